Background: an optimization exercise with open tools, aiming at small area, a short achievable clock period and few clock cycles. Do not read the settings as production practice.
At most, simulation tests tie the RTL to the original design; equivalence was not proved.
Order is by start time. A run may have started before the one above it ended, and the first run may already hold edits.
Not every run is shown, and edits may drop behaviour that the tests do not exercise.
Function not checked in run 2: the RTL went through the layout flow alone.

<file path="design/flow/run.sh">
#!/bin/bash
# synth_recipe.tcl (not shown) runs the flow's synth.tcl, then flattens the netlist and writes it again
# the make line also repeats each setting of config.mk as NAME=value (left out here)
make -C /OpenROAD-flow-scripts/flow DESIGN_CONFIG=/design/flow/config.mk WORK_HOME=/design/flow/orfs CLKGATE_MAP_FILE= SYNTH_SCRIPT=/design/flow/synth_recipe.tcl finish
</file>
<file path="design/flow/constraint.sdc">
create_clock -name core_clock -period 64.0 [get_ports {clk}]
set_input_delay 12.8000 -clock core_clock [delete_from_list [all_inputs] [get_ports {clk}]]
set_output_delay 12.8000 -clock core_clock [all_outputs]
set_load 0.01 [all_outputs]
</file>
<file path="design/flow/config.mk">
export PLATFORM = sky130hd
export DESIGN_NAME = cp0_bit_engine
export DESIGN_NICKNAME = cp0_bit_engine
export VERILOG_FILES = /design/flow/design.v
export SDC_FILE = /design/flow/constraint.sdc
export NUM_CORES = 8
export LEC_CHECK = 0
export CAP_MARGIN = 20
export CORE_MARGIN = 2
export CORE_UTILIZATION = 40
export SLEW_MARGIN = 20
</file>
<file path="design/flow/design.v">
module cp0_bit_engine (
    input  wire        clk,
    input  wire        rst,
    input  wire        cmd_valid,
    output wire        cmd_ready,
    input  wire [5:0]  cmd_func,
    input  wire [7:0]  cmd_mode,
    input  wire [23:0] cmd_n,
    input  wire [31:0] cmd_arg0,
    input  wire [31:0] cmd_arg1,
    input  wire [15:0] cmd_tag,
    input  wire        in_valid,
    output wire        in_ready,
    input  wire [31:0] in_data,
    output wire        out_valid,
    input  wire        out_ready,
    output wire [31:0] out_data,
    output wire        sts_valid,
    input  wire        sts_ready,
    output wire [31:0] sts_word,
    output wire [31:0] sts_crc
);
    localparam [5:0] F_CRC_GEN  = 6'h00;
    localparam [5:0] F_CRC_CHK  = 6'h01;
    localparam [5:0] F_GOLD     = 6'h08;
    localparam [5:0] F_SCRAMBLE = 6'h09;
    localparam [2:0] R_OK       = 3'd0;
    localparam [2:0] R_PARAM    = 3'd2;
    localparam [2:0] R_MISMATCH = 3'd4;
    localparam [2:0] S_IDLE = 3'd0;
    localparam [2:0] S_CRC  = 3'd1;
    localparam [2:0] S_SKIP = 3'd2;
    localparam [2:0] S_GEN  = 3'd3;
    localparam [2:0] S_DRAIN = 3'd4;
    localparam [2:0] S_STS  = 3'd5;
    localparam [32:0] NC = 33'd1600;
    function [5:0] crc_len(input [2:0] code);
        case (code)
            3'd0, 3'd1, 3'd2: crc_len = 6'd24;
            3'd3:             crc_len = 6'd16;
            3'd4:             crc_len = 6'd11;
            3'd5:             crc_len = 6'd6;
            3'd6:             crc_len = 6'd8;
            default:          crc_len = 6'd32;
        endcase
    endfunction
    function [31:0] crc_poly(input [2:0] code);
        case (code)
            3'd0:    crc_poly = 32'h0086_4CFB;   
            3'd1:    crc_poly = 32'h0080_0063;   
            3'd2:    crc_poly = 32'h00B2_B117;   
            3'd3:    crc_poly = 32'h0000_1021;   
            3'd4:    crc_poly = 32'h0000_0621;   
            3'd5:    crc_poly = 32'h0000_0021;   
            3'd6:    crc_poly = 32'h0000_009B;   
            default: crc_poly = 32'h82F6_3B78;   
        endcase
    endfunction
    function [31:0] crc_mask(input [2:0] code);
        crc_mask = (code == 3'd7) ? 32'hFFFF_FFFF : ((32'd1 << crc_len(code)) - 32'd1);
    endfunction
    function [31:0] crc_step(input [31:0] c, input b, input [2:0] code);
        reg fb;
        begin
            if (code == 3'd7) begin
                fb = c[0] ^ b;
                crc_step = (c >> 1) ^ (fb ? crc_poly(code) : 32'd0);
            end else begin
                fb = c[crc_len(code) - 6'd1] ^ b;
                crc_step = ((c << 1) ^ (fb ? crc_poly(code) : 32'd0)) & crc_mask(code);
            end
        end
    endfunction
    function stream_bit(input [31:0] w, input [4:0] i);
        stream_bit = w[{i[4:3], ~i[2:0]}];
    endfunction
    function [30:0] x1_step(input [30:0] s);
        x1_step = {s[3] ^ s[0], s[30:1]};
    endfunction
    function [30:0] x2_step(input [30:0] s);
        x2_step = {s[3] ^ s[2] ^ s[1] ^ s[0], s[30:1]};
    endfunction
    reg [2:0]  state;
    reg [5:0]  func;
    reg [2:0]  code;
    reg [15:0] tag;
    reg [23:0] bits_left;    
    reg [23:0] crc_bits;     
    reg [31:0] crc;
    reg [31:0] recv;         
    reg [32:0] skip;         
    reg [30:0] x1;
    reg [30:0] x2;
    reg [2:0]  result;
    reg        out_v;
    reg [31:0] out_d;
    reg [31:0] sts_c;
    wire [2:0] c_code = cmd_mode[2:0];
    wire       c_is_crc  = (cmd_func == F_CRC_GEN) || (cmd_func == F_CRC_CHK);
    wire       c_is_gold = (cmd_func == F_GOLD) || (cmd_func == F_SCRAMBLE);
    wire [5:0] c_len = crc_len(c_code);
    reg        c_param;
    always @(*) begin
        c_param = 1'b0;
        if (!c_is_crc && !c_is_gold)
            c_param = 1'b1;
        if (c_is_crc) begin
            if (cmd_mode[3])
                c_param = 1'b1;
            if (c_code == 3'd7 && cmd_n[2:0] != 3'd0)
                c_param = 1'b1;
            if (cmd_func == F_CRC_CHK && cmd_n <= {18'd0, c_len})
                c_param = 1'b1;
        end
    end
    function [63:0] crc_word(input [31:0] c_in, input [31:0] r_in, input [31:0] w,
                             input [23:0] nb, input [23:0] cb, input [2:0] cd);
        reg [31:0] c, r;
        reg [4:0]  p;
        integer    i;
        begin
            c = c_in;
            r = r_in;
            for (i = 0; i < 32; i = i + 1) begin
                if (i < nb) begin
                    if (i < cb) begin
                        p = (cd == 3'd7) ? (i[4:0] ^ 5'd7) : i[4:0];
                        c = crc_step(c, stream_bit(w, p), cd);
                    end else begin
                        r = {r[30:0], stream_bit(w, i[4:0])};
                    end
                end
            end
            crc_word = {c, r};
        end
    endfunction
    wire [31:0] crc_next;
    wire [31:0] recv_next;
    assign {crc_next, recv_next} = crc_word(crc, recv, in_data, bits_left, crc_bits, code);
    wire [23:0] word_bits = (bits_left > 24'd32) ? 24'd32 : bits_left;
    wire [23:0] crc_used  = (crc_bits > 24'd32) ? 24'd32 : crc_bits;
    wire [31:0] crc_final = (code == 3'd7) ? ~crc : crc;
    wire [31:0] recv_val  = (code == 3'd7) ? {recv[7:0], recv[15:8], recv[23:16], recv[31:24]}
                                           : (recv & crc_mask(code));
    wire [32:0] adv_n = (state == S_SKIP) ? ((skip > 33'd32) ? 33'd32 : skip)
                                          : {9'd0, word_bits};
    function [125:0] gold_adv(input [30:0] a_in, input [30:0] b_in, input [32:0] n);
        reg [30:0] a, b;
        reg [31:0] g, m;
        integer    j;
        begin
            a = a_in;
            b = b_in;
            g = 32'd0;
            m = 32'd0;
            for (j = 0; j < 32; j = j + 1) begin
                if (j < n) begin
                    g[{j[4:3], ~j[2:0]}] = a[0] ^ b[0];
                    m[{j[4:3], ~j[2:0]}] = 1'b1;
                    a = x1_step(a);
                    b = x2_step(b);
                end
            end
            gold_adv = {a, b, g, m};
        end
    endfunction
    wire [30:0] x1_next;
    wire [30:0] x2_next;
    wire [31:0] gold_word;
    wire [31:0] word_mask;    
    assign {x1_next, x2_next, gold_word, word_mask} = gold_adv(x1, x2, adv_n);
    wire out_free = !out_v || out_ready;
    wire gen_go   = (state == S_GEN) && (bits_left != 24'd0) && out_free &&
                    (func == F_GOLD || in_valid);
    assign cmd_ready = (state == S_IDLE);
    assign in_ready  = ((state == S_CRC) && (bits_left != 24'd0)) ||
                       ((state == S_GEN) && (func == F_SCRAMBLE) && (bits_left != 24'd0) && out_free);
    assign out_valid = out_v;
    assign out_data  = out_d;
    assign sts_valid = (state == S_STS);
    assign sts_word  = {tag, 6'd0, func, result, 1'b1};
    assign sts_crc   = sts_c;
    wire cmd_fire = cmd_valid && cmd_ready;
    wire in_fire  = in_valid && in_ready;
    always @(posedge clk) begin
        if (rst) begin
            state     <= S_IDLE;
            func      <= 6'd0;
            code      <= 3'd0;
            tag       <= 16'd0;
            bits_left <= 24'd0;
            crc_bits  <= 24'd0;
            crc       <= 32'd0;
            recv      <= 32'd0;
            skip      <= 33'd0;
            x1        <= 31'd0;
            x2        <= 31'd0;
            result    <= R_OK;
            out_v     <= 1'b0;
            out_d     <= 32'd0;
            sts_c     <= 32'd0;
        end else begin
            if (out_v && out_ready)
                out_v <= 1'b0;
            case (state)
            S_IDLE: if (cmd_fire) begin
                func      <= cmd_func;
                code      <= c_code;
                tag       <= cmd_tag;
                bits_left <= cmd_n;
                recv      <= 32'd0;
                sts_c     <= 32'd0;
                result    <= R_OK;
                if (c_param) begin
                    result <= R_PARAM;
                    state  <= S_STS;
                end else if (c_is_crc) begin
                    crc      <= (c_code == 3'd7) ? 32'hFFFF_FFFF : (cmd_arg0 & crc_mask(c_code));
                    crc_bits <= (cmd_func == F_CRC_CHK) ? (cmd_n - {18'd0, c_len}) : cmd_n;
                    state    <= S_CRC;
                end else begin
                    x1    <= 31'd1;
                    x2    <= cmd_arg0[30:0];
                    skip  <= NC + {1'b0, cmd_arg1};
                    state <= S_SKIP;
                end
            end
            S_CRC: begin
                if (bits_left == 24'd0) begin
                    sts_c <= crc_final;
                    if (func == F_CRC_CHK && crc_final != recv_val)
                        result <= R_MISMATCH;
                    state <= S_STS;
                end else if (in_fire) begin
                    crc       <= crc_next;
                    recv      <= recv_next;
                    bits_left <= bits_left - word_bits;
                    crc_bits  <= crc_bits - crc_used;
                end
            end
            S_SKIP: begin
                x1   <= x1_next;
                x2   <= x2_next;
                skip <= skip - adv_n;
                if (skip == 33'd0)
                    state <= S_GEN;
            end
            S_GEN: begin
                if (bits_left == 24'd0) begin
                    state <= S_DRAIN;
                end else if (gen_go) begin
                    x1        <= x1_next;
                    x2        <= x2_next;
                    bits_left <= bits_left - word_bits;
                    out_v     <= 1'b1;
                    if (func == F_SCRAMBLE)
                        out_d <= (in_data & word_mask) ^ gold_word;
                    else
                        out_d <= gold_word;
                end
            end
            S_DRAIN: if (!out_v || out_ready)
                state <= S_STS;
            S_STS: if (sts_ready)
                state <= S_IDLE;
            default: state <= S_IDLE;
            endcase
        end
    end
endmodule
</file>
==> results.toml, run 1 <==
[critical_path]
critical_path_class = "input pin to register"
rrSetupSlack_ns = 12.42
start_kind = "input pin"
path_max_fanout = 15
crit_arrival_ns = 60.81
endpoint_kind = "register"
required_ns = 64.42
cp_common_cell = "buf_4"
cp_slowest_cell = "o41ai_1"
critPathMaxStageDelay_ns = 0.84

[logic_synthesis]
yosys.area_share.xor_xnor = 0.101
netlist_area_um2 = 106000
synth_flop_cell = "dfxtp_1"
synth_most_common_cell = "nor2_1"
synth_commonest_cells = "nor2_1 (2463), nand2_1 (2362), a21oi_1 (1838)"
synth_cell_types = 176
synth_edf_count = 0
async_flop_share = 0
netlist_instances = 17000
yosys.area.top_type = "mux2i_1"
yosysWarnings = 1
ys_seq_area_frac = 0.0572
ys_seq_elements = 302
synth.area.top_cells = "mux2i_1 (8.8%), nor2_1 (8.7%), a21oi_1 (8.7%)"
syn_area_per_cell_um2 = 6.21
yosys.area_share.adder = 0.00547
synthSimpleGateAreaFrac = 0.277
synth_comb_area_leader = "compound AO/OA/AOI/OAI gates"
synthMuxAreaShare = 0.0964
synth_top_area_frac = 0.0875
synth_compound_area_frac = 0.377

[timing]
layout_min_cycle_time_ns = 60.39
skew_ns = 0.0328
hold_viol = 0
drv_slew = 0
max_freq_mhz = 16.6
maxSlewHeadroom = 0.103
fin_setup_tns_ns = 0
worst_pin_slew_ns = 1.34
fin_crit_sh = 0.944
rsz0062_at_grt = "false"
setup_viol = 0

[place]
globalplace.congestion = 1.08
hpwl_um = 433000
io_buffers = 242
placed_area_um2 = 112000

[grt]
grt_max_degree = 118
grt_overflow_total = 0
grt.total_usage = 0.410
antenna_found_initial = 61
first_global_vias = 121000
grt_pass1_wl_um = 840000

[run]
maxCapViolCount = 0

[clock_network]
cts.repair.resized = 0
clk_latency_ns = 0.63
cts_buffers = 37
cts_setup_buffers = 0
clockRootBuffer = "clkbuf_16"
cts.sinks = 302
cts_hold_buf = 0
clk_pin_slew_ns = 0.06
clk_path_buf_depth = 3
htree_levels = 2
cts_tree = "done"

[die]
io_pins = 256
core_area_um2 = 263000
num_rows = 188
die_x_um = 518
die-area_um2 = 268000
die_h_um = 518
start_util = 0.403

[routing]
wl_per_cell_um = 29.0
vias_per_cell = 6.80
post-route-drc-count = 0
drt-initial-drc-count = 21300
wl_um = 588000
dr_total_vias = 138000
firstDrtPassIters = 9
detail-route-antenna-nets = 0

[cells_and_area]
finalInstanceArea_um2 = 113000
n_fill_cell = 28900
area_growth_pct = 7.33
finalNetCount = 16900
drive_gt1_frac = 0.0956

[min_path]
hp-class = "register to register"

[run_status]
status = "complete, no violations"
==> cell usage in the layout, fill, tap and decap left out, types with 285 or more instances in the layout <==
cell type  count
o22ai_1      420
o211ai_1     304
nor2_1      2387
o21ai_0     1198
a211oi_1     285
nand3_1      400
xnor2_1      766
mux2i_1      924
xor2_1       382
nor3_1       439
nand2_1     2341
a21oi_1     1804
dfxtp_1      299
buf_4        866
==> sequential cells by signal, indices dropped and copies added (netlist names) <==
register and count:
x2 31, code 3, result 2, skip 33
sts_c 32, out_v 1, crc_bits 24, crc 32
recv 32, bits_left 24, out_d 32, tag 16
func 6, x1 31, state 3
==> area by class of cell <==
type	count	area [um2]	share of cell area
Sequential cell	302	6050	0.0534
Timing Repair Buffer	1116	9090	0.0801
Multi-Input combinational cell	15100	92000	0.811
Clock inverter	22	298	0.00263
Clock buffer	46	1040	0.00917
Antenna cell	79	198	0.00174
Inverter	92	365	0.00322
Tap cell	3515	4400	0.0388
==> per-layer routing <==
layer	up-vias	track usage	share of wire
li1	61700	-	-
met1	64400	0.511	0.38
met2	9510	0.583	0.40
met3	2307	0.129	0.14
met4	32	0.310	0.088
met5	-	0	0.00050
==> stage by stage <==
step           std cells  worst slack (ns)   util  hold slack (ns)
4_1_cts            20200              5.63  0.431            0.458
6_report           20300              3.61  0.432            0.454
3_3_place_gp       20100              5.06  0.426            0.443
3_5_place_dp       20100              5.12  0.426            0.449
2_1_floorplan      17000             13.78      -            0.442
5_1_grt            20200              1.93  0.431            0.474
==> cell families after synthesis <==
| logic type | Yosys count |
|---|---|
| other | 2 |
| and+or+nand+nor | 6700 |
| DFF | 302 |
| AOI/OAI and AO/OA | 6150 |
| xor gates and xnor gates | 1180 |
| buffers and inverters | 1627 |
| adders and majority gates | 45 |
| muxes | 999 |
==> path summary, 6_finish.rpt <==
check / cells past startpoint / from / endpoint
setup / recovery: 157 / in_data[0] / crc[2]$_SDFFE_PP0P_
hold / removal: 2 / tag[1]$_SDFFE_PP0P_ / tag[1]$_SDFFE_PP0P_
setup reg to reg: 162 / code[1]$_SDFFE_PP0P_ / crc[2]$_SDFFE_PP0P_
hold reg to reg: 2 / tag[1]$_SDFFE_PP0P_ / tag[1]$_SDFFE_PP0P_
==> critical path: cells and delay by family <==
kind	cells	cell delay (ns)
AO/OA/AOI/OAI	84	27.71
multiplexers	10	4.53
buffers and inverters	12	2.84
XOR/XNOR	8	2.16
AND/OR/NAND/NOR	43	10.59
Testbench counts, summed over its fixed seeds: cycles 27,837.
Power of run 1 is not shown: default switching activity piles up to over one toggle a cycle in this logic, so the estimate is an artifact.
==> run 2, diff against run 1 <==
==> design/flow/design.v (replaced) <==
module cp0_bit_engine (
    input  wire        clk,
    input  wire        rst,
    input  wire        cmd_valid,
    output wire        cmd_ready,
    input  wire [5:0]  cmd_func,
    input  wire [7:0]  cmd_mode,
    input  wire [23:0] cmd_n,
    input  wire [31:0] cmd_arg0,
    input  wire [31:0] cmd_arg1,
    input  wire [15:0] cmd_tag,
    input  wire        in_valid,
    output wire        in_ready,
    input  wire [31:0] in_data,
    output wire        out_valid,
    input  wire        out_ready,
    output wire [31:0] out_data,
    output wire        sts_valid,
    input  wire        sts_ready,
    output wire [31:0] sts_word,
    output wire [31:0] sts_crc
);
    localparam [2:0] S_IDLE  = 3'd0;
    localparam [2:0] S_DEC   = 3'd1;
    localparam [2:0] S_CRC   = 3'd2;
    localparam [2:0] S_TAIL  = 3'd3;
    localparam [2:0] S_SKIP  = 3'd4;
    localparam [2:0] S_GEN   = 3'd5;
    localparam [2:0] S_DRAIN = 3'd6;
    localparam [2:0] S_STS   = 3'd7;
    localparam [27:0] JW = 28'd3;    
    function [5:0] crc_len(input [2:0] code);
        case (code)
            3'd0, 3'd1, 3'd2: crc_len = 6'd24;
            3'd3:             crc_len = 6'd16;
            3'd4:             crc_len = 6'd11;
            3'd5:             crc_len = 6'd6;
            3'd6:             crc_len = 6'd8;
            default:          crc_len = 6'd32;
        endcase
    endfunction
    function [31:0] len_mask(input [2:0] code);
        case (code)
            3'd0, 3'd1, 3'd2: len_mask = 32'h00FF_FFFF;
            3'd3:             len_mask = 32'h0000_FFFF;
            3'd4:             len_mask = 32'h0000_07FF;
            3'd5:             len_mask = 32'h0000_003F;
            3'd6:             len_mask = 32'h0000_00FF;
            default:          len_mask = 32'hFFFF_FFFF;
        endcase
    endfunction
    function [31:0] crc_inv(input [31:0] c, input [2:0] code);
        reg [31:0] p;
        begin
            case (code)
                3'd0:    p = 32'h00C3_267D;
                3'd1:    p = 32'h00C0_0031;
                3'd2:    p = 32'h00D9_588B;
                3'd3:    p = 32'h0000_8810;
                3'd4:    p = 32'h0000_0710;
                3'd5:    p = 32'h0000_0030;
                3'd6:    p = 32'h0000_00CD;
                default: p = 32'h05EC_76F1;
            endcase
            if (code == 3'd7)
                crc_inv = {c[30:0], 1'b1} ^ (c[31] ? 32'd0 : p);
            else
                crc_inv = {1'b0, c[31:1]} ^ (c[0] ? p : 32'd0);
        end
    endfunction
    function [4:0] sb(input [4:0] p);
        sb = {p[4:3], ~p[2:0]};
    endfunction
    function [31:0] stream_mask(input [4:0] k);
        integer i;
        begin
            for (i = 0; i < 32; i = i + 1)
                stream_mask[sb(i)] = (i <= k);
        end
    endfunction
    function [63:0] win_shift(input [31:0] a, input [31:0] b);
        reg [31:0] na, nb;
        integer i;
        begin
            na[7] = 1'b0;
            nb[7] = a[24];
            for (i = 1; i < 32; i = i + 1) begin
                na[sb(i)] = a[sb(i - 1)];
                nb[sb(i)] = b[sb(i - 1)];
            end
            win_shift = {na, nb};
        end
    endfunction
    function [31:0] crc_eng(input [31:0] c, input [31:0] d, input [2:0] cd);
        reg [490:0] t;
        reg [31:0] e;
        begin
            t[0] = c[23] ^ d[7];
            t[1] = c[22] ^ d[6];
            t[2] = c[21] ^ d[5];
            t[3] = c[20] ^ d[4];
            t[4] = c[19] ^ d[3];
            t[5] = c[18] ^ d[2];
            t[6] = c[17] ^ d[1];
            t[7] = c[16] ^ d[0];
            t[8] = c[15] ^ d[15];
            t[9] = c[14] ^ d[14];
            t[10] = c[13] ^ d[13];
            t[11] = c[12] ^ d[12];
            t[12] = c[11] ^ d[11];
            t[13] = c[10] ^ d[10];
            t[14] = c[9] ^ d[9];
            t[15] = c[8] ^ d[8];
            t[16] = c[7] ^ d[23];
            t[17] = c[6] ^ d[22];
            t[18] = c[5] ^ d[21];
            t[19] = c[4] ^ d[20];
            t[20] = c[3] ^ d[19];
            t[21] = c[2] ^ d[18];
            t[22] = c[1] ^ d[17];
            t[23] = c[0] ^ d[16];
            t[24] = d[31];
            t[25] = d[30];
            t[26] = d[29];
            t[27] = d[28];
            t[28] = d[27];
            t[29] = d[26];
            t[30] = d[25];
            t[31] = d[24];
            t[32] = c[15] ^ d[7];
            t[33] = c[14] ^ d[6];
            t[34] = c[13] ^ d[5];
            t[35] = c[12] ^ d[4];
            t[36] = c[11] ^ d[3];
            t[37] = c[10] ^ d[2];
            t[38] = c[9] ^ d[1];
            t[39] = c[8] ^ d[0];
            t[40] = c[7] ^ d[15];
            t[41] = c[6] ^ d[14];
            t[42] = c[5] ^ d[13];
            t[43] = c[4] ^ d[12];
            t[44] = c[3] ^ d[11];
            t[45] = c[2] ^ d[10];
            t[46] = c[1] ^ d[9];
            t[47] = c[0] ^ d[8];
            t[48] = d[23];
            t[49] = d[22];
            t[50] = d[21];
            t[51] = d[20];
            t[52] = d[19];
            t[53] = d[18];
            t[54] = d[17];
            t[55] = d[16];
            t[56] = d[31];
            t[57] = d[30];
            t[58] = d[29];
            t[59] = d[28];
            t[60] = d[27];
            t[61] = d[26];
            t[62] = d[25];
            t[63] = d[24];
            t[64] = c[10] ^ d[7];
            t[65] = c[9] ^ d[6];
            t[66] = c[8] ^ d[5];
            t[67] = c[7] ^ d[4];
            t[68] = c[6] ^ d[3];
            t[69] = c[5] ^ d[2];
            t[70] = c[4] ^ d[1];
            t[71] = c[3] ^ d[0];
            t[72] = c[2] ^ d[15];
            t[73] = c[1] ^ d[14];
            t[74] = c[0] ^ d[13];
            t[75] = d[12];
            t[76] = d[11];
            t[77] = d[10];
            t[78] = d[9];
            t[79] = d[8];
            t[80] = d[23];
            t[81] = d[22];
            t[82] = d[21];
            t[83] = d[20];
            t[84] = d[19];
            t[85] = d[18];
            t[86] = d[17];
            t[87] = d[16];
            t[88] = d[31];
            t[89] = d[30];
            t[90] = d[29];
            t[91] = d[28];
            t[92] = d[27];
            t[93] = d[26];
            t[94] = d[25];
            t[95] = d[24];
            t[96] = c[5] ^ d[7];
            t[97] = c[4] ^ d[6];
            t[98] = c[3] ^ d[5];
            t[99] = c[2] ^ d[4];
            t[100] = c[1] ^ d[3];
            t[101] = c[0] ^ d[2];
            t[102] = d[1];
            t[103] = d[0];
            t[104] = d[15];
            t[105] = d[14];
            t[106] = d[13];
            t[107] = d[12];
            t[108] = d[11];
            t[109] = d[10];
            t[110] = d[9];
            t[111] = d[8];
            t[112] = d[23];
            t[113] = d[22];
            t[114] = d[21];
            t[115] = d[20];
            t[116] = d[19];
            t[117] = d[18];
            t[118] = d[17];
            t[119] = d[16];
            t[120] = d[31];
            t[121] = d[30];
            t[122] = d[29];
            t[123] = d[28];
            t[124] = d[27];
            t[125] = d[26];
            t[126] = d[25];
            t[127] = d[24];
            t[128] = c[7] ^ d[7];
            t[129] = c[6] ^ d[6];
            t[130] = c[5] ^ d[5];
            t[131] = c[4] ^ d[4];
            t[132] = c[3] ^ d[3];
            t[133] = c[2] ^ d[2];
            t[134] = c[1] ^ d[1];
            t[135] = c[0] ^ d[0];
            t[136] = d[15];
            t[137] = d[14];
            t[138] = d[13];
            t[139] = d[12];
            t[140] = d[11];
            t[141] = d[10];
            t[142] = d[9];
            t[143] = d[8];
            t[144] = d[23];
            t[145] = d[22];
            t[146] = d[21];
            t[147] = d[20];
            t[148] = d[19];
            t[149] = d[18];
            t[150] = d[17];
            t[151] = d[16];
            t[152] = d[31];
            t[153] = d[30];
            t[154] = d[29];
            t[155] = d[28];
            t[156] = d[27];
            t[157] = d[26];
            t[158] = d[25];
            t[159] = d[24];
            t[160] = ~c[0] ^ d[0];
            t[161] = ~c[1] ^ d[1];
            t[162] = ~c[2] ^ d[2];
            t[163] = ~c[3] ^ d[3];
            t[164] = ~c[4] ^ d[4];
            t[165] = ~c[5] ^ d[5];
            t[166] = ~c[6] ^ d[6];
            t[167] = ~c[7] ^ d[7];
            t[168] = ~c[8] ^ d[8];
            t[169] = ~c[9] ^ d[9];
            t[170] = ~c[10] ^ d[10];
            t[171] = ~c[11] ^ d[11];
            t[172] = ~c[12] ^ d[12];
            t[173] = ~c[13] ^ d[13];
            t[174] = ~c[14] ^ d[14];
            t[175] = ~c[15] ^ d[15];
            t[176] = ~c[16] ^ d[16];
            t[177] = ~c[17] ^ d[17];
            t[178] = ~c[18] ^ d[18];
            t[179] = ~c[19] ^ d[19];
            t[180] = ~c[20] ^ d[20];
            t[181] = ~c[21] ^ d[21];
            t[182] = ~c[22] ^ d[22];
            t[183] = ~c[23] ^ d[23];
            t[184] = ~c[24] ^ d[24];
            t[185] = ~c[25] ^ d[25];
            t[186] = ~c[26] ^ d[26];
            t[187] = ~c[27] ^ d[27];
            t[188] = ~c[28] ^ d[28];
            t[189] = ~c[29] ^ d[29];
            t[190] = ~c[30] ^ d[30];
            t[191] = ~c[31] ^ d[31];
            t[192] = t[20] ^ t[25];
            t[193] = t[2] ^ t[6];
            t[194] = t[19] ^ t[24];
            t[195] = t[18] ^ t[23];
            t[196] = t[21] ^ t[26];
            t[197] = t[3] ^ t[7];
            t[198] = t[4] ^ t[8];
            t[199] = t[1] ^ t[29];
            t[200] = t[14] ^ t[30];
            t[201] = t[22] ^ t[27];
            t[202] = t[5] ^ t[9];
            t[203] = t[11] ^ t[31];
            t[204] = t[160] ^ t[183];
            t[205] = t[166] ^ t[175];
            t[206] = t[0] ^ t[17];
            t[207] = t[15] ^ t[197];
            t[208] = t[16] ^ t[192];
            t[209] = t[162] ^ t[185];
            t[210] = t[161] ^ t[180];
            t[211] = t[10] ^ t[12];
            t[212] = t[28] ^ t[198];
            t[213] = t[193] ^ t[196];
            t[214] = t[164] ^ t[173];
            t[215] = t[170] ^ t[186];
            t[216] = t[181] ^ t[182];
            t[217] = t[194] ^ t[195];
            t[218] = t[165] ^ t[174];
            t[219] = t[163] ^ t[177];
            t[220] = t[167] ^ t[176];
            t[221] = t[13] ^ t[200];
            t[222] = t[179] ^ t[204];
            t[223] = t[169] ^ t[190];
            t[224] = t[171] ^ t[187];
            t[225] = t[188] ^ t[189];
            t[226] = t[199] ^ t[202];
            t[227] = t[70] ^ t[71];
            t[228] = t[191] ^ t[205];
            t[229] = t[72] ^ t[83];
            t[230] = t[168] ^ t[214];
            t[231] = t[172] ^ t[178];
            t[232] = t[184] ^ t[216];
            t[233] = t[203] ^ t[211];
            t[234] = t[206] ^ t[207];
            t[235] = t[35] ^ t[41];
            t[236] = t[34] ^ t[40];
            t[237] = t[33] ^ t[39];
            t[238] = t[32] ^ t[38];
            t[239] = t[68] ^ t[227];
            t[240] = t[210] ^ t[219];
            t[241] = t[31] ^ t[208];
            t[242] = t[19] ^ t[195];
            t[243] = t[18] ^ t[201];
            t[244] = t[0] ^ t[13];
            t[245] = t[43] ^ t[51];
            t[246] = t[44] ^ t[52];
            t[247] = t[42] ^ t[50];
            t[248] = t[47] ^ t[55];
            t[249] = t[46] ^ t[54];
            t[250] = t[45] ^ t[53];
            t[251] = t[69] ^ t[82];
            t[252] = t[73] ^ t[84];
            t[253] = t[85] ^ t[92];
            t[254] = t[87] ^ t[88];
            t[255] = t[81] ^ t[239];
            t[256] = t[128] ^ t[138];
            t[257] = t[187] ^ t[215];
            t[258] = t[193] ^ t[212];
            t[259] = t[14] ^ t[201];
            t[260] = t[10] ^ t[221];
            t[261] = t[12] ^ t[30];
            t[262] = t[213] ^ t[217];
            t[263] = t[37] ^ t[246];
            t[264] = t[86] ^ t[229];
            t[265] = t[91] ^ t[255];
            t[266] = t[67] ^ t[78];
            t[267] = t[89] ^ t[253];
            t[268] = t[76] ^ t[254];
            t[269] = t[105] ^ t[123];
            t[270] = t[131] ^ t[147];
            t[271] = t[135] ^ t[256];
            t[272] = t[209] ^ t[218];
            t[273] = t[9] ^ t[17];
            t[274] = t[196] ^ t[233];
            t[275] = t[234] ^ t[241];
            t[276] = t[0] ^ t[3];
            t[277] = t[15] ^ t[16];
            t[278] = t[22] ^ t[28];
            t[279] = t[1] ^ t[23];
            t[280] = t[5] ^ t[194];
            t[281] = t[208] ^ t[244];
            t[282] = t[200] ^ t[201];
            t[283] = t[26] ^ t[29];
            t[284] = t[10] ^ t[28];
            t[285] = t[36] ^ t[245];
            t[286] = t[235] ^ t[263];
            t[287] = t[49] ^ t[57];
            t[288] = t[237] ^ t[247];
            t[289] = t[48] ^ t[56];
            t[290] = t[59] ^ t[248];
            t[291] = t[58] ^ t[249];
            t[292] = t[238] ^ t[250];
            t[293] = t[74] ^ t[252];
            t[294] = t[80] ^ t[251];
            t[295] = t[79] ^ t[90];
            t[296] = t[93] ^ t[264];
            t[297] = t[104] ^ t[108];
            t[298] = t[107] ^ t[122];
            t[299] = t[109] ^ t[124];
            t[300] = t[112] ^ t[269];
            t[301] = t[103] ^ t[121];
            t[302] = t[132] ^ t[158];
            t[303] = t[140] ^ t[146];
            t[304] = t[141] ^ t[270];
            t[305] = t[144] ^ t[271];
            t[306] = t[139] ^ t[145];
            t[307] = t[159] ^ t[306];
            t[308] = t[161] ^ t[228];
            t[309] = t[222] ^ t[230];
            t[310] = t[167] ^ t[231];
            t[311] = t[186] ^ t[223];
            t[312] = t[166] ^ t[189];
            t[313] = t[183] ^ t[209];
            t[314] = t[165] ^ t[172];
            t[315] = t[191] ^ t[220];
            t[316] = t[182] ^ t[225];
            t[317] = t[168] ^ t[225];
            t[318] = t[20] ^ t[194];
            t[319] = t[202] ^ t[242];
            t[320] = t[12] ^ t[207];
            t[321] = t[9] ^ t[31];
            t[322] = t[8] ^ t[213];
            t[323] = t[15] ^ t[243];
            t[324] = t[24] ^ t[199];
            t[325] = t[2] ^ t[280];
            t[326] = t[7] ^ t[192];
            t[327] = t[4] ^ t[6];
            t[328] = t[10] ^ t[226];
            t[329] = t[0] ^ t[1];
            t[330] = t[25] ^ t[28];
            t[331] = t[192] ^ t[202];
            t[332] = t[212] ^ t[262];
            t[333] = t[16] ^ t[197];
            t[334] = t[62] ^ t[236];
            t[335] = t[236] ^ t[289];
            t[336] = t[94] ^ t[95];
            t[337] = t[65] ^ t[265];
            t[338] = t[64] ^ t[266];
            t[339] = t[267] ^ t[338];
            t[340] = t[66] ^ t[77];
            t[341] = t[75] ^ t[268];
            t[342] = t[96] ^ t[299];
            t[343] = t[102] ^ t[120];
            t[344] = t[111] ^ t[297];
            t[345] = t[116] ^ t[118];
            t[346] = t[125] ^ t[126];
            t[347] = t[298] ^ t[344];
            t[348] = t[300] ^ t[342];
            t[349] = t[101] ^ t[119];
            t[350] = t[106] ^ t[110];
            t[351] = t[114] ^ t[301];
            t[352] = t[130] ^ t[303];
            t[353] = t[152] ^ t[305];
            t[354] = t[157] ^ t[304];
            t[355] = t[129] ^ t[307];
            t[356] = t[143] ^ t[151];
            t[357] = t[142] ^ t[150];
            t[358] = t[184] ^ t[257];
            t[359] = t[163] ^ t[232];
            t[360] = t[162] ^ t[210];
            t[361] = t[164] ^ t[222];
            t[362] = t[169] ^ t[178];
            t[363] = t[205] ^ t[216];
            t[364] = t[218] ^ t[240];
            t[365] = t[184] ^ t[188];
            t[366] = t[204] ^ t[224];
            t[367] = t[190] ^ t[215];
            t[368] = t[176] ^ t[313];
            t[369] = t[15] ^ t[27];
            t[370] = t[199] ^ t[273];
            t[371] = t[212] ^ t[274];
            t[372] = t[4] ^ t[21];
            t[373] = t[17] ^ t[27];
            t[374] = t[13] ^ t[14];
            t[375] = t[21] ^ t[278];
            t[376] = t[10] ^ t[321];
            t[377] = t[26] ^ t[258];
            t[378] = t[199] ^ t[318];
            t[379] = t[5] ^ t[29];
            t[380] = t[196] ^ t[206];
            t[381] = t[200] ^ t[325];
            t[382] = t[217] ^ t[327];
            t[383] = t[198] ^ t[203];
            t[384] = t[217] ^ t[276];
            t[385] = t[195] ^ t[203];
            t[386] = t[11] ^ t[22];
            t[387] = t[206] ^ t[213];
            t[388] = t[21] ^ t[226];
            t[389] = t[242] ^ t[283];
            t[390] = t[11] ^ t[29];
            t[391] = t[12] ^ t[17];
            t[392] = t[7] ^ t[198];
            t[393] = t[13] ^ t[195];
            t[394] = t[11] ^ t[198];
            t[395] = t[202] ^ t[233];
            t[396] = t[5] ^ t[332];
            t[397] = t[13] ^ t[31];
            t[398] = t[226] ^ t[275];
            t[399] = t[6] ^ t[194];
            t[400] = t[192] ^ t[193];
            t[401] = t[5] ^ t[208];
            t[402] = t[14] ^ t[203];
            t[403] = t[207] ^ t[331];
            t[404] = t[19] ^ t[282];
            t[405] = t[30] ^ t[328];
            t[406] = t[206] ^ t[211];
            t[407] = t[11] ^ t[27];
            t[408] = t[194] ^ t[258];
            t[409] = t[333] ^ t[408];
            t[410] = t[221] ^ t[283];
            t[411] = t[259] ^ t[279];
            t[412] = t[6] ^ t[20];
            t[413] = t[63] ^ t[286];
            t[414] = t[247] ^ t[285];
            t[415] = t[334] ^ t[414];
            t[416] = t[34] ^ t[288];
            t[417] = t[61] ^ t[287];
            t[418] = t[41] ^ t[49];
            t[419] = t[60] ^ t[238];
            t[420] = t[335] ^ t[419];
            t[421] = t[32] ^ t[290];
            t[422] = t[37] ^ t[48];
            t[423] = t[245] ^ t[290];
            t[424] = t[38] ^ t[291];
            t[425] = t[36] ^ t[292];
            t[426] = t[293] ^ t[336];
            t[427] = t[293] ^ t[296];
            t[428] = t[295] ^ t[337];
            t[429] = t[90] ^ t[227];
            t[430] = t[252] ^ t[429];
            t[431] = t[84] ^ t[294];
            t[432] = t[88] ^ t[265];
            t[433] = t[229] ^ t[340];
            t[434] = t[266] ^ t[268];
            t[435] = t[251] ^ t[341];
            t[436] = t[99] ^ t[115];
            t[437] = t[127] ^ t[346];
            t[438] = t[343] ^ t[345];
            t[439] = t[348] ^ t[436];
            t[440] = t[98] ^ t[347];
            t[441] = t[117] ^ t[349];
            t[442] = t[350] ^ t[351];
            t[443] = t[97] ^ t[100];
            t[444] = t[113] ^ t[443];
            t[445] = t[133] ^ t[134];
            t[446] = t[137] ^ t[352];
            t[447] = t[156] ^ t[302];
            t[448] = t[353] ^ t[447];
            t[449] = t[354] ^ t[445];
            t[450] = t[136] ^ t[355];
            t[451] = t[147] ^ t[155];
            t[452] = t[356] ^ t[451];
            t[453] = t[154] ^ t[357];
            t[454] = t[143] ^ t[149];
            t[455] = t[153] ^ t[454];
            t[456] = t[142] ^ t[148];
            t[457] = t[163] ^ t[185];
            t[458] = t[204] ^ t[214];
            t[459] = t[272] ^ t[311];
            t[460] = t[171] ^ t[240];
            t[461] = t[172] ^ t[312];
            t[462] = t[170] ^ t[360];
            t[463] = t[171] ^ t[222];
            t[464] = t[220] ^ t[314];
            t[465] = t[359] ^ t[463];
            t[466] = t[160] ^ t[179];
            t[467] = t[362] ^ t[364];
            t[468] = t[183] ^ t[220];
            t[469] = t[177] ^ t[210];
            t[470] = t[180] ^ t[183];
            t[471] = t[181] ^ t[231];
            t[472] = t[170] ^ t[191];
            t[473] = t[223] ^ t[366];
            t[474] = t[164] ^ t[272];
            t[475] = t[223] ^ t[308];
            t[476] = t[185] ^ t[224];
            t[477] = t[316] ^ t[367];
            t[478] = t[181] ^ t[358];
            t[479] = t[214] ^ t[228];
            t[480] = t[215] ^ t[232];
            t[481] = t[174] ^ t[309];
            t[482] = t[169] ^ t[173];
            t[483] = t[179] ^ t[310];
            t[484] = t[224] ^ t[228];
            t[485] = t[230] ^ t[311];
            t[486] = t[368] ^ t[484];
            t[487] = t[190] ^ t[315];
            t[488] = t[186] ^ t[365];
            t[489] = t[178] ^ t[219];
            t[490] = t[209] ^ t[219];
            e = 32'd0;
            case (cd)
            3'd0: begin
                e[0] = t[221] ^ t[369] ^ t[370] ^ t[371];
                e[1] = t[1] ^ t[275] ^ t[372];
                e[2] = t[193] ^ t[200] ^ t[276] ^ t[277] ^ t[318];
                e[3] = t[2] ^ t[30] ^ t[319] ^ t[371] ^ t[373];
                e[4] = t[18] ^ t[241] ^ t[320] ^ t[374] ^ t[375];
                e[5] = t[376] ^ t[377] ^ t[378];
                e[6] = t[4] ^ t[25] ^ t[234] ^ t[242] ^ t[274] ^ t[374] ^ t[379];
                e[7] = t[3] ^ t[241] ^ t[322] ^ t[323] ^ t[324];
                e[8] = t[15] ^ t[28] ^ t[279] ^ t[326] ^ t[380] ^ t[381];
                e[9] = t[199] ^ t[259] ^ t[281] ^ t[382];
                e[10] = t[282] ^ t[328] ^ t[383] ^ t[384];
                e[11] = t[2] ^ t[259] ^ t[320] ^ t[329] ^ t[385];
                e[12] = t[1] ^ t[260] ^ t[386] ^ t[387];
                e[13] = t[211] ^ t[281] ^ t[388];
                e[14] = t[27] ^ t[31] ^ t[260] ^ t[378] ^ t[380];
                e[15] = t[9] ^ t[28] ^ t[261] ^ t[281] ^ t[389];
                e[16] = t[8] ^ t[194] ^ t[323] ^ t[330] ^ t[390] ^ t[391];
                e[17] = t[261] ^ t[277] ^ t[321] ^ t[324] ^ t[392] ^ t[393];
                e[18] = t[196] ^ t[197] ^ t[201] ^ t[244] ^ t[279] ^ t[327] ^ t[376];
                e[19] = t[22] ^ t[261] ^ t[276] ^ t[322] ^ t[331];
                e[20] = t[21] ^ t[199] ^ t[325] ^ t[326] ^ t[394];
                e[21] = t[20] ^ t[197] ^ t[284] ^ t[329] ^ t[382];
                e[22] = t[3] ^ t[193] ^ t[201] ^ t[206] ^ t[319];
                e[23] = t[2] ^ t[28] ^ t[29] ^ t[221] ^ t[243] ^ t[277] ^ t[395];
            end
            3'd1: begin
                e[0] = t[199] ^ t[275] ^ t[282] ^ t[396];
                e[1] = t[8] ^ t[397];
                e[2] = t[7] ^ t[261];
                e[3] = t[6] ^ t[390];
                e[4] = t[5] ^ t[284];
                e[5] = t[8] ^ t[200] ^ t[262] ^ t[278] ^ t[398];
                e[6] = t[3] ^ t[26] ^ t[397];
                e[7] = t[2] ^ t[25] ^ t[261];
                e[8] = t[11] ^ t[324];
                e[9] = t[0] ^ t[23] ^ t[284];
                e[10] = t[9] ^ t[201];
                e[11] = t[8] ^ t[196];
                e[12] = t[326];
                e[13] = t[399];
                e[14] = t[5] ^ t[195];
                e[15] = t[4] ^ t[17] ^ t[22];
                e[16] = t[3] ^ t[16] ^ t[21];
                e[17] = t[2] ^ t[15] ^ t[20];
                e[18] = t[1] ^ t[14] ^ t[19];
                e[19] = t[18] ^ t[244];
                e[20] = t[391];
                e[21] = t[11] ^ t[16];
                e[22] = t[10] ^ t[15];
                e[23] = t[30] ^ t[201] ^ t[332] ^ t[398];
            end
            3'd2: begin
                e[0] = t[4] ^ t[260] ^ t[370] ^ t[385] ^ t[400];
                e[1] = t[12] ^ t[22] ^ t[258] ^ t[384] ^ t[401] ^ t[402];
                e[2] = t[21] ^ t[29] ^ t[31] ^ t[259] ^ t[399] ^ t[403];
                e[3] = t[20] ^ t[221] ^ t[396];
                e[4] = t[193] ^ t[197] ^ t[395] ^ t[404];
                e[5] = t[13] ^ t[18] ^ t[213] ^ t[394] ^ t[405];
                e[6] = t[192] ^ t[197] ^ t[212] ^ t[226] ^ t[406];
                e[7] = t[0] ^ t[9] ^ t[407] ^ t[409];
                e[8] = t[373] ^ t[383] ^ t[403] ^ t[410];
                e[9] = t[25] ^ t[211] ^ t[409] ^ t[410];
                e[10] = t[24] ^ t[193] ^ t[226] ^ t[320] ^ t[330] ^ t[393] ^ t[407];
                e[11] = t[5] ^ t[11] ^ t[24] ^ t[377] ^ t[406] ^ t[411];
                e[12] = t[20] ^ t[31] ^ t[200] ^ t[243] ^ t[333] ^ t[379] ^ t[387];
                e[13] = t[196] ^ t[277] ^ t[284] ^ t[319] ^ t[402];
                e[14] = t[192] ^ t[198] ^ t[260] ^ t[273] ^ t[323];
                e[15] = t[1] ^ t[30] ^ t[197] ^ t[198] ^ t[208] ^ t[233] ^ t[262];
                e[16] = t[217] ^ t[234] ^ t[386] ^ t[400] ^ t[405];
                e[17] = t[8] ^ t[30] ^ t[203] ^ t[280] ^ t[281] ^ t[375];
                e[18] = t[7] ^ t[20] ^ t[29] ^ t[30] ^ t[211] ^ t[217] ^ t[369] ^ t[372];
                e[19] = t[3] ^ t[11] ^ t[14] ^ t[273] ^ t[278] ^ t[389] ^ t[412];
                e[20] = t[16] ^ t[23] ^ t[203] ^ t[212] ^ t[388] ^ t[404] ^ t[412];
                e[21] = t[19] ^ t[202] ^ t[203] ^ t[234] ^ t[322] ^ t[330] ^ t[411];
                e[22] = t[24] ^ t[213] ^ t[243] ^ t[260] ^ t[329] ^ t[392] ^ t[401];
                e[23] = t[0] ^ t[18] ^ t[207] ^ t[274] ^ t[381];
            end
            3'd3: begin
                e[0] = t[55] ^ t[59] ^ t[285] ^ t[413];
                e[1] = t[35] ^ t[54] ^ t[58] ^ t[415];
                e[2] = t[53] ^ t[235] ^ t[416] ^ t[417];
                e[3] = t[33] ^ t[52] ^ t[418] ^ t[420];
                e[4] = t[40] ^ t[51] ^ t[237] ^ t[421] ^ t[422];
                e[5] = t[39] ^ t[50] ^ t[238] ^ t[291] ^ t[413] ^ t[423];
                e[6] = t[37] ^ t[250] ^ t[287] ^ t[415] ^ t[424];
                e[7] = t[36] ^ t[250] ^ t[286] ^ t[288] ^ t[289] ^ t[417];
                e[8] = t[49] ^ t[235] ^ t[246] ^ t[248] ^ t[285] ^ t[420];
                e[9] = t[35] ^ t[236] ^ t[249] ^ t[288] ^ t[422] ^ t[423];
                e[10] = t[47] ^ t[291] ^ t[416] ^ t[418] ^ t[425];
                e[11] = t[33] ^ t[40] ^ t[46] ^ t[48] ^ t[286] ^ t[287] ^ t[292];
                e[12] = t[39] ^ t[45] ^ t[63] ^ t[235] ^ t[335] ^ t[421];
                e[13] = t[44] ^ t[237] ^ t[248] ^ t[334] ^ t[424];
                e[14] = t[37] ^ t[43] ^ t[57] ^ t[61] ^ t[237] ^ t[249] ^ t[292];
                e[15] = t[42] ^ t[56] ^ t[60] ^ t[263] ^ t[425];
            end
            3'd4: begin
                e[0] = t[66] ^ t[71] ^ t[75] ^ t[91] ^ t[253] ^ t[254] ^ t[264] ^ t[294] ^ t[426];
                e[1] = t[82] ^ t[85] ^ t[87] ^ t[94] ^ t[427] ^ t[428];
                e[2] = t[81] ^ t[294] ^ t[296] ^ t[339] ^ t[430];
                e[3] = t[79] ^ t[267] ^ t[431] ^ t[432] ^ t[433];
                e[4] = t[83] ^ t[428] ^ t[431] ^ t[434];
                e[5] = t[72] ^ t[77] ^ t[295] ^ t[339] ^ t[426] ^ t[432];
                e[6] = t[69] ^ t[80] ^ t[89] ^ t[91] ^ t[93] ^ t[94] ^ t[430] ^ t[433] ^ t[434];
                e[7] = t[65] ^ t[89] ^ t[92] ^ t[239] ^ t[295] ^ t[296] ^ t[340] ^ t[435];
                e[8] = t[74] ^ t[86] ^ t[337] ^ t[339] ^ t[435];
                e[9] = t[64] ^ t[67] ^ t[77] ^ t[82] ^ t[90] ^ t[92] ^ t[229] ^ t[255] ^ t[336];
                e[10] = t[67] ^ t[70] ^ t[81] ^ t[95] ^ t[267] ^ t[341] ^ t[427];
            end
            3'd5: begin
                e[0] = t[347] ^ t[437] ^ t[438] ^ t[439];
                e[1] = t[115] ^ t[123] ^ t[124] ^ t[346] ^ t[440] ^ t[441] ^ t[442];
                e[2] = t[125] ^ t[269] ^ t[298] ^ t[299] ^ t[438] ^ t[442] ^ t[444];
                e[3] = t[106] ^ t[113] ^ t[121] ^ t[122] ^ t[297] ^ t[343] ^ t[439] ^ t[441];
                e[4] = t[100] ^ t[120] ^ t[300] ^ t[345] ^ t[349] ^ t[351] ^ t[440];
                e[5] = t[108] ^ t[116] ^ t[117] ^ t[119] ^ t[301] ^ t[348] ^ t[350] ^ t[437] ^ t[444];
            end
            3'd6: begin
                e[0] = t[159] ^ t[446] ^ t[448] ^ t[449];
                e[1] = t[141] ^ t[353] ^ t[450] ^ t[452];
                e[2] = t[134] ^ t[137] ^ t[158] ^ t[303] ^ t[305] ^ t[356] ^ t[453];
                e[3] = t[136] ^ t[270] ^ t[307] ^ t[352] ^ t[357] ^ t[448] ^ t[455];
                e[4] = t[128] ^ t[132] ^ t[133] ^ t[140] ^ t[149] ^ t[156] ^ t[355] ^ t[452] ^ t[456];
                e[5] = t[139] ^ t[144] ^ t[146] ^ t[148] ^ t[155] ^ t[256] ^ t[302] ^ t[304] ^ t[453];
                e[6] = t[138] ^ t[145] ^ t[154] ^ t[354] ^ t[446] ^ t[455];
                e[7] = t[153] ^ t[271] ^ t[302] ^ t[449] ^ t[450] ^ t[456];
            end
            3'd7: begin
                e[31] = ~(t[182] ^ t[218] ^ t[308] ^ t[309] ^ t[358] ^ t[457]);
                e[30] = ~(t[310] ^ t[359] ^ t[458] ^ t[459]);
                e[29] = ~(t[230] ^ t[232] ^ t[313] ^ t[460] ^ t[461]);
                e[28] = ~(t[188] ^ t[462] ^ t[464] ^ t[465]);
                e[27] = ~(t[224] ^ t[361] ^ t[362] ^ t[363] ^ t[462]);
                e[26] = ~(t[168] ^ t[215] ^ t[216] ^ t[466] ^ t[467]);
                e[25] = ~(t[162] ^ t[228] ^ t[232] ^ t[257] ^ t[467] ^ t[468]);
                e[24] = ~(t[176] ^ t[309] ^ t[363] ^ t[459] ^ t[469]);
                e[23] = ~(t[257] ^ t[312] ^ t[315] ^ t[470] ^ t[471]);
                e[22] = ~(t[174] ^ t[230] ^ t[240] ^ t[365] ^ t[472] ^ t[473]);
                e[21] = ~(t[172] ^ t[184] ^ t[189] ^ t[220] ^ t[474] ^ t[475]);
                e[20] = ~(t[179] ^ t[191] ^ t[476] ^ t[477]);
                e[19] = ~(t[178] ^ t[185] ^ t[223] ^ t[225] ^ t[478]);
                e[18] = ~(t[169] ^ t[170] ^ t[316] ^ t[364] ^ t[466] ^ t[479]);
                e[17] = ~(t[188] ^ t[231] ^ t[368] ^ t[475] ^ t[480]);
                e[16] = ~(t[168] ^ t[175] ^ t[185] ^ t[189] ^ t[218] ^ t[232] ^ t[469] ^ t[473]);
                e[15] = ~(t[180] ^ t[220] ^ t[225] ^ t[480] ^ t[481]);
                e[14] = ~(t[187] ^ t[188] ^ t[363] ^ t[457] ^ t[470] ^ t[482] ^ t[483]);
                e[13] = ~(t[175] ^ t[209] ^ t[458] ^ t[460] ^ t[471] ^ t[472]);
                e[12] = ~(t[177] ^ t[180] ^ t[314] ^ t[485] ^ t[486]);
                e[11] = ~(t[173] ^ t[366] ^ t[461] ^ t[487]);
                e[10] = ~(t[171] ^ t[205] ^ t[314] ^ t[477]);
                e[9] = ~(t[186] ^ t[308] ^ t[317] ^ t[465] ^ t[482]);
                e[8] = ~(t[163] ^ t[181] ^ t[190] ^ t[360] ^ t[479] ^ t[483] ^ t[488]);
                e[7] = ~(t[190] ^ t[222] ^ t[224] ^ t[231] ^ t[240] ^ t[272] ^ t[312]);
                e[6] = ~(t[174] ^ t[317] ^ t[486] ^ t[489]);
                e[5] = ~(t[166] ^ t[168] ^ t[188] ^ t[361] ^ t[487] ^ t[490]);
                e[4] = ~(t[178] ^ t[189] ^ t[209] ^ t[315] ^ t[367] ^ t[481]);
                e[3] = ~(t[177] ^ t[191] ^ t[218] ^ t[223] ^ t[257] ^ t[310] ^ t[317] ^ t[361]);
                e[2] = ~(t[166] ^ t[220] ^ t[316] ^ t[476] ^ t[485] ^ t[489]);
                e[1] = ~(t[205] ^ t[317] ^ t[464] ^ t[478] ^ t[490]);
                e[0] = ~(t[169] ^ t[205] ^ t[210] ^ t[224] ^ t[468] ^ t[474] ^ t[488]);
            end
            endcase
            crc_eng = e;
        end
    endfunction
    function [61:0] x1_adv(input [30:0] s);
        reg [48:0] t;
        reg [30:0] a, j;
        begin
            t[30:0] = s;
            t[31] = t[9] ^ t[12];
            t[32] = t[10] ^ t[13];
            t[33] = t[11] ^ t[14];
            t[34] = t[15] ^ t[18];
            t[35] = t[16] ^ t[19];
            t[36] = t[17] ^ t[20];
            t[37] = t[21] ^ t[24];
            t[38] = t[22] ^ t[25];
            t[39] = t[23] ^ t[26];
            t[40] = t[27] ^ t[30];
            t[41] = t[0] ^ t[28];
            t[42] = t[1] ^ t[29];
            t[43] = t[2] ^ t[5];
            t[44] = t[3] ^ t[6];
            t[45] = t[4] ^ t[7];
            t[46] = t[5] ^ t[8];
            t[47] = t[3] ^ t[41];
            t[48] = t[4] ^ t[42];
            a[0] = t[1] ^ t[4];
            a[1] = t[43];
            a[2] = t[44];
            a[3] = t[45];
            a[4] = t[46];
            a[5] = t[6] ^ t[9];
            a[6] = t[7] ^ t[10];
            a[7] = t[8] ^ t[11];
            a[8] = t[31];
            a[9] = t[32];
            a[10] = t[33];
            a[11] = t[12] ^ t[15];
            a[12] = t[13] ^ t[16];
            a[13] = t[14] ^ t[17];
            a[14] = t[34];
            a[15] = t[35];
            a[16] = t[36];
            a[17] = t[18] ^ t[21];
            a[18] = t[19] ^ t[22];
            a[19] = t[20] ^ t[23];
            a[20] = t[37];
            a[21] = t[38];
            a[22] = t[39];
            a[23] = t[24] ^ t[27];
            a[24] = t[25] ^ t[28];
            a[25] = t[26] ^ t[29];
            a[26] = t[40];
            a[27] = t[47];
            a[28] = t[48];
            a[29] = t[30] ^ t[43];
            a[30] = t[0] ^ t[6];
            j[0] = t[31] ^ t[44];
            j[1] = t[32] ^ t[45];
            j[2] = t[33] ^ t[46];
            j[3] = t[6] ^ t[15] ^ t[31];
            j[4] = t[7] ^ t[16] ^ t[32];
            j[5] = t[8] ^ t[17] ^ t[33];
            j[6] = t[31] ^ t[34];
            j[7] = t[32] ^ t[35];
            j[8] = t[33] ^ t[36];
            j[9] = t[12] ^ t[21] ^ t[34];
            j[10] = t[13] ^ t[22] ^ t[35];
            j[11] = t[14] ^ t[23] ^ t[36];
            j[12] = t[34] ^ t[37];
            j[13] = t[35] ^ t[38];
            j[14] = t[36] ^ t[39];
            j[15] = t[18] ^ t[27] ^ t[37];
            j[16] = t[19] ^ t[28] ^ t[38];
            j[17] = t[20] ^ t[29] ^ t[39];
            j[18] = t[37] ^ t[40];
            j[19] = t[38] ^ t[47];
            j[20] = t[39] ^ t[48];
            j[21] = t[24] ^ t[40] ^ t[43];
            j[22] = t[6] ^ t[25] ^ t[41];
            j[23] = t[7] ^ t[26] ^ t[42];
            j[24] = t[2] ^ t[8] ^ t[40];
            j[25] = t[9] ^ t[41];
            j[26] = t[10] ^ t[42];
            j[27] = t[2] ^ t[11] ^ t[30];
            j[28] = t[0] ^ t[12];
            j[29] = t[1] ^ t[13];
            j[30] = t[2] ^ t[14];
            x1_adv = {j, a};
        end
    endfunction
    function [61:0] x2_adv(input [30:0] s);
        reg [61:0] t;
        reg [30:0] a, j;
        begin
            t[30:0] = s;
            t[31] = t[2] ^ t[3];
            t[32] = t[11] ^ t[12];
            t[33] = t[13] ^ t[14];
            t[34] = t[15] ^ t[16];
            t[35] = t[17] ^ t[18];
            t[36] = t[19] ^ t[20];
            t[37] = t[21] ^ t[22];
            t[38] = t[23] ^ t[24];
            t[39] = t[25] ^ t[26];
            t[40] = t[27] ^ t[28];
            t[41] = t[29] ^ t[30];
            t[42] = t[1] ^ t[31];
            t[43] = t[4] ^ t[5];
            t[44] = t[6] ^ t[7];
            t[45] = t[8] ^ t[9];
            t[46] = t[0] ^ t[4];
            t[47] = t[0] ^ t[42];
            t[48] = t[2] ^ t[6];
            t[49] = t[10] ^ t[45];
            t[50] = t[9] ^ t[10];
            t[51] = t[12] ^ t[13];
            t[52] = t[14] ^ t[15];
            t[53] = t[16] ^ t[17];
            t[54] = t[18] ^ t[19];
            t[55] = t[20] ^ t[21];
            t[56] = t[22] ^ t[23];
            t[57] = t[24] ^ t[25];
            t[58] = t[26] ^ t[27];
            t[59] = t[28] ^ t[29];
            t[60] = t[30] ^ t[47];
            t[61] = t[1] ^ t[5];
            a[0] = t[4] ^ t[42];
            a[1] = t[31] ^ t[43];
            a[2] = t[3] ^ t[6] ^ t[43];
            a[3] = t[43] ^ t[44];
            a[4] = t[5] ^ t[8] ^ t[44];
            a[5] = t[44] ^ t[45];
            a[6] = t[7] ^ t[49];
            a[7] = t[11] ^ t[49];
            a[8] = t[32] ^ t[50];
            a[9] = t[10] ^ t[13] ^ t[32];
            a[10] = t[32] ^ t[33];
            a[11] = t[12] ^ t[15] ^ t[33];
            a[12] = t[33] ^ t[34];
            a[13] = t[14] ^ t[17] ^ t[34];
            a[14] = t[34] ^ t[35];
            a[15] = t[16] ^ t[19] ^ t[35];
            a[16] = t[35] ^ t[36];
            a[17] = t[18] ^ t[21] ^ t[36];
            a[18] = t[36] ^ t[37];
            a[19] = t[20] ^ t[23] ^ t[37];
            a[20] = t[37] ^ t[38];
            a[21] = t[22] ^ t[25] ^ t[38];
            a[22] = t[38] ^ t[39];
            a[23] = t[24] ^ t[27] ^ t[39];
            a[24] = t[39] ^ t[40];
            a[25] = t[26] ^ t[29] ^ t[40];
            a[26] = t[40] ^ t[41];
            a[27] = t[28] ^ t[41] ^ t[47];
            a[28] = t[41] ^ t[46];
            a[29] = t[0] ^ t[5] ^ t[30] ^ t[31];
            a[30] = t[46] ^ t[48];
            j[0] = t[3] ^ t[4] ^ t[32];
            j[1] = t[43] ^ t[51];
            j[2] = t[5] ^ t[6] ^ t[33];
            j[3] = t[44] ^ t[52];
            j[4] = t[7] ^ t[8] ^ t[34];
            j[5] = t[45] ^ t[53];
            j[6] = t[35] ^ t[50];
            j[7] = t[10] ^ t[11] ^ t[54];
            j[8] = t[32] ^ t[36];
            j[9] = t[51] ^ t[55];
            j[10] = t[33] ^ t[37];
            j[11] = t[52] ^ t[56];
            j[12] = t[34] ^ t[38];
            j[13] = t[53] ^ t[57];
            j[14] = t[35] ^ t[39];
            j[15] = t[54] ^ t[58];
            j[16] = t[36] ^ t[40];
            j[17] = t[55] ^ t[59];
            j[18] = t[37] ^ t[41];
            j[19] = t[56] ^ t[60];
            j[20] = t[38] ^ t[46];
            j[21] = t[57] ^ t[61];
            j[22] = t[39] ^ t[48];
            j[23] = t[3] ^ t[7] ^ t[58];
            j[24] = t[4] ^ t[8] ^ t[40];
            j[25] = t[5] ^ t[9] ^ t[59];
            j[26] = t[6] ^ t[10] ^ t[41];
            j[27] = t[7] ^ t[11] ^ t[60];
            j[28] = t[8] ^ t[12] ^ t[46];
            j[29] = t[9] ^ t[13] ^ t[61];
            j[30] = t[10] ^ t[14] ^ t[48];
            x2_adv = {j, a};
        end
    endfunction
    function [30:0] x1_step(input [30:0] s);
        x1_step = {s[3] ^ s[0], s[30:1]};
    endfunction
    function [30:0] x2_step(input [30:0] s);
        x2_step = {s[3] ^ s[2] ^ s[1] ^ s[0], s[30:1]};
    endfunction
    function [31:0] gold_word(input [30:0] a, input [30:0] b);
        reg [31:0] g;
        integer i;
        begin
            for (i = 0; i < 31; i = i + 1)
                g[sb(i)] = a[i] ^ b[i];
            g[24] = a[3] ^ a[0] ^ b[3] ^ b[2] ^ b[1] ^ b[0];
            gold_word = g;
        end
    endfunction
    reg [2:0]  st;
    reg [5:0]  func;
    reg [3:0]  mode;
    reg [15:0] tag;
    reg        r_par;
    reg        r_mis;
    reg [31:0] crc;      
    reg [30:0] x1;
    reg [30:0] x2;       
    reg [31:0] w;        
    reg        wf;       
    reg [31:0] od;       
    reg        ov;
    reg        sv;
    reg        cr;
    reg        ir;
    reg [23:0] nr;       
    reg [5:0]  zc;       
    reg        extra;    
    wire [2:0]  code   = mode[2:0];
    wire        is_gen = (func == 6'h00);
    wire        is_chk = (func == 6'h01);
    wire        is_gold = (func == 6'h08);
    wire        is_scr = (func == 6'h09);
    wire [5:0]  clen   = crc_len(code);
    wire [18:0] pc     = nr[23:5];
    wire [4:0]  km1    = nr[4:0];
    wire        last   = (pc == 19'd0);
    assign cmd_ready = cr;
    assign in_ready  = ir;
    assign out_valid = ov;
    assign out_data  = od;
    assign sts_valid = sv;
    assign sts_word  = {tag, 6'd0, func, r_mis, r_par, 1'b0, 1'b1};
    assign sts_crc   = crc;
    wire cmd_fire = cmd_valid && cr;
    wire in_fire  = in_valid && ir;
    wire out_free = !ov || out_ready;
    wire [24:0] dsub   = {1'b0, nr} - (is_chk ? {19'd0, clen} + 25'd1 : 25'd1);
    wire        borrow = dsub[24];
    wire        bad_fn = !(is_gen || is_chk || is_gold || is_scr);
    wire        param  = bad_fn ||
                         ((is_gen || is_chk) &&
                          (mode[3] || (code == 3'd7 && nr[2:0] != 3'd0) || (is_chk && borrow)));
    wire [4:0]  dkm1   = dsub[4:0];
    wire        dextra = is_chk && ({1'b0, dkm1} >= 6'd32 - clen);
    wire [31:0] crc_init = (code == 3'd7) ? 32'd0 : ({1'b0, x2} & len_mask(code));
    wire [27:0] skip_w = {1'b0, crc[31:5]} + 28'd50;
    wire [31:0] dmask   = last ? stream_mask(km1) : 32'hFFFF_FFFF;
    wire [31:0] crc_w   = crc_eng(crc, w & dmask, code);
    wire [31:0] crc_b   = crc_inv(crc, code);
    wire [5:0]  tail0   = 6'd63 - {1'b0, km1} - (is_chk ? clen : 6'd32);
    wire        inv_on  = (zc > (is_chk ? 6'd32 - clen : 6'd0));
    wire [63:0] win     = win_shift(od, w);
    wire [31:0] wbs     = {w[7:0], w[15:8], w[23:16], w[31:24]};
    wire [61:0] x1a = x1_adv(x1);
    wire [61:0] x2a = x2_adv(x2);
    wire [31:0] gw  = gold_word(x1, x2);
    wire [27:0] q   = crc[27:0];
    wire        q_j = (q >= JW);
    wire [31:0] src = (is_gold || !(wf || in_fire)) ? 32'd0 : (wf ? w : in_data);
    wire        gen_go = out_free && (is_gold || wf || in_fire);
    reg [2:0]  st_n;
    reg [31:0] crc_n;
    reg [30:0] x1_n, x2_n;
    reg [31:0] w_n, od_n;
    reg        wf_n, ov_n, sv_n, ir_n;
    reg [23:0] nr_n;
    reg [5:0]  zc_n;
    reg        extra_n, r_par_n, r_mis_n;
    reg        ir_fetch;    
    always @(*) begin
        st_n    = st;
        crc_n   = crc;
        x1_n    = x1;
        x2_n    = x2;
        w_n     = w;
        od_n    = od;
        wf_n    = wf;
        ov_n    = ov && !out_ready;
        sv_n    = sv;
        nr_n    = nr;
        zc_n    = zc;
        extra_n = extra;
        r_par_n = r_par;
        r_mis_n = r_mis;
        ir_fetch = 1'b0;
        if (in_fire) begin
            w_n  = in_data;
            wf_n = 1'b1;
        end
        case (st)
        S_IDLE: if (cmd_fire) begin
            st_n = S_DEC;
            nr_n = cmd_n;
            crc_n = cmd_arg1;
            x1_n = 31'd1;
            x2_n = cmd_arg0[30:0];
            r_par_n = 1'b0;
            r_mis_n = 1'b0;
        end
        S_DEC: begin
            nr_n = dsub[23:0];
            extra_n = dextra;
            if (param) begin
                r_par_n = 1'b1;
                crc_n = 32'd0;
                sv_n = 1'b1;
                st_n = S_STS;
            end else if (is_gen || is_chk) begin
                crc_n = crc_init;
                if (borrow) begin           
                    sv_n = 1'b1;
                    st_n = S_STS;
                end else begin
                    st_n = S_CRC;
                    ir_fetch = (dsub[23:5] != 19'd0) || dextra || !wf_n;
                end
            end else begin
                crc_n = {4'd0, skip_w};
                zc_n = {1'b0, crc[4:0]};
                if (borrow) begin           
                    crc_n = 32'd0;
                    sv_n = 1'b1;
                    st_n = S_STS;
                end else
                    st_n = S_SKIP;
            end
        end
        S_CRC: begin
            if (wf) begin
                crc_n = crc_w;
                wf_n = in_fire;
                if (!last) begin
                    nr_n[23:5] = pc - 19'd1;
                end else begin
                    od_n = w;
                    zc_n = tail0;
                    if (is_gen && km1 == 5'd31) begin
                        sv_n = 1'b1;
                        st_n = S_STS;
                    end else
                        st_n = S_TAIL;
                end
            end
            if (st_n == S_CRC)
                ir_fetch = (nr_n[23:6] != 18'd0) ||
                           ({1'b0, nr_n[5]} + 2'd1 + {1'b0, extra} > {1'b0, wf_n});
            else
                ir_fetch = is_chk && extra && !wf_n;
        end
        S_TAIL: begin
            if (!(is_chk && extra && !wf)) begin
                if (zc != 6'd0) begin
                    zc_n = zc - 6'd1;
                    if (inv_on)
                        crc_n = crc_b;
                    if (is_chk)
                        {od_n, w_n} = win;
                end
                if (zc_n == 6'd0) begin
                    r_mis_n = is_chk &&
                              (crc_n != ((code == 3'd7) ? w_n
                                        : ({w_n[7:0], w_n[15:8], w_n[23:16], w_n[31:24]} & len_mask(code))));
                    if (is_chk)
                        wf_n = 1'b0;
                    sv_n = 1'b1;
                    st_n = S_STS;
                end
            end
            ir_fetch = is_chk && extra && !wf_n && (st_n == S_TAIL);
        end
        S_SKIP: begin
            if (zc != 6'd0) begin
                x1_n = x1_step(x1);
                x2_n = x2_step(x2);
                zc_n = zc - 6'd1;
            end else if (q_j) begin
                x1_n = x1a[61:31];
                x2_n = x2a[61:31];
                crc_n = {4'd0, q - JW};
            end else begin
                x1_n = x1a[30:0];
                x2_n = x2a[30:0];
                crc_n = {4'd0, q - 28'd1};
            end
            if (zc_n == 6'd0 && crc_n == 32'd0)
                st_n = S_GEN;
        end
        S_GEN: begin
            if (gen_go) begin
                od_n = (src ^ gw) & dmask;
                ov_n = 1'b1;
                x1_n = x1a[30:0];
                x2_n = x2a[30:0];
                if (is_scr)
                    wf_n = 1'b0;    
                if (last)
                    st_n = S_DRAIN;
                else
                    nr_n[23:5] = pc - 19'd1;
            end
        end
        S_DRAIN: if (out_free) begin
            sv_n = 1'b1;
            st_n = S_STS;
        end
        S_STS: if (sts_ready) begin
            sv_n = 1'b0;
            st_n = S_IDLE;
        end
        default: st_n = S_IDLE;
        endcase
        if (st_n == S_CRC || (st == S_CRC) || (st_n == S_TAIL && is_chk))
            ir_n = ir_fetch;
        else if (st == S_DEC && (is_gen || is_chk) && st_n == S_CRC)
            ir_n = ir_fetch;
        else
            ir_n = !wf_n;
    end
    always @(posedge clk) begin
        if (rst) begin
            st <= S_IDLE;
            wf <= 1'b0;
            ov <= 1'b0;
            sv <= 1'b0;
            cr <= 1'b1;
            ir <= 1'b1;
        end else begin
            st <= st_n;
            wf <= wf_n;
            ov <= ov_n;
            sv <= sv_n;
            cr <= (st_n == S_IDLE);
            ir <= ir_n;
        end
        if (cmd_fire) begin
            func <= cmd_func;
            mode <= cmd_mode[3:0];
            tag  <= cmd_tag;
        end
        crc   <= crc_n;
        x1    <= x1_n;
        x2    <= x2_n;
        w     <= w_n;
        od    <= od_n;
        nr    <= nr_n;
        zc    <= zc_n;
        extra <= extra_n;
        r_par <= r_par_n;
        r_mis <= r_mis_n;
    end
endmodule
==> results.toml, run 2 <==
[die]
io_pins = 256
die_x_um = 299
die_h_um = 299
die-area_um2 = 89700
core_area_um2 = 86600
num_rows = 108
start_util = 0.403

[place]
hpwl_um = 131000
globalplace.congestion = 1.07
io_buffers = 242

[logic_synthesis]
synth_most_common_cell = "xnor2_1"
async_flop_share = 0
synth_flop_cell = "edfxtp_1"
yosys.area.top_type = "xnor2_1"
syn_area_per_cell_um2 = 8.72
synth_edf_count = 185
ys_seq_elements = 225
synth_commonest_cells = "xnor2_1 (715), nor2_1 (304), nand2_1 (299)"
yosysWarnings = 1
ys_seq_area_frac = 0.182
synth.area.top_cells = "xnor2_1 (18%), edfxtp_1 (16%), xnor3_1 (13%)"
synth_top_area_frac = 0.179
synth_cell_types = 109
netlist_instances = 4005
netlist_area_um2 = 34900

[min_path]
min_to = "sv$_SDFFE_PP0P_"
hp-class = "register to register"
holdPathStages = 2
worstHoldStart = "sv$_SDFFE_PP0P_"

[clock_network]
cts.repair.resized = 0
clk_pin_slew_ns = 0.06
clk_latency_ns = 0.59
cts.sinks = 225
htree_levels = 2
cts_setup_buffers = 0
cts_tree = "done"
cts_buffers = 34
clk_path_buf_depth = 3
clockRootBuffer = "clkbuf_16"
cts_hold_buf = 0

[critical_path]
path_buf_inv = 2
reg2reg_to = "crc[19]$_DFFE_PP_"
cp_common_cell = "o21ai_0"
reg2reg_from = "mode[1]$_DFFE_PP_"
crit_arrival_ns = 16.68
endpoint_kind = "register"
required_ns = 64.47
rr_worst_depth = 19
crit_chain = "clkdlybuf4s50_1 -> and2_2 -> buf_4 -> nor2_1 -> o21ai_0 -> nand2b_1 -> o21ai_0 -> nand4_1 -> a31oi_1 -> o21ai_0 -> a31o_2"
crit_cells = 11
rrSetupSlack_ns = 56.73
crit_family = "compound AO/OA/AOI/OAI gates"
start_kind = "input pin"
cp_slowest_cell = "a31oi_1"
critPathMaxStageDelay_ns = 0.83
critical_path_class = "input pin to register"
path_max_fanout = 52

[cells_and_area]
reg_top3 = "crc x32, od x32, w x32"
drive_gt1_frac = 0.0828
finalNetCount = 4272
area_growth_pct = 14.4
final_common_cell = "xnor2_1"
most-common-layout-cells = "xnor2_1 (711), nor2_1 (298), nand2_1 (295), o21ai_0 (284), xor2_1 (257)"

[timing]
setup_viol = 0
fin_crit_sh = 0.253
skew_ns = 0.0362
drv_slew = 0
hold_viol = 0
rsz0062_at_grt = "false"
worst_pin_slew_ns = 1.17
fin_setup_tns_ns = 0
layout_min_cycle_time_ns = 16.21
maxSlewHeadroom = 0.217
max_freq_mhz = 61.7

[routing]
vias_per_cell = 6.52
wl_um = 176000
wl_per_cell_um = 33.3
firstDrtPassIters = 7
dr_total_vias = 34300
detail-route-antenna-nets = 0
drt-initial-drc-count = 5366
post-route-drc-count = 0

[grt]
grt_overflow_total = 0
grt.total_usage = 0.377
grt_max_degree = 69
grt_pass1_wl_um = 243000
antenna_found_initial = 4
first_global_vias = 31700

[run_status]
status = "complete, no violations"

[run]
maxCapViolCount = 0
[run 2: cell count changes after synthesis, sizes merged, moves of 561 or more]
cell and change:
nor2 -2175, nand2 -2075, a21oi -1623, o21ai -1112, mux2i -842, clkbuf -595, buf -561
[run 2: cells by family (layout without fill, tap and decap cells)]
| logic type | Yosys count | in the layout | synth area share |
|---|---|---|---|
| other | 2 | 16 | 0.000215 |
| muxes | 105 | 105 | 0.0307 |
| buffers and inverters | 427 | 520 | 0.0482 |
| DFF | 225 | 225 | 0.182 |
| AOI/OAI and AO/OA | 1047 | 1047 | 0.197 |
| adders and majority gates | 36 | 36 | 0.0133 |
| and+or+nand+nor | 941 | 941 | 0.127 |
| xor gates and xnor gates | 1222 | 1222 | 0.401 |
[run 2: worst register-to-register path, cell delays in order (launching register included)]
cell	delay (ns)
edfxtp_1	0.35
buf_4	0.29
nor2_1	0.64
nand2_1	0.64
inv_1	0.83
ha_1	0.31
xor2_1	0.13
nand2_1	0.07
ha_1	0.32
a21o_1	0.19
a21oi_1	0.21
o21ai_0	0.24
a211oi_1	0.32
buf_4	0.24
a21o_1	0.51
o21ai_0	0.29
a221oi_1	0.31
o21ai_0	0.44
a221o_1	0.44
o31a_1	0.24
[run 2: layout make-up]
type | count | area [um2]
Fill cell | 8398 | 46700
Multi-Input combinational cell | 3361 | 27100
Sequential cell | 225 | 6360
Timing Repair Buffer | 392 | 3550
Tap cell | 1155 | 1450
Clock buffer | 42 | 891
Clock inverter | 20 | 368
Inverter | 66 | 248
Antenna cell | 6 | 15.0
[run 2: per-stage QoR]
step	util	instance area (um2)	setup slack [ns]	hold slack, ns	std cells
floorplan	-	35000	46.74	0.525	4013
global placement	0.446	38700	47.37	0.490	5198
detailed placement	0.447	38700	47.40	0.497	5199
CTS	0.461	39900	48.02	0.511	5261
global route	0.461	39900	47.90	0.565	5261
finish	0.461	40000	47.79	0.511	5267
[run 2: per-layer routing]
metal,share of wire,up-vias,GRT usage
met2,0.42,2686,0.559
li1,-,14500,-
met1,0.37,16500,0.488
met3,0.12,693,0.0890
met5,0.00015,-,0
met4,0.083,4,0.249
[run 2: worst max path at each step]
stage	from	to	slack (ns)
6_report	in_valid	ir$_SDFF_PP1_	47.79
5_1_grt	in_valid	r_mis$_SDFFCE_PN0P_	47.90
4_1_cts	in_valid	r_mis$_SDFFCE_PN0P_	48.02
3_5_place_dp	in_valid	r_mis$_SDFFCE_PN0P_	47.40
3_3_place_gp	in_valid	r_mis$_SDFFCE_PN0P_	47.37
2_1_floorplan	in_valid	x1[0]$_DFFE_PP_	46.74
Power of run 2 is left out for the same reason.
==> run 3, diff against run 2 <==
==> design/flow/design.v (replaced) <==
module cp0_bit_engine (
    input  wire        clk,
    input  wire        rst,
    input  wire        cmd_valid,
    output wire        cmd_ready,
    input  wire [5:0]  cmd_func,
    input  wire [7:0]  cmd_mode,
    input  wire [23:0] cmd_n,
    input  wire [31:0] cmd_arg0,
    input  wire [31:0] cmd_arg1,
    input  wire [15:0] cmd_tag,
    input  wire        in_valid,
    output wire        in_ready,
    input  wire [31:0] in_data,
    output wire        out_valid,
    input  wire        out_ready,
    output wire [31:0] out_data,
    output wire        sts_valid,
    input  wire        sts_ready,
    output wire [31:0] sts_word,
    output wire [31:0] sts_crc
);
    localparam [3:0] S_IDLE  = 4'd0;
    localparam [3:0] S_DEC   = 4'd1;
    localparam [3:0] S_CRC   = 4'd2;
    localparam [3:0] S_TAIL  = 4'd3;
    localparam [3:0] S_SKIP  = 4'd4;
    localparam [3:0] S_GEN   = 4'd5;
    localparam [3:0] S_DRAIN = 4'd6;
    localparam [3:0] S_STS   = 4'd7;
    localparam [27:0] JW = 28'd3;    
    function [5:0] crc_len(input [2:0] code);
        case (code)
            3'd0, 3'd1, 3'd2: crc_len = 6'd24;
            3'd3:             crc_len = 6'd16;
            3'd4:             crc_len = 6'd11;
            3'd5:             crc_len = 6'd6;
            3'd6:             crc_len = 6'd8;
            default:          crc_len = 6'd32;
        endcase
    endfunction
    function [31:0] len_mask(input [2:0] code);
        case (code)
            3'd0, 3'd1, 3'd2: len_mask = 32'h00FF_FFFF;
            3'd3:             len_mask = 32'h0000_FFFF;
            3'd4:             len_mask = 32'h0000_07FF;
            3'd5:             len_mask = 32'h0000_003F;
            3'd6:             len_mask = 32'h0000_00FF;
            default:          len_mask = 32'hFFFF_FFFF;
        endcase
    endfunction
    function fast_code(input [2:0] code);
        case (code)
            3'd0: fast_code = 1'b1;
            3'd1: fast_code = 1'b1;
            3'd2: fast_code = 1'b1;
            3'd7: fast_code = 1'b1;
            default: fast_code = 1'b0;
        endcase
    endfunction
    function [31:0] crc_inv(input [31:0] c, input [2:0] code);
        reg [31:0] p;
        begin
            case (code)
                3'd0:    p = 32'h00C3_267D;
                3'd1:    p = 32'h00C0_0031;
                3'd2:    p = 32'h00D9_588B;
                3'd3:    p = 32'h0000_8810;
                3'd4:    p = 32'h0000_0710;
                3'd5:    p = 32'h0000_0030;
                3'd6:    p = 32'h0000_00CD;
                default: p = 32'h05EC_76F1;
            endcase
            if (code == 3'd7)
                crc_inv = {c[30:0], 1'b1} ^ (c[31] ? 32'd0 : p);
            else
                crc_inv = {1'b0, c[31:1]} ^ (c[0] ? p : 32'd0);
        end
    endfunction
    function [4:0] sb(input [4:0] p);
        sb = {p[4:3], ~p[2:0]};
    endfunction
    function [31:0] stream_mask(input [4:0] k);
        integer i;
        begin
            for (i = 0; i < 32; i = i + 1)
                stream_mask[sb(i)] = (i <= k);
        end
    endfunction
    function [63:0] win_shift(input [31:0] a, input [31:0] b);
        reg [31:0] na, nb;
        integer i;
        begin
            na[7] = 1'b0;
            nb[7] = a[24];
            for (i = 1; i < 32; i = i + 1) begin
                na[sb(i)] = a[sb(i - 1)];
                nb[sb(i)] = b[sb(i - 1)];
            end
            win_shift = {na, nb};
        end
    endfunction
    function [31:0] crc_eng(input [31:0] c, input [31:0] d, input [2:0] cd);
        reg [243:0] t;
        reg [31:0] e;
        begin
            t[0] = c[23] ^ d[7];
            t[1] = c[22] ^ d[6];
            t[2] = c[21] ^ d[5];
            t[3] = c[20] ^ d[4];
            t[4] = c[19] ^ d[3];
            t[5] = c[18] ^ d[2];
            t[6] = c[17] ^ d[1];
            t[7] = c[16] ^ d[0];
            t[8] = c[15] ^ d[15];
            t[9] = c[14] ^ d[14];
            t[10] = c[13] ^ d[13];
            t[11] = c[12] ^ d[12];
            t[12] = c[11] ^ d[11];
            t[13] = c[10] ^ d[10];
            t[14] = c[9] ^ d[9];
            t[15] = c[8] ^ d[8];
            t[16] = c[7] ^ d[23];
            t[17] = c[6] ^ d[22];
            t[18] = c[5] ^ d[21];
            t[19] = c[4] ^ d[20];
            t[20] = c[3] ^ d[19];
            t[21] = c[2] ^ d[18];
            t[22] = c[1] ^ d[17];
            t[23] = c[0] ^ d[16];
            t[24] = d[31];
            t[25] = d[30];
            t[26] = d[29];
            t[27] = d[28];
            t[28] = d[27];
            t[29] = d[26];
            t[30] = d[25];
            t[31] = d[24];
            t[32] = ~c[0] ^ d[0];
            t[33] = ~c[1] ^ d[1];
            t[34] = ~c[2] ^ d[2];
            t[35] = ~c[3] ^ d[3];
            t[36] = ~c[4] ^ d[4];
            t[37] = ~c[5] ^ d[5];
            t[38] = ~c[6] ^ d[6];
            t[39] = ~c[7] ^ d[7];
            t[40] = ~c[8] ^ d[8];
            t[41] = ~c[9] ^ d[9];
            t[42] = ~c[10] ^ d[10];
            t[43] = ~c[11] ^ d[11];
            t[44] = ~c[12] ^ d[12];
            t[45] = ~c[13] ^ d[13];
            t[46] = ~c[14] ^ d[14];
            t[47] = ~c[15] ^ d[15];
            t[48] = ~c[16] ^ d[16];
            t[49] = ~c[17] ^ d[17];
            t[50] = ~c[18] ^ d[18];
            t[51] = ~c[19] ^ d[19];
            t[52] = ~c[20] ^ d[20];
            t[53] = ~c[21] ^ d[21];
            t[54] = ~c[22] ^ d[22];
            t[55] = ~c[23] ^ d[23];
            t[56] = ~c[24] ^ d[24];
            t[57] = ~c[25] ^ d[25];
            t[58] = ~c[26] ^ d[26];
            t[59] = ~c[27] ^ d[27];
            t[60] = ~c[28] ^ d[28];
            t[61] = ~c[29] ^ d[29];
            t[62] = ~c[30] ^ d[30];
            t[63] = ~c[31] ^ d[31];
            t[64] = t[20] ^ t[25];
            t[65] = t[2] ^ t[6];
            t[66] = t[19] ^ t[24];
            t[67] = t[18] ^ t[23];
            t[68] = t[21] ^ t[26];
            t[69] = t[3] ^ t[7];
            t[70] = t[4] ^ t[8];
            t[71] = t[1] ^ t[29];
            t[72] = t[14] ^ t[30];
            t[73] = t[22] ^ t[27];
            t[74] = t[5] ^ t[9];
            t[75] = t[11] ^ t[31];
            t[76] = t[32] ^ t[55];
            t[77] = t[38] ^ t[47];
            t[78] = t[0] ^ t[17];
            t[79] = t[15] ^ t[69];
            t[80] = t[16] ^ t[64];
            t[81] = t[34] ^ t[57];
            t[82] = t[33] ^ t[52];
            t[83] = t[10] ^ t[12];
            t[84] = t[28] ^ t[70];
            t[85] = t[65] ^ t[68];
            t[86] = t[36] ^ t[45];
            t[87] = t[42] ^ t[58];
            t[88] = t[53] ^ t[54];
            t[89] = t[66] ^ t[67];
            t[90] = t[37] ^ t[46];
            t[91] = t[35] ^ t[49];
            t[92] = t[39] ^ t[48];
            t[93] = t[13] ^ t[72];
            t[94] = t[51] ^ t[76];
            t[95] = t[41] ^ t[62];
            t[96] = t[43] ^ t[59];
            t[97] = t[60] ^ t[61];
            t[98] = t[71] ^ t[74];
            t[99] = t[63] ^ t[77];
            t[100] = t[40] ^ t[86];
            t[101] = t[44] ^ t[50];
            t[102] = t[56] ^ t[88];
            t[103] = t[75] ^ t[83];
            t[104] = t[78] ^ t[79];
            t[105] = t[82] ^ t[91];
            t[106] = t[31] ^ t[80];
            t[107] = t[19] ^ t[67];
            t[108] = t[18] ^ t[73];
            t[109] = t[0] ^ t[13];
            t[110] = t[59] ^ t[87];
            t[111] = t[65] ^ t[84];
            t[112] = t[14] ^ t[73];
            t[113] = t[10] ^ t[93];
            t[114] = t[12] ^ t[30];
            t[115] = t[85] ^ t[89];
            t[116] = t[81] ^ t[90];
            t[117] = t[9] ^ t[17];
            t[118] = t[68] ^ t[103];
            t[119] = t[104] ^ t[106];
            t[120] = t[0] ^ t[3];
            t[121] = t[15] ^ t[16];
            t[122] = t[22] ^ t[28];
            t[123] = t[1] ^ t[23];
            t[124] = t[5] ^ t[66];
            t[125] = t[80] ^ t[109];
            t[126] = t[72] ^ t[73];
            t[127] = t[26] ^ t[29];
            t[128] = t[10] ^ t[28];
            t[129] = t[33] ^ t[99];
            t[130] = t[94] ^ t[100];
            t[131] = t[39] ^ t[101];
            t[132] = t[58] ^ t[95];
            t[133] = t[38] ^ t[61];
            t[134] = t[55] ^ t[81];
            t[135] = t[37] ^ t[44];
            t[136] = t[63] ^ t[92];
            t[137] = t[54] ^ t[97];
            t[138] = t[40] ^ t[97];
            t[139] = t[20] ^ t[66];
            t[140] = t[74] ^ t[107];
            t[141] = t[12] ^ t[79];
            t[142] = t[9] ^ t[31];
            t[143] = t[8] ^ t[85];
            t[144] = t[15] ^ t[108];
            t[145] = t[24] ^ t[71];
            t[146] = t[2] ^ t[124];
            t[147] = t[7] ^ t[64];
            t[148] = t[4] ^ t[6];
            t[149] = t[10] ^ t[98];
            t[150] = t[0] ^ t[1];
            t[151] = t[25] ^ t[28];
            t[152] = t[64] ^ t[74];
            t[153] = t[84] ^ t[115];
            t[154] = t[16] ^ t[69];
            t[155] = t[56] ^ t[110];
            t[156] = t[35] ^ t[102];
            t[157] = t[34] ^ t[82];
            t[158] = t[36] ^ t[94];
            t[159] = t[41] ^ t[50];
            t[160] = t[77] ^ t[88];
            t[161] = t[90] ^ t[105];
            t[162] = t[56] ^ t[60];
            t[163] = t[76] ^ t[96];
            t[164] = t[62] ^ t[87];
            t[165] = t[48] ^ t[134];
            t[166] = t[15] ^ t[27];
            t[167] = t[71] ^ t[117];
            t[168] = t[84] ^ t[118];
            t[169] = t[4] ^ t[21];
            t[170] = t[17] ^ t[27];
            t[171] = t[13] ^ t[14];
            t[172] = t[21] ^ t[122];
            t[173] = t[10] ^ t[142];
            t[174] = t[26] ^ t[111];
            t[175] = t[71] ^ t[139];
            t[176] = t[5] ^ t[29];
            t[177] = t[68] ^ t[78];
            t[178] = t[72] ^ t[146];
            t[179] = t[89] ^ t[148];
            t[180] = t[70] ^ t[75];
            t[181] = t[89] ^ t[120];
            t[182] = t[67] ^ t[75];
            t[183] = t[11] ^ t[22];
            t[184] = t[78] ^ t[85];
            t[185] = t[21] ^ t[98];
            t[186] = t[107] ^ t[127];
            t[187] = t[11] ^ t[29];
            t[188] = t[12] ^ t[17];
            t[189] = t[7] ^ t[70];
            t[190] = t[13] ^ t[67];
            t[191] = t[11] ^ t[70];
            t[192] = t[74] ^ t[103];
            t[193] = t[5] ^ t[153];
            t[194] = t[13] ^ t[31];
            t[195] = t[98] ^ t[119];
            t[196] = t[6] ^ t[66];
            t[197] = t[64] ^ t[65];
            t[198] = t[5] ^ t[80];
            t[199] = t[14] ^ t[75];
            t[200] = t[79] ^ t[152];
            t[201] = t[19] ^ t[126];
            t[202] = t[30] ^ t[149];
            t[203] = t[78] ^ t[83];
            t[204] = t[11] ^ t[27];
            t[205] = t[66] ^ t[111];
            t[206] = t[154] ^ t[205];
            t[207] = t[93] ^ t[127];
            t[208] = t[112] ^ t[123];
            t[209] = t[6] ^ t[20];
            t[210] = t[35] ^ t[57];
            t[211] = t[76] ^ t[86];
            t[212] = t[116] ^ t[132];
            t[213] = t[43] ^ t[105];
            t[214] = t[44] ^ t[133];
            t[215] = t[42] ^ t[157];
            t[216] = t[43] ^ t[94];
            t[217] = t[92] ^ t[135];
            t[218] = t[156] ^ t[216];
            t[219] = t[32] ^ t[51];
            t[220] = t[159] ^ t[161];
            t[221] = t[55] ^ t[92];
            t[222] = t[49] ^ t[82];
            t[223] = t[52] ^ t[55];
            t[224] = t[53] ^ t[101];
            t[225] = t[42] ^ t[63];
            t[226] = t[95] ^ t[163];
            t[227] = t[36] ^ t[116];
            t[228] = t[95] ^ t[129];
            t[229] = t[57] ^ t[96];
            t[230] = t[137] ^ t[164];
            t[231] = t[53] ^ t[155];
            t[232] = t[86] ^ t[99];
            t[233] = t[87] ^ t[102];
            t[234] = t[46] ^ t[130];
            t[235] = t[41] ^ t[45];
            t[236] = t[51] ^ t[131];
            t[237] = t[96] ^ t[99];
            t[238] = t[100] ^ t[132];
            t[239] = t[165] ^ t[237];
            t[240] = t[62] ^ t[136];
            t[241] = t[58] ^ t[162];
            t[242] = t[50] ^ t[91];
            t[243] = t[81] ^ t[91];
            e = 32'd0;
            case (cd)
            3'd0: begin
                e[0] = t[93] ^ t[166] ^ t[167] ^ t[168];
                e[1] = t[1] ^ t[119] ^ t[169];
                e[2] = t[65] ^ t[72] ^ t[120] ^ t[121] ^ t[139];
                e[3] = t[2] ^ t[30] ^ t[140] ^ t[168] ^ t[170];
                e[4] = t[18] ^ t[106] ^ t[141] ^ t[171] ^ t[172];
                e[5] = t[173] ^ t[174] ^ t[175];
                e[6] = t[4] ^ t[25] ^ t[104] ^ t[107] ^ t[118] ^ t[171] ^ t[176];
                e[7] = t[3] ^ t[106] ^ t[143] ^ t[144] ^ t[145];
                e[8] = t[15] ^ t[28] ^ t[123] ^ t[147] ^ t[177] ^ t[178];
                e[9] = t[71] ^ t[112] ^ t[125] ^ t[179];
                e[10] = t[126] ^ t[149] ^ t[180] ^ t[181];
                e[11] = t[2] ^ t[112] ^ t[141] ^ t[150] ^ t[182];
                e[12] = t[1] ^ t[113] ^ t[183] ^ t[184];
                e[13] = t[83] ^ t[125] ^ t[185];
                e[14] = t[27] ^ t[31] ^ t[113] ^ t[175] ^ t[177];
                e[15] = t[9] ^ t[28] ^ t[114] ^ t[125] ^ t[186];
                e[16] = t[8] ^ t[66] ^ t[144] ^ t[151] ^ t[187] ^ t[188];
                e[17] = t[114] ^ t[121] ^ t[142] ^ t[145] ^ t[189] ^ t[190];
                e[18] = t[68] ^ t[69] ^ t[73] ^ t[109] ^ t[123] ^ t[148] ^ t[173];
                e[19] = t[22] ^ t[114] ^ t[120] ^ t[143] ^ t[152];
                e[20] = t[21] ^ t[71] ^ t[146] ^ t[147] ^ t[191];
                e[21] = t[20] ^ t[69] ^ t[128] ^ t[150] ^ t[179];
                e[22] = t[3] ^ t[65] ^ t[73] ^ t[78] ^ t[140];
                e[23] = t[2] ^ t[28] ^ t[29] ^ t[93] ^ t[108] ^ t[121] ^ t[192];
            end
            3'd1: begin
                e[0] = t[71] ^ t[119] ^ t[126] ^ t[193];
                e[1] = t[8] ^ t[194];
                e[2] = t[7] ^ t[114];
                e[3] = t[6] ^ t[187];
                e[4] = t[5] ^ t[128];
                e[5] = t[8] ^ t[72] ^ t[115] ^ t[122] ^ t[195];
                e[6] = t[3] ^ t[26] ^ t[194];
                e[7] = t[2] ^ t[25] ^ t[114];
                e[8] = t[11] ^ t[145];
                e[9] = t[0] ^ t[23] ^ t[128];
                e[10] = t[9] ^ t[73];
                e[11] = t[8] ^ t[68];
                e[12] = t[147];
                e[13] = t[196];
                e[14] = t[5] ^ t[67];
                e[15] = t[4] ^ t[17] ^ t[22];
                e[16] = t[3] ^ t[16] ^ t[21];
                e[17] = t[2] ^ t[15] ^ t[20];
                e[18] = t[1] ^ t[14] ^ t[19];
                e[19] = t[18] ^ t[109];
                e[20] = t[188];
                e[21] = t[11] ^ t[16];
                e[22] = t[10] ^ t[15];
                e[23] = t[30] ^ t[73] ^ t[153] ^ t[195];
            end
            3'd2: begin
                e[0] = t[4] ^ t[113] ^ t[167] ^ t[182] ^ t[197];
                e[1] = t[12] ^ t[22] ^ t[111] ^ t[181] ^ t[198] ^ t[199];
                e[2] = t[21] ^ t[29] ^ t[31] ^ t[112] ^ t[196] ^ t[200];
                e[3] = t[20] ^ t[93] ^ t[193];
                e[4] = t[65] ^ t[69] ^ t[192] ^ t[201];
                e[5] = t[13] ^ t[18] ^ t[85] ^ t[191] ^ t[202];
                e[6] = t[64] ^ t[69] ^ t[84] ^ t[98] ^ t[203];
                e[7] = t[0] ^ t[9] ^ t[204] ^ t[206];
                e[8] = t[170] ^ t[180] ^ t[200] ^ t[207];
                e[9] = t[25] ^ t[83] ^ t[206] ^ t[207];
                e[10] = t[24] ^ t[65] ^ t[98] ^ t[141] ^ t[151] ^ t[190] ^ t[204];
                e[11] = t[5] ^ t[11] ^ t[24] ^ t[174] ^ t[203] ^ t[208];
                e[12] = t[20] ^ t[31] ^ t[72] ^ t[108] ^ t[154] ^ t[176] ^ t[184];
                e[13] = t[68] ^ t[121] ^ t[128] ^ t[140] ^ t[199];
                e[14] = t[64] ^ t[70] ^ t[113] ^ t[117] ^ t[144];
                e[15] = t[1] ^ t[30] ^ t[69] ^ t[70] ^ t[80] ^ t[103] ^ t[115];
                e[16] = t[89] ^ t[104] ^ t[183] ^ t[197] ^ t[202];
                e[17] = t[8] ^ t[30] ^ t[75] ^ t[124] ^ t[125] ^ t[172];
                e[18] = t[7] ^ t[20] ^ t[29] ^ t[30] ^ t[83] ^ t[89] ^ t[166] ^ t[169];
                e[19] = t[3] ^ t[11] ^ t[14] ^ t[117] ^ t[122] ^ t[186] ^ t[209];
                e[20] = t[16] ^ t[23] ^ t[75] ^ t[84] ^ t[185] ^ t[201] ^ t[209];
                e[21] = t[19] ^ t[74] ^ t[75] ^ t[104] ^ t[143] ^ t[151] ^ t[208];
                e[22] = t[24] ^ t[85] ^ t[108] ^ t[113] ^ t[150] ^ t[189] ^ t[198];
                e[23] = t[0] ^ t[18] ^ t[79] ^ t[118] ^ t[178];
            end
            3'd7: begin
                e[31] = ~(t[54] ^ t[90] ^ t[129] ^ t[130] ^ t[155] ^ t[210]);
                e[30] = ~(t[131] ^ t[156] ^ t[211] ^ t[212]);
                e[29] = ~(t[100] ^ t[102] ^ t[134] ^ t[213] ^ t[214]);
                e[28] = ~(t[60] ^ t[215] ^ t[217] ^ t[218]);
                e[27] = ~(t[96] ^ t[158] ^ t[159] ^ t[160] ^ t[215]);
                e[26] = ~(t[40] ^ t[87] ^ t[88] ^ t[219] ^ t[220]);
                e[25] = ~(t[34] ^ t[99] ^ t[102] ^ t[110] ^ t[220] ^ t[221]);
                e[24] = ~(t[48] ^ t[130] ^ t[160] ^ t[212] ^ t[222]);
                e[23] = ~(t[110] ^ t[133] ^ t[136] ^ t[223] ^ t[224]);
                e[22] = ~(t[46] ^ t[100] ^ t[105] ^ t[162] ^ t[225] ^ t[226]);
                e[21] = ~(t[44] ^ t[56] ^ t[61] ^ t[92] ^ t[227] ^ t[228]);
                e[20] = ~(t[51] ^ t[63] ^ t[229] ^ t[230]);
                e[19] = ~(t[50] ^ t[57] ^ t[95] ^ t[97] ^ t[231]);
                e[18] = ~(t[41] ^ t[42] ^ t[137] ^ t[161] ^ t[219] ^ t[232]);
                e[17] = ~(t[60] ^ t[101] ^ t[165] ^ t[228] ^ t[233]);
                e[16] = ~(t[40] ^ t[47] ^ t[57] ^ t[61] ^ t[90] ^ t[102] ^ t[222] ^ t[226]);
                e[15] = ~(t[52] ^ t[92] ^ t[97] ^ t[233] ^ t[234]);
                e[14] = ~(t[59] ^ t[60] ^ t[160] ^ t[210] ^ t[223] ^ t[235] ^ t[236]);
                e[13] = ~(t[47] ^ t[81] ^ t[211] ^ t[213] ^ t[224] ^ t[225]);
                e[12] = ~(t[49] ^ t[52] ^ t[135] ^ t[238] ^ t[239]);
                e[11] = ~(t[45] ^ t[163] ^ t[214] ^ t[240]);
                e[10] = ~(t[43] ^ t[77] ^ t[135] ^ t[230]);
                e[9] = ~(t[58] ^ t[129] ^ t[138] ^ t[218] ^ t[235]);
                e[8] = ~(t[35] ^ t[53] ^ t[62] ^ t[157] ^ t[232] ^ t[236] ^ t[241]);
                e[7] = ~(t[62] ^ t[94] ^ t[96] ^ t[101] ^ t[105] ^ t[116] ^ t[133]);
                e[6] = ~(t[46] ^ t[138] ^ t[239] ^ t[242]);
                e[5] = ~(t[38] ^ t[40] ^ t[60] ^ t[158] ^ t[240] ^ t[243]);
                e[4] = ~(t[50] ^ t[61] ^ t[81] ^ t[136] ^ t[164] ^ t[234]);
                e[3] = ~(t[49] ^ t[63] ^ t[90] ^ t[95] ^ t[110] ^ t[131] ^ t[138] ^ t[158]);
                e[2] = ~(t[38] ^ t[92] ^ t[137] ^ t[229] ^ t[238] ^ t[242]);
                e[1] = ~(t[77] ^ t[138] ^ t[217] ^ t[231] ^ t[243]);
                e[0] = ~(t[41] ^ t[77] ^ t[82] ^ t[96] ^ t[221] ^ t[227] ^ t[241]);
            end
            default: e = 32'd0;
            endcase
            crc_eng = e;
        end
    endfunction
    function [15:0] crc_eng8(input [15:0] c, input [7:0] d, input [2:0] cd);
        reg [67:0] t;
        reg [15:0] e;
        begin
            t[15:0] = c;
            t[23:16] = d;
            t[24] = t[19] ^ t[23];
            t[25] = t[4] ^ t[20];
            t[26] = t[18] ^ t[22];
            t[27] = t[5] ^ t[21];
            t[28] = t[1] ^ t[17];
            t[29] = t[3] ^ t[16];
            t[30] = t[6] ^ t[10];
            t[31] = t[7] ^ t[24];
            t[32] = t[25] ^ t[27];
            t[33] = t[2] ^ t[26];
            t[34] = t[0] ^ t[28];
            t[35] = t[9] ^ t[17];
            t[36] = t[12] ^ t[20];
            t[37] = t[13] ^ t[21];
            t[38] = t[29] ^ t[31];
            t[39] = t[9] ^ t[30];
            t[40] = t[8] ^ t[16];
            t[41] = t[10] ^ t[26];
            t[42] = t[11] ^ t[15];
            t[43] = t[3] ^ t[22];
            t[44] = t[7] ^ t[8];
            t[45] = t[19] ^ t[25];
            t[46] = t[33] ^ t[34];
            t[47] = t[36] ^ t[40];
            t[48] = t[35] ^ t[37];
            t[49] = t[14] ^ t[41];
            t[50] = t[24] ^ t[42];
            t[51] = t[15] ^ t[23];
            t[52] = t[25] ^ t[30];
            t[53] = t[38] ^ t[52];
            t[54] = t[32] ^ t[44];
            t[55] = t[6] ^ t[8];
            t[56] = t[19] ^ t[55];
            t[57] = t[26] ^ t[27];
            t[58] = t[20] ^ t[22];
            t[59] = t[31] ^ t[39];
            t[60] = t[58] ^ t[59];
            t[61] = t[24] ^ t[39];
            t[62] = t[2] ^ t[18];
            t[63] = t[34] ^ t[62];
            t[64] = t[45] ^ t[46];
            t[65] = t[1] ^ t[24];
            t[66] = t[32] ^ t[65];
            t[67] = t[2] ^ t[43];
            e = 16'd0;
            case (cd)
            3'd3: begin
                e[0] = t[47];
                e[1] = t[48];
                e[2] = t[49];
                e[3] = t[50];
                e[4] = t[36];
                e[5] = t[37] ^ t[47];
                e[6] = t[14] ^ t[22] ^ t[48];
                e[7] = t[49] ^ t[51];
                e[8] = t[0] ^ t[50];
                e[9] = t[1] ^ t[36];
                e[10] = t[2] ^ t[37];
                e[11] = t[14] ^ t[43];
                e[12] = t[12] ^ t[25] ^ t[40] ^ t[51];
                e[13] = t[13] ^ t[27] ^ t[35];
                e[14] = t[14] ^ t[26] ^ t[30];
                e[15] = t[31] ^ t[42];
            end
            3'd4: begin
                e[0] = t[17] ^ t[53];
                e[1] = t[17] ^ t[18] ^ t[54];
                e[2] = t[9] ^ t[56] ^ t[57];
                e[3] = t[60];
                e[4] = t[10] ^ t[20] ^ t[21] ^ t[23] ^ t[44];
                e[5] = t[8] ^ t[21] ^ t[22] ^ t[35] ^ t[53];
                e[6] = t[23] ^ t[35] ^ t[41] ^ t[54];
                e[7] = t[8] ^ t[57] ^ t[61];
                e[8] = t[0] ^ t[60];
                e[9] = t[4] ^ t[21] ^ t[28] ^ t[29] ^ t[56];
                e[10] = t[5] ^ t[29] ^ t[33] ^ t[61];
            end
            3'd5: begin
                e[0] = t[20] ^ t[24] ^ t[27] ^ t[29] ^ t[63];
                e[1] = t[3] ^ t[21] ^ t[64];
                e[2] = t[0] ^ t[3] ^ t[33] ^ t[66];
                e[3] = t[66] ^ t[67];
                e[4] = t[23] ^ t[32] ^ t[67];
                e[5] = t[16] ^ t[64];
            end
            3'd6: begin
                e[0] = t[38] ^ t[63];
                e[1] = t[0] ^ t[7] ^ t[16] ^ t[23] ^ t[25];
                e[2] = t[27] ^ t[28];
                e[3] = t[6] ^ t[22] ^ t[34] ^ t[38];
                e[4] = t[0] ^ t[29] ^ t[45];
                e[5] = t[28] ^ t[32];
                e[6] = t[6] ^ t[27] ^ t[33];
                e[7] = t[6] ^ t[16] ^ t[46];
            end
            default: e = 16'd0;
            endcase
            crc_eng8 = e;
        end
    endfunction
    function [61:0] x1_adv(input [30:0] s);
        reg [48:0] t;
        reg [30:0] a, j;
        begin
            t[30:0] = s;
            t[31] = t[9] ^ t[12];
            t[32] = t[10] ^ t[13];
            t[33] = t[11] ^ t[14];
            t[34] = t[15] ^ t[18];
            t[35] = t[16] ^ t[19];
            t[36] = t[17] ^ t[20];
            t[37] = t[21] ^ t[24];
            t[38] = t[22] ^ t[25];
            t[39] = t[23] ^ t[26];
            t[40] = t[27] ^ t[30];
            t[41] = t[0] ^ t[28];
            t[42] = t[1] ^ t[29];
            t[43] = t[2] ^ t[5];
            t[44] = t[3] ^ t[6];
            t[45] = t[4] ^ t[7];
            t[46] = t[5] ^ t[8];
            t[47] = t[3] ^ t[41];
            t[48] = t[4] ^ t[42];
            a[0] = t[1] ^ t[4];
            a[1] = t[43];
            a[2] = t[44];
            a[3] = t[45];
            a[4] = t[46];
            a[5] = t[6] ^ t[9];
            a[6] = t[7] ^ t[10];
            a[7] = t[8] ^ t[11];
            a[8] = t[31];
            a[9] = t[32];
            a[10] = t[33];
            a[11] = t[12] ^ t[15];
            a[12] = t[13] ^ t[16];
            a[13] = t[14] ^ t[17];
            a[14] = t[34];
            a[15] = t[35];
            a[16] = t[36];
            a[17] = t[18] ^ t[21];
            a[18] = t[19] ^ t[22];
            a[19] = t[20] ^ t[23];
            a[20] = t[37];
            a[21] = t[38];
            a[22] = t[39];
            a[23] = t[24] ^ t[27];
            a[24] = t[25] ^ t[28];
            a[25] = t[26] ^ t[29];
            a[26] = t[40];
            a[27] = t[47];
            a[28] = t[48];
            a[29] = t[30] ^ t[43];
            a[30] = t[0] ^ t[6];
            j[0] = t[31] ^ t[44];
            j[1] = t[32] ^ t[45];
            j[2] = t[33] ^ t[46];
            j[3] = t[6] ^ t[15] ^ t[31];
            j[4] = t[7] ^ t[16] ^ t[32];
            j[5] = t[8] ^ t[17] ^ t[33];
            j[6] = t[31] ^ t[34];
            j[7] = t[32] ^ t[35];
            j[8] = t[33] ^ t[36];
            j[9] = t[12] ^ t[21] ^ t[34];
            j[10] = t[13] ^ t[22] ^ t[35];
            j[11] = t[14] ^ t[23] ^ t[36];
            j[12] = t[34] ^ t[37];
            j[13] = t[35] ^ t[38];
            j[14] = t[36] ^ t[39];
            j[15] = t[18] ^ t[27] ^ t[37];
            j[16] = t[19] ^ t[28] ^ t[38];
            j[17] = t[20] ^ t[29] ^ t[39];
            j[18] = t[37] ^ t[40];
            j[19] = t[38] ^ t[47];
            j[20] = t[39] ^ t[48];
            j[21] = t[24] ^ t[40] ^ t[43];
            j[22] = t[6] ^ t[25] ^ t[41];
            j[23] = t[7] ^ t[26] ^ t[42];
            j[24] = t[2] ^ t[8] ^ t[40];
            j[25] = t[9] ^ t[41];
            j[26] = t[10] ^ t[42];
            j[27] = t[2] ^ t[11] ^ t[30];
            j[28] = t[0] ^ t[12];
            j[29] = t[1] ^ t[13];
            j[30] = t[2] ^ t[14];
            x1_adv = {j, a};
        end
    endfunction
    function [61:0] x2_adv(input [30:0] s);
        reg [61:0] t;
        reg [30:0] a, j;
        begin
            t[30:0] = s;
            t[31] = t[2] ^ t[3];
            t[32] = t[11] ^ t[12];
            t[33] = t[13] ^ t[14];
            t[34] = t[15] ^ t[16];
            t[35] = t[17] ^ t[18];
            t[36] = t[19] ^ t[20];
            t[37] = t[21] ^ t[22];
            t[38] = t[23] ^ t[24];
            t[39] = t[25] ^ t[26];
            t[40] = t[27] ^ t[28];
            t[41] = t[29] ^ t[30];
            t[42] = t[1] ^ t[31];
            t[43] = t[4] ^ t[5];
            t[44] = t[6] ^ t[7];
            t[45] = t[8] ^ t[9];
            t[46] = t[0] ^ t[4];
            t[47] = t[0] ^ t[42];
            t[48] = t[2] ^ t[6];
            t[49] = t[10] ^ t[45];
            t[50] = t[9] ^ t[10];
            t[51] = t[12] ^ t[13];
            t[52] = t[14] ^ t[15];
            t[53] = t[16] ^ t[17];
            t[54] = t[18] ^ t[19];
            t[55] = t[20] ^ t[21];
            t[56] = t[22] ^ t[23];
            t[57] = t[24] ^ t[25];
            t[58] = t[26] ^ t[27];
            t[59] = t[28] ^ t[29];
            t[60] = t[30] ^ t[47];
            t[61] = t[1] ^ t[5];
            a[0] = t[4] ^ t[42];
            a[1] = t[31] ^ t[43];
            a[2] = t[3] ^ t[6] ^ t[43];
            a[3] = t[43] ^ t[44];
            a[4] = t[5] ^ t[8] ^ t[44];
            a[5] = t[44] ^ t[45];
            a[6] = t[7] ^ t[49];
            a[7] = t[11] ^ t[49];
            a[8] = t[32] ^ t[50];
            a[9] = t[10] ^ t[13] ^ t[32];
            a[10] = t[32] ^ t[33];
            a[11] = t[12] ^ t[15] ^ t[33];
            a[12] = t[33] ^ t[34];
            a[13] = t[14] ^ t[17] ^ t[34];
            a[14] = t[34] ^ t[35];
            a[15] = t[16] ^ t[19] ^ t[35];
            a[16] = t[35] ^ t[36];
            a[17] = t[18] ^ t[21] ^ t[36];
            a[18] = t[36] ^ t[37];
            a[19] = t[20] ^ t[23] ^ t[37];
            a[20] = t[37] ^ t[38];
            a[21] = t[22] ^ t[25] ^ t[38];
            a[22] = t[38] ^ t[39];
            a[23] = t[24] ^ t[27] ^ t[39];
            a[24] = t[39] ^ t[40];
            a[25] = t[26] ^ t[29] ^ t[40];
            a[26] = t[40] ^ t[41];
            a[27] = t[28] ^ t[41] ^ t[47];
            a[28] = t[41] ^ t[46];
            a[29] = t[0] ^ t[5] ^ t[30] ^ t[31];
            a[30] = t[46] ^ t[48];
            j[0] = t[3] ^ t[4] ^ t[32];
            j[1] = t[43] ^ t[51];
            j[2] = t[5] ^ t[6] ^ t[33];
            j[3] = t[44] ^ t[52];
            j[4] = t[7] ^ t[8] ^ t[34];
            j[5] = t[45] ^ t[53];
            j[6] = t[35] ^ t[50];
            j[7] = t[10] ^ t[11] ^ t[54];
            j[8] = t[32] ^ t[36];
            j[9] = t[51] ^ t[55];
            j[10] = t[33] ^ t[37];
            j[11] = t[52] ^ t[56];
            j[12] = t[34] ^ t[38];
            j[13] = t[53] ^ t[57];
            j[14] = t[35] ^ t[39];
            j[15] = t[54] ^ t[58];
            j[16] = t[36] ^ t[40];
            j[17] = t[55] ^ t[59];
            j[18] = t[37] ^ t[41];
            j[19] = t[56] ^ t[60];
            j[20] = t[38] ^ t[46];
            j[21] = t[57] ^ t[61];
            j[22] = t[39] ^ t[48];
            j[23] = t[3] ^ t[7] ^ t[58];
            j[24] = t[4] ^ t[8] ^ t[40];
            j[25] = t[5] ^ t[9] ^ t[59];
            j[26] = t[6] ^ t[10] ^ t[41];
            j[27] = t[7] ^ t[11] ^ t[60];
            j[28] = t[8] ^ t[12] ^ t[46];
            j[29] = t[9] ^ t[13] ^ t[61];
            j[30] = t[10] ^ t[14] ^ t[48];
            x2_adv = {j, a};
        end
    endfunction
    function [30:0] x1_step(input [30:0] s);
        x1_step = {s[3] ^ s[0], s[30:1]};
    endfunction
    function [30:0] x2_step(input [30:0] s);
        x2_step = {s[3] ^ s[2] ^ s[1] ^ s[0], s[30:1]};
    endfunction
    function [31:0] gold_word(input [30:0] a, input [30:0] b);
        reg [31:0] g;
        integer i;
        begin
            for (i = 0; i < 31; i = i + 1)
                g[sb(i)] = a[i] ^ b[i];
            g[24] = a[3] ^ a[0] ^ b[3] ^ b[2] ^ b[1] ^ b[0];
            gold_word = g;
        end
    endfunction
    reg [3:0]  st;
    reg [5:0]  func;
    reg [3:0]  mode;
    reg [15:0] tag;
    reg        r_par;
    reg        r_mis;
    reg [31:0] crc;      
    reg [30:0] x1;
    reg [30:0] x2;       
    reg [31:0] w;        
    reg        wf;       
    reg [31:0] od;       
    reg        ov;
    reg        sv;
    reg        cr;
    reg        ir;
    reg [23:0] nr;       
    reg [5:0]  zc;       
    reg        extra;    
    reg [1:0]  bc;       
    wire [2:0]  code    = mode[2:0];
    wire        is_gen  = (func == 6'h00);
    wire        is_chk  = (func == 6'h01);
    wire        is_gold = (func == 6'h08);
    wire        is_scr  = (func == 6'h09);
    wire        fast    = fast_code(code);
    wire [5:0]  clen    = crc_len(code);
    wire [18:0] pc      = nr[23:5];
    wire [4:0]  km1     = nr[4:0];
    wire        last    = (pc == 19'd0);
    wire        pc_ge2  = (pc[18:1] != 18'd0);
    wire        pc_one  = (pc == 19'd1);
    assign cmd_ready = cr;
    assign in_ready  = ir;
    assign out_valid = ov;
    assign out_data  = od;
    assign sts_valid = sv;
    assign sts_word  = {tag, 6'd0, func, r_mis, r_par, 1'b0, 1'b1};
    assign sts_crc   = crc;
    wire cmd_fire = cmd_valid && cr;
    wire in_fire  = in_valid && ir;
    wire out_free = !ov || out_ready;
    wire [24:0] dsub   = {1'b0, nr} - (is_chk ? {19'd0, clen} + 25'd1 : 25'd1);
    wire        borrow = dsub[24];
    wire        bad_fn = !(is_gen || is_chk || is_gold || is_scr);
    wire        param  = bad_fn ||
                         ((is_gen || is_chk) &&
                          (mode[3] || (code == 3'd7 && nr[2:0] != 3'd0) || (is_chk && borrow)));
    wire [4:0]  dkm1   = dsub[4:0];
    wire        dextra = is_chk && ({1'b0, dkm1} >= 6'd32 - clen);
    wire        dmore  = (dsub[23:5] != 19'd0) || dextra;
    wire [31:0] crc_init = (code == 3'd7) ? 32'd0 : ({1'b0, x2} & len_mask(code));
    wire [27:0] skip_w = {1'b0, crc[31:5]} + 28'd50;
    wire [31:0] dmask   = last ? stream_mask(km1) : 32'hFFFF_FFFF;
    wire [31:0] dw      = w & dmask;
    wire [7:0]  dbyte   = (bc == 2'd0) ? dw[7:0] : (bc == 2'd1) ? dw[15:8] :
                          (bc == 2'd2) ? dw[23:16] : dw[31:24];
    wire [31:0] crc_w   = fast ? crc_eng(crc, dw, code) : {16'd0, crc_eng8(crc[15:0], dbyte, code)};
    wire        consume = wf && (fast || bc == 2'd3);
    wire [31:0] crc_b   = crc_inv(crc, code);
    wire [5:0]  tail0   = 6'd63 - {1'b0, km1} - (is_chk ? clen : 6'd32);
    wire        inv_on  = (zc > (is_chk ? 6'd32 - clen : 6'd0));
    wire [63:0] win     = win_shift(od, w);
    wire [31:0] rval    = (code == 3'd7) ? w : ({w[7:0], w[15:8], w[23:16], w[31:24]} & len_mask(code));
    wire [61:0] x1a = x1_adv(x1);
    wire [61:0] x2a = x2_adv(x2);
    wire [31:0] gw  = gold_word(x1, x2);
    wire [27:0] q   = crc[27:0];
    wire        q_j = (q >= JW);
    wire [31:0] src = is_gold ? 32'd0 : (wf ? w : in_data);
    wire        gen_go = out_free && (is_gold || wf || in_fire);
    wire        skip_end = (zc == 6'd0) && (q_j ? (q == JW) : (q == 28'd1));
    reg [3:0]  st_n;
    reg [31:0] crc_n;
    reg [30:0] x1_n, x2_n;
    reg [31:0] w_n, od_n;
    reg        wf_n, ov_n, sv_n, ir_n;
    reg [23:0] nr_n;
    reg [5:0]  zc_n;
    reg [1:0]  bc_n;
    reg        extra_n, r_par_n, r_mis_n;
    always @(*) begin
        st_n    = st;
        crc_n   = crc;
        x1_n    = x1;
        x2_n    = x2;
        w_n     = w;
        od_n    = od;
        wf_n    = wf;
        ov_n    = ov && !out_ready;
        sv_n    = sv;
        nr_n    = nr;
        zc_n    = zc;
        bc_n    = bc;
        extra_n = extra;
        r_par_n = r_par;
        r_mis_n = r_mis;
        ir_n    = !(wf || in_fire);
        if (in_fire) begin
            w_n  = in_data;
            wf_n = 1'b1;
        end
        case (st)
        S_IDLE: if (cmd_fire) begin
            st_n = S_DEC;
            nr_n = cmd_n;
            crc_n = cmd_arg1;
            x1_n = 31'd1;
            x2_n = cmd_arg0[30:0];
            r_par_n = 1'b0;
            r_mis_n = 1'b0;
        end
        S_DEC: begin
            nr_n = dsub[23:0];
            extra_n = dextra;
            bc_n = 2'd0;
            if (param) begin
                r_par_n = 1'b1;
                crc_n = 32'd0;
                sv_n = 1'b1;
                st_n = S_STS;
            end else if (is_gen || is_chk) begin
                crc_n = crc_init;
                if (borrow) begin           
                    sv_n = 1'b1;
                    st_n = S_STS;
                end else begin
                    st_n = S_CRC;
                    if (fast && dmore)
                        ir_n = 1'b1;
                end
            end else begin
                crc_n = {4'd0, skip_w};
                zc_n = {1'b0, crc[4:0]};
                if (borrow) begin           
                    crc_n = 32'd0;
                    sv_n = 1'b1;
                    st_n = S_STS;
                end else
                    st_n = S_SKIP;
            end
        end
        S_CRC: begin
            if (wf) begin
                crc_n = crc_w;
                bc_n = bc + 2'd1;
            end
            if (consume) begin
                wf_n = in_fire;
                if (!last) begin
                    nr_n[23:5] = pc - 19'd1;
                end else begin
                    od_n = w;
                    zc_n = tail0;
                    if (is_gen && km1 == 5'd31) begin
                        sv_n = 1'b1;
                        st_n = S_STS;
                    end else
                        st_n = S_TAIL;
                end
            end
            if (consume && last)
                ir_n = extra && !in_fire;
            else
                ir_n = ((consume ? pc_ge2 : !last) || extra || !wf_n) &&
                       (fast || !wf_n || (wf && bc == 2'd2));
        end
        S_TAIL: begin
            ir_n = is_chk ? (extra && !(wf || in_fire)) : !(wf || in_fire);
            if (is_chk && zc == 6'd0 && wf) begin
                r_mis_n = (crc != rval);
                wf_n = 1'b0;
                ir_n = 1'b1;
                sv_n = 1'b1;
                st_n = S_STS;
            end else if (!(is_chk && extra && !wf) && zc != 6'd0) begin
                zc_n = zc - 6'd1;
                if (inv_on)
                    crc_n = crc_b;
                if (is_chk) begin
                    {od_n, w_n} = win;
                    wf_n = 1'b1;
                end
                if (!is_chk && zc == 6'd1) begin
                    sv_n = 1'b1;
                    st_n = S_STS;
                end
            end
        end
        S_SKIP: begin
            if (zc != 6'd0) begin
                x1_n = x1_step(x1);
                x2_n = x2_step(x2);
                zc_n = zc - 6'd1;
            end else if (q_j) begin
                x1_n = x1a[61:31];
                x2_n = x2a[61:31];
                crc_n = {4'd0, q - JW};
            end else begin
                x1_n = x1a[30:0];
                x2_n = x2a[30:0];
                crc_n = {4'd0, q - 28'd1};
            end
            if (skip_end)
                st_n = S_GEN;
        end
        S_GEN: begin
            if (gen_go) begin
                od_n = (src ^ gw) & dmask;
                ov_n = 1'b1;
                x1_n = x1a[30:0];
                x2_n = x2a[30:0];
                if (is_scr)
                    wf_n = 1'b0;    
                if (last)
                    st_n = S_DRAIN;
                else
                    nr_n[23:5] = pc - 19'd1;
            end
            if (is_scr && gen_go)
                ir_n = 1'b1;
        end
        S_DRAIN: if (out_free) begin
            sv_n = 1'b1;
            st_n = S_STS;
        end
        S_STS: if (sts_ready) begin
            sv_n = 1'b0;
            st_n = S_IDLE;
        end
        default: st_n = S_IDLE;
        endcase
    end
    always @(posedge clk) begin
        if (rst) begin
            st <= S_IDLE;
            wf <= 1'b0;
            ov <= 1'b0;
            sv <= 1'b0;
            cr <= 1'b1;
            ir <= 1'b1;
        end else begin
            st <= st_n;
            wf <= wf_n;
            ov <= ov_n;
            sv <= sv_n;
            cr <= (st == S_STS) ? sts_ready : (st == S_IDLE) && !cmd_valid;
            ir <= ir_n;
        end
        if (cmd_fire) begin
            func <= cmd_func;
            mode <= cmd_mode[3:0];
            tag  <= cmd_tag;
        end
        crc   <= crc_n;
        x1    <= x1_n;
        x2    <= x2_n;
        w     <= w_n;
        od    <= od_n;
        nr    <= nr_n;
        zc    <= zc_n;
        bc    <= bc_n;
        extra <= extra_n;
        r_par <= r_par_n;
        r_mis <= r_mis_n;
    end
endmodule
==> results.toml, run 3 <==
[run_status]
status = "complete, no violations"

[die]
die-area_um2 = 75000
num_rows = 98
die_x_um = 274
die_h_um = 274
core_area_um2 = 71700
start_util = 0.406
io_pins = 256

[logic_synthesis]
synth_top_area_frac = 0.212
async_flop_share = 0
yosys.area.top_type = "xnor2_1"
synth_most_common_cell = "xnor2_1"
synth.area.top_cells = "xnor2_1 (21%), edfxtp_1 (19%), xor2_1 (9.0%)"
yosysWarnings = 1
synth_cell_types = 101
netlist_instances = 3457
synth_commonest_cells = "xnor2_1 (706), xor2_1 (298), nand2_1 (279)"
synth_edf_count = 187
synth_flop_cell = "edfxtp_1"
netlist_area_um2 = 29100
ys_seq_elements = 227
ys_seq_area_frac = 0.220
syn_area_per_cell_um2 = 8.43

[min_path]
holdPathStages = 1
worstHoldStart = "sv$_SDFFE_PP0P_"
min_to = "sv$_SDFFE_PP0P_"
hp-class = "register to register"

[critical_path]
cp_slowest_cell = "and2_2"
crit_family = "buffers and inverters"
critical_path_class = "input pin to register"
start_kind = "input pin"
crit_chain = "clkdlybuf4s50_1 -> and2_2 -> nor2_1 -> a21o_1 -> nor3_2 -> buf_4"
reg2reg_to = "crc[7]$_DFFE_PP_"
critPathMaxStageDelay_ns = 0.75
path_max_fanout = 62
endpoint_kind = "register"
startpoint = "cmd_valid"
crit_arrival_ns = 15.41
reg2reg_from = "mode[2]$_DFFE_PP_"
required_ns = 64.25
crit_cells = 6
rr_worst_depth = 22
path_buf_inv = 2
rrSetupSlack_ns = 57.16

[clock_network]
cts_buffers = 30
clockRootBuffer = "clkbuf_16"
cts_hold_buf = 0
clk_path_buf_depth = 3
cts.sinks = 227
cts.repair.resized = 0
clk_latency_ns = 0.63
cts_tree = "done"
cts_setup_buffers = 0
htree_levels = 1
clk_pin_slew_ns = 0.06

[cells_and_area]
diodes = 0
finalInstanceArea_um2 = 33600
drive_gt1_frac = 0.0748
final_common_cell = "xnor2_1"
layout.cells.non_filler = 4520
area_growth_pct = 15.4
multi_input_comb_area_um2 = 21400
reg_top3 = "crc x32, od x32, w x32"
ff_latch_area_um2 = 6420
n_fill_cell = 7054
finalNetCount = 3745
most-common-layout-cells = "xnor2_1 (703), xor2_1 (296), nand2_1 (278), nor2_1 (268), o21ai_0 (247)"

[timing]
drv_slew = 0
max_freq_mhz = 65.9
hold_viol = 0
worst_pin_slew_ns = 1.24
hold_slack_ns = 0.465
rsz0062_at_grt = "false"
maxSlewHeadroom = 0.171
fin_crit_sh = 0.237
layout_min_cycle_time_ns = 15.17
fin_setup_tns_ns = 0
skew_ns = 0.0331
setup_viol = 0

[place]
placedCellCount = 4464
placed_area_um2 = 32500
hpwl_um = 101000
io_buffers = 242
globalplace.congestion = 1.03

[grt]
first_global_vias = 26500
grt.total_usage = 0.351
grt_pass1_wl_um = 193000
grt_max_degree = 65
grt_overflow_total = 0
antenna_found_initial = 2

[routing]
post-route-drc-count = 0
dr_total_vias = 28400
wl_per_cell_um = 30.1
vias_per_cell = 6.28
firstDrtPassIters = 7
detail-route-antenna-nets = 0
drt-initial-drc-count = 4117
wl_um = 136000

[run]
maxCapViolCount = 0
-- run 3: metrics by stage --
step                setup slack [ns]  utilization
finish                         48.83        0.468
global route                   48.73        0.468
CTS                            48.89        0.468
detailed placement             48.25        0.454
global placement               48.27        0.454
floorplan                      45.37            -
-- run 3: cell type report --
type / count / share of cell area
multi-input cells: 2875 / 0.638
clock buffers: 46 / 0.0284
flip-flops and latches: 227 / 0.191
inverters: 49 / 0.00547
well taps: 950 / 0.0354
clock inverters: 10 / 0.00287
repair buffers: 363 / 0.0991
-- run 3: cell families after synthesis --
kind of cell             after synthesis  share of synthesized area
XOR/XNOR                            1090                      0.364
AO/OA/AOI/OAI                        839                      0.193
AND/OR/NAND/NOR                      808                      0.125
buffers and inverters                363                     0.0491
flip-flops                           227                      0.220
multiplexers                          84                     0.0289
adder cells (fa/ha/maj)               44                     0.0193
other                                  2                   0.000258
-- run 3: worst max path at each step --
stage	to	slack (ns)
final	x2[29]$_DFFE_PP_	48.83
after floorplan	x1[0]$_DFFE_PP_	45.37
after CTS	crc[18]$_DFFE_PP_	48.89
after detailed placement	crc[11]$_DFFE_PP_	48.25
after global routing	x2[23]$_DFFE_PP_	48.73
after global placement	x2[29]$_DFFE_PP_	48.27
-- run 3: worst reg2reg max path, cell delays in order, from the launching register on --
cell      delay, ns
edfxtp_1       0.32
buf_4          0.50
clkinv_1       0.17
buf_4          0.27
nor2_1         0.22
buf_4          0.25
inv_1          0.24
nor2_1         0.21
ha_1           0.19
xnor2_1        0.17
nand2_1        0.10
ha_1           0.32
a21o_1         0.19
a21oi_1        0.22
o21a_1         0.21
o31a_1         0.30
a21oi_1        0.32
nand2_1        0.62
o22ai_1        0.24
nor2_1         0.57
o21ai_0        0.19
nor3_1         0.64
nor3_1         0.11
-- run 3: routing by layer --
metal / vias up / share of wire / global-route usage
li1: 12300 / - / -
met1: 13600 / 0.40 / 0.471
met2: 2055 / 0.42 / 0.523
met3: 387 / 0.12 / 0.0939
met4: 4 / 0.058 / 0.166
met5: - / 0.00018 / 0
Testbench counts for the RTL of run 3, summed over its fixed seeds: cycles 25,525.
Power of run 3 is left out for the same reason.

## static timing again, ports no longer ideal
The results above use ideal ports. As a check the final layouts listed here were re-extracted and re-timed, cells and wires unchanged.
Step 1 (the two cells are an assumption about what drives the block):
set clk [get_ports {clk}]
set_driving_cell -lib_cell sky130_fd_sc_hd__clkbuf_16 $clk
set_driving_cell -lib_cell sky130_fd_sc_hd__buf_2 [delete_from_list [all_inputs] $clk]
Step 2 moves the port delays by t, midway between the first and last clock arrival at a register: inputs arrive t later, outputs are due t later. That takes back most of the time a late clock gives input paths.
Three values: ideal, step 1, step 2; two values: the first two.
| run | t (ns) | slack for setup (ns) | worst register clock-pin slew, ns | cell pins on the clock port's net |
|---|---|---|---|---|
| run 1 | 0.688 | 3.613 / 3.670 / 2.982 | 0.07 / 0.07 | 1 |
| run 2 | 0.644 | 47.795 / 47.826 / 47.182 | 0.07 / 0.07 | 1 |
| run 3 | 0.674 | 48.834 / 48.870 / 48.196 | 0.07 / 0.07 | 1 |
After both steps every run listed still meets setup and hold. The setup slack of run 3, which loses most, moves by +0.036 ns with the drivers and by -0.638 ns with both steps.
